Context: an optimization exercise on an open-source flow, tuned for small area, a short achievable clock period and few clock cycles per item. The choices shown serve that exercise and are no tape-out recipe.
Only simulation tests tie the RTL to the original design; equivalence was not proved.
The runs stand in the order in which they began. Some may have run side by side, so a run need not build on the results above it, and the first need not be the original design.
Not every run is shown, and edits may drop behaviour that the tests do not exercise.

$ cat flow/design.v
module sg_mulc #(
    parameter [15:0] C = 16'h0001
) (
    input  wire [15:0] a,
    output wire [15:0] y
);
    function [255:0] gf_cols;       
        input [15:0] k;
        integer j;
        reg [15:0] p;
        begin
            p = k;
            for (j = 0; j < 16; j = j + 1) begin
                gf_cols[16*j +: 16] = p;
                p = {p[14:0], 1'b0} ^ (p[15] ? 16'h100B : 16'h0000);
            end
        end
    endfunction
    localparam [255:0] COLS = gf_cols(C);
    genvar i, j;
    generate
        for (i = 0; i < 16; i = i + 1) begin : g_row
            wire [15:0] row;
            for (j = 0; j < 16; j = j + 1) begin : g_col
                assign row[j] = COLS[16*j + i];
            end
            assign y[i] = ^(a & row);
        end
    endgenerate
endmodule
module sg_crc (
    input  wire [35:0] line,
    input  wire [1:0]  q,
    output wire [31:0] h
);
    wire [63:0] value = {26'd0, line, q};
    function [31:0] crc32c_64;
        input [63:0] d;
        integer i;
        reg [31:0] c;
        begin
            c = 32'hFFFF_FFFF;
            for (i = 0; i < 64; i = i + 1) begin
                if (c[0] ^ d[i])
                    c = {1'b0, c[31:1]} ^ 32'h82F6_3B78;
                else
                    c = {1'b0, c[31:1]};
            end
            crc32c_64 = ~c;
        end
    endfunction
    function [32*64-1:0] crc_cols;    
        input dummy;
        integer b;
        begin
            for (b = 0; b < 64; b = b + 1)
                crc_cols[32*b +: 32] = crc32c_64(64'd1 << b) ^ crc32c_64(64'd0);
        end
    endfunction
    localparam [31:0]      ZERO = crc32c_64(64'd0);
    localparam [32*64-1:0] COLS = crc_cols(1'b0);
    genvar i, b;
    generate
        for (i = 0; i < 32; i = i + 1) begin : g_row
            wire [63:0] row;
            for (b = 0; b < 64; b = b + 1) begin : g_col
                assign row[b] = COLS[32*b + i];
            end
            assign h[i] = ^(value & row) ^ ZERO[i];
        end
    endgenerate
endmodule
module sg_syndrome (
    input  wire [159:0] s,       
    output wire [15:0]  s1,
    output wire [15:0]  s2
);
    localparam [16*19-1:0] BPOW = {
        16'h402C, 16'h2016, 16'h100B, 16'h8000, 16'h4000, 16'h2000, 16'h1000,
        16'h0800, 16'h0400, 16'h0200, 16'h0100, 16'h0080, 16'h0040, 16'h0020,
        16'h0010, 16'h0008, 16'h0004, 16'h0002, 16'h0001
    };
    wire [15:0] t1 [0:9];
    wire [15:0] t2 [0:9];
    genvar v;
    generate
        for (v = 0; v < 10; v = v + 1) begin : g_term
            sg_mulc #(.C(BPOW[16*v +: 16]))     u_m1 (.a(s[16*v +: 16]), .y(t1[v]));
            sg_mulc #(.C(BPOW[16*(2*v) +: 16])) u_m2 (.a(s[16*v +: 16]), .y(t2[v]));
        end
    endgenerate
    assign s1 = t1[0] ^ t1[1] ^ t1[2] ^ t1[3] ^ t1[4] ^ t1[5] ^ t1[6] ^ t1[7] ^ t1[8] ^ t1[9];
    assign s2 = t2[0] ^ t2[1] ^ t2[2] ^ t2[3] ^ t2[4] ^ t2[5] ^ t2[6] ^ t2[7] ^ t2[8] ^ t2[9];
endmodule
module sg_cw_enc (
    input  wire [127:0] d,        
    input  wire [31:0]  h,        
    input  wire         poison,
    output wire [15:0]  s8,
    output wire [15:0]  s9
);
    wire [15:0] p1, p2;
    sg_syndrome u_syn (.s({32'd0, d}), .s1(p1), .s2(p2));
    wire [15:0] ra = p1 ^ h[15:0] ^ {15'd0, poison};
    wire [15:0] rb = p2 ^ h[31:16];
    wire [15:0] a8, b8, a9, b9;
    sg_mulc #(.C(16'hEBA6)) u_c1 (.a(ra), .y(a8));
    sg_mulc #(.C(16'h81E0)) u_c2 (.a(rb), .y(b8));
    sg_mulc #(.C(16'hB2EC)) u_c3 (.a(ra), .y(a9));
    sg_mulc #(.C(16'h40F0)) u_c4 (.a(rb), .y(b9));
    assign s8 = a8 ^ b8;
    assign s9 = a9 ^ b9;
endmodule
module sg_cw_dec (
    input  wire [159:0] s,        
    input  wire [31:0]  h,
    input  wire         era_en,
    input  wire [3:0]   era_dev,
    output reg  [1:0]   kind,
    output reg  [3:0]   dev,
    output reg  [15:0]  val
);
    localparam [16*10-1:0] BPOW = {
        16'h0200, 16'h0100, 16'h0080, 16'h0040, 16'h0020,
        16'h0010, 16'h0008, 16'h0004, 16'h0002, 16'h0001
    };
    localparam [16*10-1:0] BINV = {
        16'hC73F, 16'h9E75, 16'h2CE1, 16'h59C2, 16'hB384,
        16'h7703, 16'hEE06, 16'hCC07, 16'h8805, 16'h0001
    };
    wire [15:0] s1, s2;
    sg_syndrome u_syn (.s(s), .s1(s1), .s2(s2));
    wire [15:0] e1 = s1 ^ h[15:0];
    wire [15:0] e2 = s2 ^ h[31:16];
    wire [15:0] exp2 [0:9];
    wire [15:0] evl  [0:9];
    genvar v;
    generate
        for (v = 0; v < 10; v = v + 1) begin : g_dev
            sg_mulc #(.C(BPOW[16*v +: 16])) u_e (.a(e1), .y(exp2[v]));
            sg_mulc #(.C(BINV[16*v +: 16])) u_i (.a(e1), .y(evl[v]));
        end
    endgenerate
    integer k;
    always @(*) begin
        kind = 2'd3;
        dev  = 4'hF;
        val  = 16'h0000;
        if (e1 == 16'h0000 && e2 == 16'h0000) begin
            kind = 2'd0;
        end else if (e1 == 16'h0001 && e2 == 16'h0000) begin
            kind = 2'd2;
        end else if (era_en) begin
            for (k = 0; k < 10; k = k + 1) begin
                if (era_dev == k[3:0] && e1 != 16'h0000 && e2 == exp2[k]) begin
                    kind = 2'd1;
                    dev  = k[3:0];
                    val  = evl[k];
                end
            end
        end else if (e1 != 16'h0000 && e2 != 16'h0000) begin
            for (k = 0; k < 10; k = k + 1) begin
                if (e2 == exp2[k]) begin
                    kind = 2'd1;
                    dev  = k[3:0];
                    val  = evl[k];
                end
            end
        end
    end
endmodule
module symbol_guard (
    input  wire         clk,
    input  wire         rst,           
    input  wire         in_valid,
    output wire         in_ready,
    input  wire [1:0]   in_op,         
    input  wire [35:0]  in_line,       
    input  wire         in_era_en,     
    input  wire [3:0]   in_era_dev,    
    input  wire [639:0] in_data,       
    output reg          out_valid,
    input  wire         out_ready,
    output reg  [639:0] out_data,      
    output reg  [1:0]   out_status,    
    output reg  [3:0]   out_dev        
);
    assign in_ready = !out_valid || out_ready;
    wire accept = in_valid && in_ready;
    wire [31:0] h [0:3];
    genvar q, v, j;
    generate
        for (q = 0; q < 4; q = q + 1) begin : g_crc
            sg_crc u_crc (.line(in_line), .q(q[1:0]), .h(h[q]));
        end
    endgenerate
    wire [159:0] enc_sym [0:3];    
    wire [639:0] enc_burst;
    generate
        for (q = 0; q < 4; q = q + 1) begin : g_enc
            wire [15:0] s8, s9;
            sg_cw_enc u_enc (
                .d      (in_data[128*q +: 128]),
                .h      (h[q]),
                .poison (in_op[0]),
                .s8     (s8),
                .s9     (s9)
            );
            assign enc_sym[q] = {s9, s8, in_data[128*q +: 128]};
            for (v = 0; v < 10; v = v + 1) begin : g_dev
                for (j = 0; j < 4; j = j + 1) begin : g_nib
                    assign enc_burst[(4*q+j)*40 + 4*v +: 4] = enc_sym[q][16*v + 4*j +: 4];
                end
            end
        end
    endgenerate
    wire [159:0] dec_sym [0:3];    
    wire [1:0]   cw_kind [0:3];
    wire [3:0]   cw_dev  [0:3];
    wire [15:0]  cw_val  [0:3];
    generate
        for (q = 0; q < 4; q = q + 1) begin : g_dec
            for (v = 0; v < 10; v = v + 1) begin : g_dev
                for (j = 0; j < 4; j = j + 1) begin : g_nib
                    assign dec_sym[q][16*v + 4*j +: 4] = in_data[(4*q+j)*40 + 4*v +: 4];
                end
            end
            sg_cw_dec u_dec (
                .s       (dec_sym[q]),
                .h       (h[q]),
                .era_en  (in_era_en),
                .era_dev (in_era_dev),
                .kind    (cw_kind[q]),
                .dev     (cw_dev[q]),
                .val     (cw_val[q])
            );
        end
    endgenerate
    reg  [1:0]   dec_status;
    reg  [3:0]   dec_dev;
    reg          any_unc, any_poi, all_poi, any_cor, dev_clash;
    reg  [3:0]   cor_dev;
    reg  [511:0] dec_line;
    integer      n, m;
    always @(*) begin
        any_unc   = 1'b0;
        any_poi   = 1'b0;
        all_poi   = 1'b1;
        any_cor   = 1'b0;
        dev_clash = 1'b0;
        cor_dev   = 4'hF;
        for (n = 0; n < 4; n = n + 1) begin
            if (cw_kind[n] == 2'd3) any_unc = 1'b1;
            if (cw_kind[n] == 2'd2) any_poi = 1'b1;
            if (cw_kind[n] != 2'd2) all_poi = 1'b0;
            if (cw_kind[n] == 2'd1) begin
                if (any_cor && cw_dev[n] != cor_dev) dev_clash = 1'b1;
                any_cor = 1'b1;
                cor_dev = cw_dev[n];
            end
        end
        if (any_unc || dev_clash || (any_poi && !all_poi)) begin
            dec_status = 2'd3;
            dec_dev    = 4'hF;
        end else if (all_poi) begin
            dec_status = 2'd2;
            dec_dev    = 4'hF;
        end else if (any_cor) begin
            dec_status = 2'd1;
            dec_dev    = cor_dev;
        end else begin
            dec_status = 2'd0;
            dec_dev    = 4'hF;
        end
        for (n = 0; n < 4; n = n + 1) begin
            for (m = 0; m < 8; m = m + 1) begin
                dec_line[128*n + 16*m +: 16] = dec_sym[n][16*m +: 16];
                if (dec_status == 2'd1 && cw_kind[n] == 2'd1 && cw_dev[n] == m[3:0])
                    dec_line[128*n + 16*m +: 16] = dec_sym[n][16*m +: 16] ^ cw_val[n];
            end
        end
    end
    always @(posedge clk) begin
        if (rst) begin
            out_valid <= 1'b0;
        end else if (accept) begin
            out_valid <= 1'b1;
        end else if (out_ready) begin
            out_valid <= 1'b0;
        end
    end
    always @(posedge clk) begin
        if (accept) begin
            if (in_op[1]) begin
                out_data   <= {128'd0, dec_line};
                out_status <= dec_status;
                out_dev    <= dec_dev;
            end else begin
                out_data   <= enc_burst;
                out_status <= 2'd0;
                out_dev    <= 4'hF;
            end
        end
    end
endmodule
$ cat flow/config.mk
export PLATFORM = sky130hd
export DESIGN_NAME = symbol_guard
export DESIGN_NICKNAME = symbol_guard
export VERILOG_FILES = /design/flow/design.v
export SDC_FILE = /design/flow/constraint.sdc
export NUM_CORES = 4
export LEC_CHECK = 0
export CAP_MARGIN = 20
export CORE_MARGIN = 2
export CORE_UTILIZATION = 22
export SLEW_MARGIN = 20
$ cat flow/constraint.sdc
create_clock -name core_clock -period 16.0 [get_ports {clk}]
set_input_delay 3.2000 -clock core_clock [delete_from_list [all_inputs] [get_ports {clk}]]
set_output_delay 3.2000 -clock core_clock [all_outputs]
set_load 0.01 [all_outputs]
$ cat flow/run.sh
#!/bin/bash
# synth_recipe.tcl (not shown) runs the flow's synth.tcl, then flattens the netlist and writes it again
# the make line also repeats each setting of config.mk as NAME=value (left out here)
make -C /OpenROAD-flow-scripts/flow DESIGN_CONFIG=/design/flow/config.mk WORK_HOME=/design/flow/orfs CLKGATE_MAP_FILE= SYNTH_SCRIPT=/design/flow/synth_recipe.tcl finish
==> results of run 1 <==
-- metrics by stage --
step           instances  setup WS, ns
2_1_floorplan      11300          4.24
3_3_place_gp       18900          1.74
3_5_place_dp       18900          1.83
4_1_cts            19100          2.66
5_1_grt            19100          2.09
6_report           19100          2.13
-- worst max path at each step --
stage	startpoint	end	slack (ns)	cells after the start
3_3_place_gp	in_line[2]	out_data[460]$_DFFE_PP_	1.74	22
4_1_cts	in_line[2]	out_data[234]$_DFFE_PP_	2.66	23
2_1_floorplan	out_ready	out_data[0]$_DFFE_PP_	4.24	2
3_5_place_dp	in_line[2]	out_data[16]$_DFFE_PP_	1.83	23
6_report	in_line[9]	out_data[234]$_DFFE_PP_	2.13	23
5_1_grt	in_line[9]	out_data[234]$_DFFE_PP_	2.09	27
-- synth_stat cells (58+ instances only) --
cell type  count  area (µm²)
o22ai_1       58         363
mux2_2       430        4840
edfxtp_1     646       19400
nor3_1       315        1580
mux2i_1      144        1440
and3_1        59         369
a21oi_1      344        1720
nor3_2        91         911
clkbuf_1     808        3030
nor2b_1      126         788
nor2_1       449        1690
nand2_1      378        1420
nand4_1       74         463
buf_2        178         891
nand2b_1      81         507
inv_1         86         323
buf_1         59         221
nand3_1      280        1400
o21ai_0      350        1750
xor2_1      1120        9810
nor4_1        62         388
xor3_1        72        1710
xnor3_1      588       13200
xnor2_1     3585       31400
-- per-layer routing --
layer	track usage [%]	up-vias	routed length, µm
met3	12.8	2414	116000
met1	40.1	53400	319000
met4	25.0	106	83100
met2	45.0	9582	333000
li1	-	41000	-
met5	0	-	695
-- worst reg2reg max path, delay by kind of cell (launching register included) --
family                 cells  cell delay (ns)
buffers and inverters      3             2.39
flip-flops                 1             0.31
AND/OR/NAND/NOR            2             0.34
-- sequential cells by signal, indices dropped and copies added (netlist names) --
name	cells
out_valid	1
out_status	2
out_data	640
out_dev	4
-- kinds of logic after synthesis --
kind of cell / Yosys count
flops: 647
compound gates: 1333
buf+inv: 1183
mux: 574
simple gates: 2150
xor+xnor: 5432
fa+ha+maj: 25
-- area by class of cell --
type	instances	share of cell area (%)
repair buffers	2174	14.6
multi-input cells	9514	62.7
well taps	6475	5.97
clock inverters	60	0.481
clock buffers	90	1.53
diodes	75	0.138
flip-flops and latches	647	14.3
inverters	106	0.295
==> run_results.csv, run 1 <==
group,metric,value,unit
sta,rsz0062_at_grt,"false",
critical_path,worstRegToRegCells,5,
die,die_h,706,µm
grt,grt_max_degree,140,
critical_path,cp_max_fo,50,
sta,report.final.setup_viol,0,
routing,vias,107000,
grt,antenna_found_initial,200,
critical_path,worstPathArrival,14.34,ns
grt,grt_pass1_vias,96200,
sta,tightestPinTransition,1.45,ns
logic_synthesis,synth.cell_area,108000,µm²
critical_path,crit_required,16.47,ns
cells_and_area,final_util,27.7,%
cells_and_area,final_cell_mix,"xnor2_1, clkdlybuf4s50_1, xor2_1",
clocking,tritoncts,"done",
flow_run,drv_cap,0,
logic_synthesis,synth_cells,11300,
logic_synthesis,synth_area_per_cell,9.55,µm²
critical_path,crit_family,"XOR/XNOR gates",
critical_path,critical-path-slowest-cell,"xor2_1",
logic_synthesis,synth.ff_latch_count,647,
logic_synthesis,synth_comb_area_leader,"XOR/XNOR gates",
clocking,cts_inserted_buffers,81,
logic_synthesis,ys_async_sr_fraction,0,%
clocking,clock_sink_count,647,
die,io_pins,1335,
sta,slew_headroom,2.54,%
cells_and_area,nNetsFinal,13200,
cells_and_area,fill_cells,52000,
routing,dr.pass1.iters,7,
run_status,status,"no timing/DRC/antenna violations",
sta,fin_crit,13.87,ns
cells_and_area,final_common_cell,"xnor2_1",
logic_synthesis,yosysWarningCount,3,
cells_and_area,register_area,19400,µm²
critical_path,crit_chain,"clkdlybuf4s50_1 -> xor2_1 -> xnor3_1 -> xor3_2 -> xor2_1 -> xnor3_1 -> xnor3_1 -> nor3_1 -> o2111ai_1 -> a2111oi_2 -> and2_1 -> and3_1 -> a2bb2oi_1 -> o211ai_1 -> a21oi_1 -> or3_1 -> a2111o_1 -> a211o_4 -> buf_12 -> buf_12 -> or3_1 -> xor2_1 -> a21oi_1",
clocking,post_cts_buffers,0,
logic_synthesis,synth_xor_area_share,53.0,%
place,io_buffers,1334,
logic_synthesis,synth_edf_count,646,
sta,hold_viol_final,0,
sta,drv_slew,0,
sta,hold_slack,0.532,ns
place,dpl.hpwl,683,mm
critical_path,timing.reg2reg.setup_slack,12.53,ns
place,placedInstanceArea,133000,µm²
logic_synthesis,synth_compound_area_share,8.20,%
critical_path,crit_buf_inv,3,
clocking,clk_pin_slew_worst_paths,0.06,ns
critical_path,cp-end-kind,"flop",
die,fp.dieW,706,µm
sta,tns,0,ns
routing,drc,0,
critical_path,slowest_delay,0.87,ns
die,core_area,490000,µm²
cells_and_area,layout-drive-gt1-share,14.1,%
routing,viasPerCell,5.57,
clocking,htree_levels,3,
sta,clock_skew,0.0919,ns
logic_synthesis,seq_area_frac_synth,17.9,%
logic_synthesis,synth.distinct_cells,120,
routing,antenna_left,0,
critical_path,cp-start-kind,"input port",
critical_path,crit_type,"in -> reg",
worst_hold_path,hold_depth,2,
clocking,clk_latency,0.83,ns
grt,grt_use_total,32.5,%
clocking,post_cts_resized,0,
logic_synthesis,synthMuxAreaShare,5.80,%
worst_hold_path,holdPathEnd,"out_valid$_SDFFE_PP0P_",
die,start_util,22.1,%
cells_and_area,multi_input_area,85000,µm²
grt,grt_pass1_wl,1070,mm
cells_and_area,area_growth,25.2,%
die,fp-row-count,257,
critical_path,r2r_end,"out_data[542]$_SDFFCE_PP0P_",
logic_synthesis,syn-num-nets,12100,
routing,avgRoutedWirePerCell,44.5,µm
worst_hold_path,min_from,"out_valid$_SDFFE_PP0P_",
die,dieArea,498000,µm²
logic_synthesis,synthAdderAreaFrac,0.289,%
logic_synthesis,ys.flop_type,"edfxtp_1",
worst_hold_path,hp-class,"reg -> reg",
clocking,cts_root_buf,"clkbuf_16",
critical_path,r2r_start,"out_valid$_SDFFE_PP0P_",
clocking,cts_buffer_depth,3,
routing,drtIter0Drc,18600,
place,place_congestion,1.10,
logic_synthesis,synthSimpleGateAreaFrac,10.4,%
cells_and_area,final_cell_area,136000,µm²
routing,routed_wl,851,mm
sta,layout_worst_path_cycle_share,86.7,%
sta,max_freq,0.0721,GHz
clocking,hold_buffers,0,
grt,overflow,0,
Testbench counts, summed over its fixed seeds: cycles 9,608, items 9,600.
Power of run 1 is left out: the tool's default activity adds up to more than one toggle a clock period on the data nets, which glitch-free logic cannot reach.
==> run 2, diff against run 1 <==
==> flow/design.v (replaced) <==
module sg_mulc #(
    parameter [15:0] C = 16'h0001
) (
    input  wire [15:0] a,
    output wire [15:0] y
);
    function [255:0] gf_cols;       
        input [15:0] k;
        integer j;
        reg [15:0] p;
        begin
            p = k;
            for (j = 0; j < 16; j = j + 1) begin
                gf_cols[16*j +: 16] = p;
                p = {p[14:0], 1'b0} ^ (p[15] ? 16'h100B : 16'h0000);
            end
        end
    endfunction
    localparam [255:0] COLS = gf_cols(C);
    genvar i, j;
    generate
        for (i = 0; i < 16; i = i + 1) begin : g_row
            wire [15:0] row;
            for (j = 0; j < 16; j = j + 1) begin : g_col
                assign row[j] = COLS[16*j + i];
            end
            assign y[i] = ^(a & row);
        end
    endgenerate
endmodule
module sg_crc (
    input  wire [35:0]  line,
    output wire [127:0] h         
);
    function [31:0] crc32c_64;
        input [63:0] d;
        integer i;
        reg [31:0] c;
        begin
            c = 32'hFFFF_FFFF;
            for (i = 0; i < 64; i = i + 1) begin
                if (c[0] ^ d[i])
                    c = {1'b0, c[31:1]} ^ 32'h82F6_3B78;
                else
                    c = {1'b0, c[31:1]};
            end
            crc32c_64 = ~c;
        end
    endfunction
    function [32*36-1:0] crc_cols;    
        input dummy;
        integer b;
        begin
            for (b = 0; b < 36; b = b + 1)
                crc_cols[32*b +: 32] = crc32c_64(64'd1 << (b + 2)) ^ crc32c_64(64'd0);
        end
    endfunction
    localparam [32*36-1:0] COLS = crc_cols(1'b0);
    wire [31:0] base;
    genvar i, b, q;
    generate
        for (i = 0; i < 32; i = i + 1) begin : g_row
            wire [35:0] row;
            for (b = 0; b < 36; b = b + 1) begin : g_col
                assign row[b] = COLS[32*b + i];
            end
            assign base[i] = ^(line & row);
        end
        for (q = 0; q < 4; q = q + 1) begin : g_q
            localparam [31:0] K = crc32c_64(q);
            assign h[32*q +: 32] = base ^ K;
        end
    endgenerate
endmodule
module sg_syndrome (
    input  wire [159:0] s,       
    output wire [15:0]  s1,
    output wire [15:0]  s2
);
    function [16*34-1:0] xpow;
        input dummy;
        integer k;
        reg [15:0] p;
        begin
            p = 16'h0001;
            for (k = 0; k < 34; k = k + 1) begin
                xpow[16*k +: 16] = p;
                p = {p[14:0], 1'b0} ^ (p[15] ? 16'h100B : 16'h0000);
            end
        end
    endfunction
    localparam [16*34-1:0] XP = xpow(1'b0);
    wire [24:0] u1;              
    wire [33:0] u2;              
    genvar i, v, k;
    generate
        for (i = 0; i < 25; i = i + 1) begin : g_u1
            wire [9:0] t;
            for (v = 0; v < 10; v = v + 1) begin : g_v
                if (i - v >= 0 && i - v < 16) begin : g_on
                    assign t[v] = s[16*v + i - v];
                end else begin : g_off
                    assign t[v] = 1'b0;
                end
            end
            assign u1[i] = ^t;
        end
        for (i = 0; i < 34; i = i + 1) begin : g_u2
            wire [9:0] t;
            for (v = 0; v < 10; v = v + 1) begin : g_v
                if (i - 2*v >= 0 && i - 2*v < 16) begin : g_on
                    assign t[v] = s[16*v + i - 2*v];
                end else begin : g_off
                    assign t[v] = 1'b0;
                end
            end
            assign u2[i] = ^t;
        end
        for (i = 0; i < 16; i = i + 1) begin : g_red
            wire [24:0] r1;
            wire [33:0] r2;
            for (k = 0; k < 25; k = k + 1) begin : g_k1
                assign r1[k] = XP[16*k + i];
            end
            for (k = 0; k < 34; k = k + 1) begin : g_k2
                assign r2[k] = XP[16*k + i];
            end
            assign s1[i] = ^(u1 & r1);
            assign s2[i] = ^(u2 & r2);
        end
    endgenerate
endmodule
module sg_cw_enc_t (
    input  wire [15:0] ra,
    input  wire [15:0] rb,
    output wire [15:0] t
);
    wire [15:0] ra9;
    sg_mulc #(.C(16'h0200)) u_b9 (.a(ra), .y(ra9));     
    assign t = rb ^ ra9;
endmodule
module sg_cw_enc (
    input  wire [15:0] ra,
    input  wire [15:0] t,
    output wire [15:0] s8,
    output wire [15:0] s9
);
    wire [15:0] rai9, s8i;
    sg_mulc #(.C(16'h81E0)) u_c   (.a(t),  .y(s8));     
    sg_mulc #(.C(16'hC73F)) u_bi9 (.a(ra), .y(rai9));   
    sg_mulc #(.C(16'h8805)) u_bi1 (.a(s8), .y(s8i));    
    assign s9 = rai9 ^ s8i;
endmodule
module sg_cw_dec (
    input  wire [15:0]  e1,
    input  wire [15:0]  e2,
    input  wire         era_en,
    input  wire [3:0]   era_dev,
    output wire         good,
    output wire         poison,
    output wire         single,
    output wire [9:0]   hit
);
    localparam [16*10-1:0] BPOW = {
        16'h0200, 16'h0100, 16'h0080, 16'h0040, 16'h0020,
        16'h0010, 16'h0008, 16'h0004, 16'h0002, 16'h0001
    };
    wire z1 = (e1 == 16'h0000);
    wire z2 = (e2 == 16'h0000);
    assign good   = z1 && z2;
    assign poison = (e1 == 16'h0001) && z2;
    wire [9:0] match;             
    wire [9:0] era_sel;
    genvar v;
    generate
        for (v = 0; v < 10; v = v + 1) begin : g_m
            wire [15:0] up;
            sg_mulc #(.C(BPOW[16*v +: 16])) u_up (.a(e1), .y(up));
            assign match[v]   = (e2 == up);
            assign era_sel[v] = (era_dev == v);
        end
    endgenerate
    wire [9:0] cand = era_en ? (match & era_sel) : match;
    assign hit    = z1 ? 10'd0 : cand;
    assign single = |hit;
endmodule
module sg_cw_val (
    input  wire [15:0]  e1,
    output wire [127:0] val       
);
    function [15:0] divx;         
        input [15:0] a;
        divx = {1'b0, a[15:1]} ^ (a[0] ? 16'h8805 : 16'h0000);
    endfunction
    wire [15:0] dn [0:7];
    assign dn[0] = e1;
    genvar v;
    generate
        for (v = 1; v < 8; v = v + 1) begin : g_dn
            assign dn[v] = divx(dn[v-1]);
        end
        for (v = 0; v < 8; v = v + 1) begin : g_val
            assign val[16*v +: 16] = dn[v];
        end
    endgenerate
endmodule
module symbol_guard (
    input  wire         clk,
    input  wire         rst,           
    input  wire         in_valid,
    output wire         in_ready,
    input  wire [1:0]   in_op,         
    input  wire [35:0]  in_line,       
    input  wire         in_era_en,     
    input  wire [3:0]   in_era_dev,    
    input  wire [639:0] in_data,       
    output wire         out_valid,
    input  wire         out_ready,
    output reg  [639:0] out_data,      
    output reg  [1:0]   out_status,    
    output reg  [3:0]   out_dev        
);
    genvar q, v, j;
    wire dec_in = in_op[1];
    wire [159:0] sym [0:3];
    generate
        for (q = 0; q < 4; q = q + 1) begin : g_sym
            for (v = 0; v < 10; v = v + 1) begin : g_dev
                for (j = 0; j < 4; j = j + 1) begin : g_nib
                    if (v < 8) begin : g_data
                        assign sym[q][16*v + 4*j +: 4] = dec_in
                            ? in_data[(4*q+j)*40 + 4*v +: 4]
                            : in_data[128*q + 16*v + 4*j +: 4];
                    end else begin : g_chk
                        assign sym[q][16*v + 4*j +: 4] =
                            in_data[(4*q+j)*40 + 4*v +: 4] & {4{dec_in}};
                    end
                end
            end
        end
    endgenerate
    wire [127:0] h;
    sg_crc u_crc (.line(in_line), .h(h));
    wire [15:0] e1 [0:3];
    wire [15:0] e2 [0:3];
    generate
        for (q = 0; q < 4; q = q + 1) begin : g_syn
            wire [15:0] s1, s2;
            sg_syndrome u_syn (.s(sym[q]), .s1(s1), .s2(s2));
            assign e1[q] = s1 ^ h[32*q +: 16] ^ {15'd0, in_op == 2'b01};
            assign e2[q] = s2 ^ h[32*q + 16 +: 16];
        end
    endgenerate
    wire [15:0] slot [0:3];
    generate
        for (q = 0; q < 4; q = q + 1) begin : g_cls
            wire       good, poi, single;
            wire [9:0] hit;
            wire [15:0] t;
            sg_cw_dec u_dec (
                .e1      (e1[q]),
                .e2      (e2[q]),
                .era_en  (in_era_en),
                .era_dev (in_era_dev),
                .good    (good),
                .poison  (poi),
                .single  (single),
                .hit     (hit)
            );
            sg_cw_enc_t u_enct (.ra(e1[q]), .rb(e2[q]), .t(t));
            assign slot[q] = dec_in ? {3'd0, good, poi, single, hit} : t;
        end
    endgenerate
    reg          r_valid;
    reg          r_dec;
    reg  [511:0] r_d;              
    reg  [15:0]  r_e1 [0:3];
    reg  [15:0]  r_s  [0:3];
    assign in_ready  = !r_valid || out_ready;
    assign out_valid = r_valid;
    wire accept = in_valid && in_ready;
    always @(posedge clk) begin
        if (rst) begin
            r_valid <= 1'b0;
        end else if (accept) begin
            r_valid <= 1'b1;
        end else if (out_ready) begin
            r_valid <= 1'b0;
        end
    end
    integer n;
    always @(posedge clk) begin
        if (accept) begin
            r_dec <= dec_in;
            for (n = 0; n < 4; n = n + 1) begin
                r_d[128*n +: 128] <= sym[n][127:0];
                r_e1[n] <= e1[n];
                r_s[n]  <= slot[n];
            end
        end
    end
    wire [639:0] enc_burst;
    generate
        for (q = 0; q < 4; q = q + 1) begin : g_enc
            wire [15:0] s8, s9;
            sg_cw_enc u_enc (.ra(r_e1[q]), .t(r_s[q]), .s8(s8), .s9(s9));
            wire [159:0] cw = {s9, s8, r_d[128*q +: 128]};
            for (v = 0; v < 10; v = v + 1) begin : g_dev
                for (j = 0; j < 4; j = j + 1) begin : g_nib
                    assign enc_burst[(4*q+j)*40 + 4*v +: 4] = cw[16*v + 4*j +: 4];
                end
            end
        end
    endgenerate
    wire [3:0]   cw_good, cw_poi, cw_single;
    wire [9:0]   cw_hit [0:3];
    wire [127:0] cw_val [0:3];
    generate
        for (q = 0; q < 4; q = q + 1) begin : g_dec
            assign {cw_good[q], cw_poi[q], cw_single[q], cw_hit[q]} = r_s[q][12:0];
            sg_cw_val u_val (.e1(r_e1[q]), .val(cw_val[q]));
        end
    endgenerate
    wire [9:0] hit_any = cw_hit[0] | cw_hit[1] | cw_hit[2] | cw_hit[3];
    reg        clash;                  
    integer k, k2;
    always @(*) begin
        clash = 1'b0;
        for (k = 0; k < 10; k = k + 1)
            for (k2 = k + 1; k2 < 10; k2 = k2 + 1)
                clash = clash | (hit_any[k] & hit_any[k2]);
    end
    wire       unc_cw  = |(~(cw_good | cw_poi | cw_single));
    wire       any_poi = |cw_poi;
    wire       all_poi = &cw_poi;
    wire       any_cor = |cw_single;
    wire       unc     = unc_cw || clash || (any_poi && !all_poi);
    wire       cor     = !unc && !all_poi && any_cor;
    reg  [3:0] hit_dev;
    always @(*) begin
        hit_dev = 4'd0;
        for (k = 0; k < 10; k = k + 1)
            if (hit_any[k]) hit_dev = hit_dev | k[3:0];
    end
    reg  [1:0] dec_status;
    always @(*) begin
        if (unc)          dec_status = 2'd3;
        else if (all_poi) dec_status = 2'd2;
        else if (any_cor) dec_status = 2'd1;
        else              dec_status = 2'd0;
    end
    reg [511:0] dec_line;
    integer m;
    always @(*) begin
        for (n = 0; n < 4; n = n + 1)
            for (m = 0; m < 8; m = m + 1)
                dec_line[128*n + 16*m +: 16] = r_d[128*n + 16*m +: 16] ^
                    (cw_val[n][16*m +: 16] & {16{cor && cw_hit[n][m]}});
    end
    always @(*) begin
        if (r_dec) begin
            out_data   = {128'd0, dec_line};
            out_status = dec_status;
            out_dev    = cor ? hit_dev : 4'hF;
        end else begin
            out_data   = enc_burst;
            out_status = 2'd0;
            out_dev    = 4'hF;
        end
    end
endmodule
--- a/flow/config.mk
+++ b/flow/config.mk
@@ -7,5 +7,5 @@
 export LEC_CHECK = 0
 export CAP_MARGIN = 20
 export CORE_MARGIN = 2
-export CORE_UTILIZATION = 22
+export CORE_UTILIZATION = 50
 export SLEW_MARGIN = 20
==> run 2 against run 1 <==
Against the previous run:
- now fails the layout checks on capacitance limit, slew limit
- sequential share of layout area is 4.9 points higher
- register-to-register slack lost 0.94 ns
- clock-buffer cell count up 11
- synthesized cell count fell by 26%
- critical path depth fell by 10
- clock skew decreased by 0.038 ns
- routed wire length fell by 39%
- sequential cell count down 5
- largest cell class unchanged
- highest routed layer unchanged
==> run_results.csv, run 2 <==
group,metric,value,unit
run_status,status,"finished with violations",
run_status,violatedChecks,"capacitance limit, slew limit",
critical_path,r2r_end,"r_d[369]$_DFFE_PP_",
logic_synthesis,seq_area_frac_synth,23.5,%
cells_and_area,largest_reg_flops,512,
cells_and_area,nNetsFinal,10100,
cells_and_area,finalNonFillerCells,11700,
logic_synthesis,ys_async_sr_fraction,0,%
die,dieArea,168000,µm²
clocking,cts_root_buf,"clkbuf_16",
critical_path,crit_required,12.80,ns
sta,drv_slew,4,
cells_and_area,top_register,"r_d",
logic_synthesis,synth.ff_latch_count,642,
critical_path,worstPathArrival,7.76,ns
critical_path,worstRegToRegCells,5,
grt,met2_usage,75.9,%
routing,avgRoutedWirePerCell,44.1,µm
grt,overflow,0,
cells_and_area,final_cell_mix,"xnor2_1, clkdlybuf4s50_1, xor2_1",
cells_and_area,final_common_cell,"xnor2_1",
sta,rsz0062_at_grt,"false",
worst_hold_path,hp-class,"reg -> reg",
sta,clock_skew,0.0535,ns
die,fp-row-count,148,
grt,grt_max_degree,208,
place,dp.cells,11400,
logic_synthesis,synth.cell_area,82200,µm²
clocking,clk_latency,0.77,ns
die,die_h,409,µm
logic_synthesis,synth_cells,8419,
cells_and_area,layout-drive-gt1-share,9.19,%
routing,routed_wl,515,mm
cells_and_area,area_growth,22.0,%
grt,grtUsageMet3,35.2,%
sta,report.final.setup_viol,0,
routing,drc,0,
critical_path,cp-start-kind,"flop",
grt,grt_use_total,58.7,%
place,io_buffers,1334,
die,io_pins,1335,
clocking,tritoncts,"done",
logic_synthesis,synth_edf_count,641,
grt,grt_use_met1,71.5,%
sta,fin_crit,10.96,ns
critical_path,crit_type,"reg -> out",
sta,slew_headroom,-4.42,%
routing,viasPerCell,6.85,
clocking,post_cts_buffers,0,
die,fp.dieW,409,µm
critical_path,cp_max_fo,32,
clocking,clock_sink_count,642,
critical_path,timing.reg2reg.setup_slack,11.59,ns
place,place_congestion,1.17,
logic_synthesis,syn-num-nets,9122,
clocking,cts_inserted_buffers,87,
sta,hold_viol_final,0,
grt,busiest_layer,"met2",
logic_synthesis,yosysMostFrequentCell,"xnor2_1",
grt,grt_pass1_wl,663,mm
logic_synthesis,synth_area_per_cell,9.76,µm²
critical_path,cp-startpoint,"r_s[2][5]$_DFFE_PP_",
routing,antenna_left,0,
place,dpl.hpwl,409,mm
critical_path,cp-end-kind,"output pin",
sta,layout_worst_path_cycle_share,68.5,%
sta,max_freq,0.0912,GHz
sta,tightestPinTransition,1.56,ns
routing,drtIter0Drc,17300,
logic_synthesis,synth_common_cells,"xnor2_1, xor2_1, nor2_1",
sta,tns,0,ns
critical_path,r2r_start,"r_valid$_SDFFE_PP0P_",
routing,dr.pass1.iters,7,
clocking,hold_buffers,0,
clocking,cts_buffer_depth,3,
clocking,htree_levels,3,
die,start_util,50.4,%
logic_synthesis,yosys.area.top_type,"edfxtp_1",
logic_synthesis,ys.flop_type,"edfxtp_1",
critical_path,worstSetupEndpoint,"out_data[390]",
grt,antenna_found_initial,96,
logic_synthesis,yosysWarningCount,6,
place,placedInstanceArea,96900,µm²
die,core_area,163000,µm²
logic_synthesis,synth_top_area_share,23.4,%
cells_and_area,reg_top3,"r_d (512), r_e1 (64), r_s (64)",
flow_run,drv_cap,1,
grt,grt_pass1_vias,72400,
logic_synthesis,synth.distinct_cells,78,
clocking,clk_pin_slew_worst_paths,0.06,ns
routing,vias,80000,
logic_synthesis,synthTopCellsByArea,"edfxtp_1, xnor2_1, xor2_1",
cells_and_area,final_cell_area,100000,µm²
clocking,post_cts_resized,0,
==> run 2: cell types whose count changed after synthesis, sizes merged, moves of 146 or more <==
cell and delta:
a21oi +245, clkbuf -402, mux2i +223, nand3 -236
nor2 +383, nor3 -352, o21ai -317, xnor2 -1671
xnor3 -245, xor2 +146
==> run 2: how the worst min path moves through the flow <==
stage	from	end	slack, ns	cells past startpoint
2_1_floorplan	r_valid$_SDFFE_PP0P_	r_valid$_SDFFE_PP0P_	0.59	2
3_3_place_gp	r_valid$_SDFFE_PP0P_	r_valid$_SDFFE_PP0P_	0.50	2
3_5_place_dp	r_valid$_SDFFE_PP0P_	r_valid$_SDFFE_PP0P_	0.54	2
4_1_cts	r_valid$_SDFFE_PP0P_	r_valid$_SDFFE_PP0P_	0.55	2
5_1_grt	r_valid$_SDFFE_PP0P_	r_valid$_SDFFE_PP0P_	0.61	2
6_report	r_valid$_SDFFE_PP0P_	r_valid$_SDFFE_PP0P_	0.55	2
==> run 2: layer usage <==
layer	vias up	part of all wire (%)	wire length [µm]
met5	-	0.39	1990
met4	58	9.1	47000
met3	2402	19	98300
met2	8892	37	190000
met1	38600	34	178000
li1	30000	-	-
==> run 2: worst max-delay path, cell delays in order (launching register included) <==
cell	delay (ns)
edfxtp_1	0.79
nor4_1	0.57
maj3_1	0.28
a21oi_1	0.06
o21ai_0	0.21
o2bb2ai_1	0.17
and4_1	0.23
nor2b_4	0.80
buf_4	0.58
and2_1	0.90
nand2_1	0.15
xor2_1	1.05
a21oi_1	0.55
clkdlybuf4s50_1	0.61
==> run 2: layout make-up <==
cell class	count	area, µm²
Sequential cell	642	19300
Antenna cell	70	175
Tap cell	2175	2720
Clock buffer	101	2230
Clock inverter	61	739
Fill cell	13700	62800
Timing Repair Buffer	1511	14800
Multi-Input combinational cell	7006	59800
Inverter	117	455
==> run 2: per-stage QoR <==
stage | utilization (%) | setup WS, ns | hold slack (ns)
after CTS | 61.3 | 5.80 | 0.552
after detailed placement | 59.4 | 5.76 | 0.543
after floorplan | - | 4.31 | 0.593
after global placement | 59.4 | 5.89 | 0.504
final | 61.5 | 5.04 | 0.549
after global routing | 61.4 | 5.16 | 0.609
==> run 2: cell families after synthesis <==
group                    after synthesis  share of synthesized area [%]
AND/OR/NAND/NOR                     1788                           9.70
flip-flops                           642                           23.5
adder cells (fa/ha/maj)               18                          0.268
buffers and inverters                771                           4.20
AO/OA/AOI/OAI                        721                           4.74
XOR/XNOR                            3673                           47.1
multiplexers                         806                           10.5
Testbench counts for the RTL of run 2, summed over its fixed seeds: cycles 9,608, items 9,600.
Power of run 2 is left out for the same reason.
==> run 3, diff against run 2 <==
--- a/flow/design.v
+++ b/flow/design.v
@@ -77,22 +77,9 @@
     output wire [15:0]  s1,
     output wire [15:0]  s2
 );
-    function [16*34-1:0] xpow;
-        input dummy;
-        integer k;
-        reg [15:0] p;
-        begin
-            p = 16'h0001;
-            for (k = 0; k < 34; k = k + 1) begin
-                xpow[16*k +: 16] = p;
-                p = {p[14:0], 1'b0} ^ (p[15] ? 16'h100B : 16'h0000);
-            end
-        end
-    endfunction
-    localparam [16*34-1:0] XP = xpow(1'b0);
     wire [24:0] u1;              
     wire [33:0] u2;              
-    genvar i, v, k;
+    genvar i, v;
     generate
         for (i = 0; i < 25; i = i + 1) begin : g_u1
             wire [9:0] t;
@@ -116,38 +103,29 @@
             end
             assign u2[i] = ^t;
         end
-        for (i = 0; i < 16; i = i + 1) begin : g_red
-            wire [24:0] r1;
-            wire [33:0] r2;
-            for (k = 0; k < 25; k = k + 1) begin : g_k1
-                assign r1[k] = XP[16*k + i];
-            end
-            for (k = 0; k < 34; k = k + 1) begin : g_k2
-                assign r2[k] = XP[16*k + i];
-            end
-            assign s1[i] = ^(u1 & r1);
-            assign s2[i] = ^(u2 & r2);
-        end
     endgenerate
-endmodule
-module sg_cw_enc_t (
-    input  wire [15:0] ra,
-    input  wire [15:0] rb,
-    output wire [15:0] t
-);
-    wire [15:0] ra9;
-    sg_mulc #(.C(16'h0200)) u_b9 (.a(ra), .y(ra9));     
-    assign t = rb ^ ra9;
+    reg [24:0] a1;
+    reg [33:0] a2;
+    integer n;
+    always @(*) begin
+        a1 = u1;
+        for (n = 24; n >= 16; n = n - 1)
+            a1 = a1 ^ ({25{a1[n]}} & ({9'd0, 16'h100B} << (n - 16)));
+        a2 = u2;
+        for (n = 33; n >= 16; n = n - 1)
+            a2 = a2 ^ ({34{a2[n]}} & ({18'd0, 16'h100B} << (n - 16)));
+    end
+    assign s1 = a1[15:0];
+    assign s2 = a2[15:0];
 endmodule
 module sg_cw_enc (
-    input  wire [15:0] ra,
     input  wire [15:0] t,
+    input  wire [15:0] rai9,      
     output wire [15:0] s8,
     output wire [15:0] s9
 );
-    wire [15:0] rai9, s8i;
+    wire [15:0] s8i;
     sg_mulc #(.C(16'h81E0)) u_c   (.a(t),  .y(s8));     
-    sg_mulc #(.C(16'hC73F)) u_bi9 (.a(ra), .y(rai9));   
     sg_mulc #(.C(16'h8805)) u_bi1 (.a(s8), .y(s8i));    
     assign s9 = rai9 ^ s8i;
 endmodule
@@ -159,50 +137,63 @@
     output wire         good,
     output wire         poison,
     output wire         single,
-    output wire [9:0]   hit
+    output wire [9:0]   hit,
+    output wire [15:0]  t         
 );
-    localparam [16*10-1:0] BPOW = {
-        16'h0200, 16'h0100, 16'h0080, 16'h0040, 16'h0020,
-        16'h0010, 16'h0008, 16'h0004, 16'h0002, 16'h0001
-    };
+    function [15:0] mulx;         
+        input [15:0] a;
+        mulx = {a[14:0], 1'b0} ^ (a[15] ? 16'h100B : 16'h0000);
+    endfunction
     wire z1 = (e1 == 16'h0000);
     wire z2 = (e2 == 16'h0000);
     assign good   = z1 && z2;
     assign poison = (e1 == 16'h0001) && z2;
+    wire [15:0] up [0:9];
+    assign up[0] = e1;
+    sg_mulc #(.C(16'h0020)) u_b5 (.a(e1), .y(up[5]));
     wire [9:0] match;             
     wire [9:0] era_sel;
     genvar v;
     generate
+        for (v = 1; v < 10; v = v + 1) begin : g_up
+            if (v != 5) begin : g_step
+                assign up[v] = mulx(up[v-1]);
+            end
+        end
         for (v = 0; v < 10; v = v + 1) begin : g_m
-            wire [15:0] up;
-            sg_mulc #(.C(BPOW[16*v +: 16])) u_up (.a(e1), .y(up));
-            assign match[v]   = (e2 == up);
+            assign match[v]   = ((e2 ^ up[v]) == 16'h0000);
             assign era_sel[v] = (era_dev == v);
         end
     endgenerate
+    assign t = e2 ^ up[9];
     wire [9:0] cand = era_en ? (match & era_sel) : match;
     assign hit    = z1 ? 10'd0 : cand;
     assign single = |hit;
 endmodule
 module sg_cw_val (
     input  wire [15:0]  e1,
-    output wire [127:0] val       
+    output wire [127:0] val,      
+    output wire [15:0]  e1i9
 );
     function [15:0] divx;         
         input [15:0] a;
         divx = {1'b0, a[15:1]} ^ (a[0] ? 16'h8805 : 16'h0000);
     endfunction
-    wire [15:0] dn [0:7];
+    wire [15:0] dn [0:9];
     assign dn[0] = e1;
+    sg_mulc #(.C(16'h7703)) u_bi4 (.a(e1), .y(dn[4]));    
     genvar v;
     generate
-        for (v = 1; v < 8; v = v + 1) begin : g_dn
-            assign dn[v] = divx(dn[v-1]);
+        for (v = 1; v < 10; v = v + 1) begin : g_dn
+            if (v != 4) begin : g_step
+                assign dn[v] = divx(dn[v-1]);
+            end
         end
         for (v = 0; v < 8; v = v + 1) begin : g_val
             assign val[16*v +: 16] = dn[v];
         end
     endgenerate
+    assign e1i9 = dn[9];
 endmodule
 module symbol_guard (
     input  wire         clk,
@@ -265,9 +256,9 @@
                 .good    (good),
                 .poison  (poi),
                 .single  (single),
-                .hit     (hit)
+                .hit     (hit),
+                .t       (t)
             );
-            sg_cw_enc_t u_enct (.ra(e1[q]), .rb(e2[q]), .t(t));
             assign slot[q] = dec_in ? {3'd0, good, poi, single, hit} : t;
         end
     endgenerate
@@ -299,11 +290,12 @@
             end
         end
     end
+    wire [15:0]  e1i9 [0:3];        
     wire [639:0] enc_burst;
     generate
         for (q = 0; q < 4; q = q + 1) begin : g_enc
             wire [15:0] s8, s9;
-            sg_cw_enc u_enc (.ra(r_e1[q]), .t(r_s[q]), .s8(s8), .s9(s9));
+            sg_cw_enc u_enc (.t(r_s[q]), .rai9(e1i9[q]), .s8(s8), .s9(s9));
             wire [159:0] cw = {s9, s8, r_d[128*q +: 128]};
             for (v = 0; v < 10; v = v + 1) begin : g_dev
                 for (j = 0; j < 4; j = j + 1) begin : g_nib
@@ -318,7 +310,7 @@
     generate
         for (q = 0; q < 4; q = q + 1) begin : g_dec
             assign {cw_good[q], cw_poi[q], cw_single[q], cw_hit[q]} = r_s[q][12:0];
-            sg_cw_val u_val (.e1(r_e1[q]), .val(cw_val[q]));
+            sg_cw_val u_val (.e1(r_e1[q]), .val(cw_val[q]), .e1i9(e1i9[q]));
         end
     endgenerate
     wire [9:0] hit_any = cw_hit[0] | cw_hit[1] | cw_hit[2] | cw_hit[3];
==> flow/flow/run.sh (new file) <==
#!/bin/bash
# The standard layout (standard.sh) with two changes to how it is
# made: port buffers are the small buf_1 (every port is still buffered, and
# the timing repair may resize them), and the timing repair is asked to keep
# more setup slack than the clock period alone demands. The clock, the
# constraints and every other step are the standard flow's.
set -euo pipefail
bash standard.sh finish \
    SETUP_SLACK_MARGIN=8 \
    "BUFFER_PORTS_ARGS=-buffer_cell sky130_fd_sc_hd__buf_1" \
    > standard.log 2>&1
==> flow/standard.sh (new file) <==
#!/bin/bash
# synth_recipe.tcl (not shown) runs the flow's synth.tcl, then flattens the netlist and writes it again
# the make line also repeats each setting of config.mk as NAME=value (left out here)
make -C /OpenROAD-flow-scripts/flow DESIGN_CONFIG=/design/flow/config.mk WORK_HOME=/design/flow/orfs CLKGATE_MAP_FILE= SYNTH_SCRIPT=/design/flow/synth_recipe.tcl "${@:-finish}"
--- a/flow/config.mk
+++ b/flow/config.mk
@@ -5,7 +5,7 @@
 export SDC_FILE = /design/flow/constraint.sdc
 export NUM_CORES = 4
 export LEC_CHECK = 0
-export CAP_MARGIN = 20
+export CAP_MARGIN = 40
 export CORE_MARGIN = 2
 export CORE_UTILIZATION = 50
-export SLEW_MARGIN = 20
+export SLEW_MARGIN = 40
removed: flow/run.sh
==> run 3 against run 2 <==
Against the previous run:
- now clean on timing, DRC and antenna
- core utilization is 2.7 points lower
- non-clock buffer count grew 153
- first-iteration DRC count is 5.3% lower
- via count increased by 0.56%
- hold slack got worse by 0.032 ns
- final area is 5.7% lower
- highest routed layer unchanged
==> run_results.csv, run 3 <==
group,metric,value,unit
clocking,htree_levels,3,
logic_synthesis,synth_common_cells,"xnor2_1, xor2_1, nor2_1",
logic_synthesis,ys_async_sr_fraction,0,%
critical_path,r2r_end,"r_d[356]$_DFFE_PP_",
sta,tns,0,ns
routing,routed_wl,519,mm
critical_path,worstRegToRegCells,6,
cells_and_area,reg_top3,"r_d (512), r_e1 (64), r_s (64)",
worst_hold_path,min_from,"r_valid$_SDFFE_PP0P_",
clocking,tritoncts,"done",
critical_path,timing.reg2reg.setup_slack,12.19,ns
cells_and_area,register_area,19300,µm²
routing,drtIter0Drc,16400,
grt,grt_use_total,60.3,%
place,pre_cts_ws,5.55,ns
sta,tightestPinTransition,1.15,ns
clocking,hold_buffers,0,
cells_and_area,top_register,"r_d",
sta,setup_ws,7.86,ns
die,io_pins,1335,
logic_synthesis,synth_area_per_cell,9.67,µm²
grt,grt_pass1_vias,71300,
logic_synthesis,synth.cell_area,81000,µm²
logic_synthesis,yosysWarningCount,8,
logic_synthesis,synth.ff_latch_count,642,
die,fp.dieW,407,µm
place,io_buffers,1334,
die,core_area,161000,µm²
flow_run,drv_cap,0,
sta,max_freq,0.123,GHz
run_status,status,"no timing/DRC/antenna violations",
logic_synthesis,synth_cells,8380,
die,dieArea,165000,µm²
logic_synthesis,synth_top_area_share,23.8,%
logic_synthesis,ys.flop_type,"edfxtp_1",
sta,slew_headroom,22.8,%
clocking,clk_latency,0.74,ns
sta,rsz0062_at_grt,"true",
logic_synthesis,yosysMostFrequentCell,"xnor2_1",
place,place_congestion,1.16,
sta,clock_skew,0.0224,ns
routing,avgRoutedWirePerCell,44.2,µm
critical_path,cp_max_fo,11,
clocking,clock_sink_count,642,
die,fp-row-count,147,
sta,hold_viol_final,0,
logic_synthesis,yosys.area.top_type,"edfxtp_1",
worst_hold_path,hp-class,"reg -> reg",
clocking,cts_buffer_depth,3,
routing,vias,80400,
critical_path,crit_type,"in -> reg",
logic_synthesis,synth_edf_count,641,
routing,dr.pass1.iters,10,
die,die_h,407,µm
logic_synthesis,synth.distinct_cells,77,
grt,grt_pass1_wl,663,mm
critical_path,cp-start-kind,"input port",
logic_synthesis,seq_area_frac_synth,23.8,%
routing,drc,0,
cells_and_area,area_growth,16.6,%
critical_path,r2r_start,"r_valid$_SDFFE_PP0P_",
routing,viasPerCell,6.85,
place,dpl.hpwl,406,mm
sta,layout_worst_path_cycle_share,50.9,%
grt,antenna_found_initial,109,
cells_and_area,nNetsFinal,10100,
clocking,cts_root_buf,"clkbuf_16",
grt,grt_max_degree,228,
worst_hold_path,holdPathEnd,"r_valid$_SDFFE_PP0P_",
worst_hold_path,hold_depth,2,
routing,antenna_left,0,
clocking,cts_inserted_buffers,86,
logic_synthesis,synthTopCellsByArea,"edfxtp_1, xnor2_1, xor2_1",
die,start_util,50.4,%
cells_and_area,final_common_cell,"xnor2_1",
sta,drv_slew,0,
logic_synthesis,syn-num-nets,9075,
cells_and_area,layout-drive-gt1-share,14.0,%
clocking,clk_pin_slew_worst_paths,0.06,ns
grt,overflow,0,
sta,fin_crit,8.14,ns
cells_and_area,fill_cells,13900,
critical_path,crit_required,16.58,ns
cells_and_area,multi_input_area,60800,µm²
cells_and_area,final_cell_mix,"xnor2_1, xor2_1, buf_1",
sta,report.final.setup_viol,0,
critical_path,cp-end-kind,"flop",
critical_path,worstPathArrival,8.72,ns
cells_and_area,largest_reg_flops,512,
[run 3: cell types whose count changed after synthesis, moves of 23 or more]
cell / change
buf_1: +42
buf_2: -25
clkbuf_1: +64
inv_1: -30
mux2_2: +34
mux2i_1: -33
nand2_1: +160
nor2_1: -174
nor3_1: -23
xnor2_1: -146
xor2_1: +164
xor3_1: -32
[run 3: how the worst max path moves through the flow]
stage                         from              endpoint  slack [ns]  depth (start not counted)
2_1_floorplan            out_ready      r_d[0]$_DFFE_PP_        7.78                          2
3_3_place_gp              in_op[1]  r_s[2][10]$_DFFE_PP_        5.56                         15
3_5_place_dp              in_op[1]  r_s[0][10]$_DFFE_PP_        5.55                         17
4_1_cts        r_s[0][4]$_DFFE_PP_         out_data[451]        7.96                         13
5_1_grt                 in_line[0]  r_s[2][10]$_DFFE_PP_        7.74                         14
6_report              in_data[476]  r_s[2][10]$_DFFE_PP_        7.86                         13
[run 3: stage by stage]
step	area [µm²]	hold slack, ns	cells	util (%)
finish	94500	0.518	11700	58.8
global route	94400	0.548	11700	58.7
CTS	93100	0.517	11600	57.9
detailed placement	89000	0.508	11400	55.3
global placement	88200	0.494	11400	54.9
floorplan	81100	0.545	8380	-
[run 3: timing repair]
action | CTS | global route
endpoints found under the setup margin | 448 | 259
gates cloned | 6 | 4
resized for setup | 184 | 108
setup buffers | 25 | 16
pin swaps | 9 | 10
[run 3: cell families (layout without fill, tap and decap cells)]
logic type	after synthesis	in the layout	share of synthesized area, %
XOR/XNOR	3650	3650	46.8
multiplexers	809	809	10.7
AO/OA/AOI/OAI	720	720	4.76
other	0	81	0
AND/OR/NAND/NOR	1770	1771	9.80
buffers and inverters	780	1906	3.99
adder cells (fa/ha/maj)	9	9	0.136
flip-flops	642	642	23.8
[run 3: area by class of cell]
type | count | share of cell area [%]
flip-flops and latches | 642 | 20.4
repair buffers | 1664 | 8.75
inverters | 83 | 0.363
clock buffers | 100 | 2.36
well taps | 2160 | 2.86
clock inverters | 58 | 0.751
multi-input cells | 6959 | 64.3
diodes | 81 | 0.214
repair inverters | 1 | 0.00927
[run 3: layer usage]
metal	up-vias	track usage (%)	routed length, µm
li1	30100	-	-
met1	38700	72.9	177000
met2	9100	77.0	193000
met3	2531	36.3	98200
met4	54	43.8	49800
met5	-	3.42	887
[run 3: worst max-delay path, stage by stage]
cell and delay (ns):
buf_1 0.59, xor2_1 0.59, xnor3_1 0.61, a21o_1 0.33, xnor3_1 0.52, xnor2_1 0.28
xnor3_2 0.49, xnor2_1 0.21, or4_1 0.52, or4_1 0.57, a2111oi_2 0.45, nor4_1 0.12
a41oi_1 0.23
Testbench counts for the RTL of run 3, summed over its fixed seeds: cycles 9,608, items 9,600.
Power of run 3 is left out for the same reason.
==> run 4, diff against run 3 <==
==> flow/run.sh (new file) <==
#!/bin/bash
# synth_recipe.tcl (not shown) runs the flow's synth.tcl, then flattens the netlist and writes it again
# the make line also repeats each setting of config.mk as NAME=value (left out here)
make -C /OpenROAD-flow-scripts/flow DESIGN_CONFIG=/design/flow/config.mk WORK_HOME=/design/flow/orfs CLKGATE_MAP_FILE= SYNTH_SCRIPT=/design/flow/synth_recipe.tcl finish
--- a/flow/config.mk
+++ b/flow/config.mk
@@ -8,4 +8,5 @@
 export CAP_MARGIN = 40
 export CORE_MARGIN = 2
 export CORE_UTILIZATION = 50
+export SETUP_SLACK_MARGIN = 5
 export SLEW_MARGIN = 40
removed: flow/flow/run.sh
removed: flow/standard.sh
==> run 4 against run 3 <==
Against the previous run:
- setup slack got worse by 1.4 ns
- core utilization up 3.5 points
- routed wire length is 2.8% lower
- maximum frequency fell by 14%
- synthesized area is the same
- final area up 6.0%
- hold slack better by 0.014 ns
- non-clock buffer count shrank 102
- global-route usage shrank 1.5 points
- still clean
- sequential cell count is the same
- clock-buffer cell count grew 4
==> run_results.csv, run 4 <==
group,metric,value,unit
grt,grt_max_degree,241,
clocking,hold_buffers,0,
cells_and_area,area_growth,23.6,%
sta,max_freq,0.105,GHz
logic_synthesis,yosys.area.top_type,"edfxtp_1",
grt,grt_pass1_wl,649,mm
clocking,clk_latency,0.74,ns
grt,grt_use_total,58.8,%
critical_path,cp-startpoint,"r_s[1][3]$_DFFE_PP_",
grt,overflow,0,
run_status,status,"no timing/DRC/antenna violations",
routing,avgRoutedWirePerCell,43.4,µm
logic_synthesis,synth_edf_count,641,
sta,slew_headroom,21.9,%
clocking,clock_sink_count,642,
worst_hold_path,min_from,"r_valid$_SDFFE_PP0P_",
routing,routed_wl,505,mm
flow_run,drv_cap,0,
logic_synthesis,seq_area_frac_synth,23.8,%
routing,vias,79000,
clocking,clk_pin_slew_worst_paths,0.06,ns
logic_synthesis,synth_top_area_share,23.8,%
routing,antenna_left,0,
routing,dr.pass1.iters,12,
critical_path,worstPathArrival,6.32,ns
clocking,cts_root_buf,"clkbuf_16",
logic_synthesis,yosysWarningCount,8,
sta,rsz0062_at_grt,"false",
sta,layout_worst_path_cycle_share,59.5,%
clocking,htree_levels,3,
logic_synthesis,yosysMostFrequentCell,"xnor2_1",
critical_path,cp_max_fo,24,
cells_and_area,layout-drive-gt1-share,11.1,%
cells_and_area,nNetsFinal,10000,
logic_synthesis,synth.cell_area,81000,µm²
critical_path,cp-start-kind,"flop",
logic_synthesis,synth.ff_latch_count,642,
routing,viasPerCell,6.79,
critical_path,worstRegToRegCells,6,
clocking,post_cts_resized,0,
logic_synthesis,synth_common_cells,"xnor2_1, xor2_1, nor2_1",
sta,report.final.setup_viol,0,
cells_and_area,final_cell_mix,"xnor2_1, xor2_1, clkdlybuf4s50_1",
clocking,cts_inserted_buffers,85,
cells_and_area,largest_reg_flops,512,
die,die_h,407,µm
sta,clock_skew,0.0581,ns
cells_and_area,reg_top3,"r_d (512), r_e1 (64), r_s (64)",
die,fp.dieW,407,µm
grt,antenna_found_initial,87,
logic_synthesis,synth.distinct_cells,77,
cells_and_area,top_register,"r_d",
routing,drc,0,
worst_hold_path,hp-class,"reg -> reg",
logic_synthesis,ys_async_sr_fraction,0,%
clocking,post_cts_buffers,0,
sta,tns,0,ns
cells_and_area,final_common_cell,"xnor2_1",
sta,drv_slew,0,
critical_path,crit_required,12.80,ns
logic_synthesis,synth_cells,8380,
clocking,cts_buffer_depth,3,
grt,grt_pass1_vias,71600,
clocking,tritoncts,"done",
sta,hold_slack,0.532,ns
place,place_congestion,1.15,
critical_path,r2r_start,"r_valid$_SDFFE_PP0P_",
logic_synthesis,synthTopCellsByArea,"edfxtp_1, xnor2_1, xor2_1",
die,core_area,161000,µm²
critical_path,cp-end-kind,"output pin",
critical_path,crit_type,"reg -> out",
sta,tightestPinTransition,1.17,ns
sta,fin_crit,9.52,ns
die,dieArea,165000,µm²
die,io_pins,1335,
die,fp-row-count,147,
place,dpl.hpwl,398,mm
logic_synthesis,syn-num-nets,9075,
die,start_util,50.4,%
routing,drtIter0Drc,15700,
logic_synthesis,synth_area_per_cell,9.67,µm²
place,io_buffers,1334,
worst_hold_path,hold_depth,2,
sta,hold_viol_final,0,
logic_synthesis,ys.flop_type,"edfxtp_1",
-- run 4: final cells by class --
type,count,area (µm²)
tap,2160,2700
sequential,642,19300
clock inverter,46,547
clock buffer,104,2200
multi-input combinational,6958,59600
inverter,83,328
timing repair buffer,1562,15300
antenna,72,180
fill,13300,60600
-- run 4: per-stage QoR --
step / utilization, % / worst slack, ns / cells / cell area (µm²)
finish: 62.3 / 6.48 / 11600 / 100000
global route: 62.2 / 6.33 / 11600 / 100000
CTS: 62.0 / 6.78 / 11500 / 99600
detailed placement: 60.2 / 6.06 / 11400 / 96900
global placement: 59.8 / 5.80 / 11400 / 96200
floorplan: - / 7.69 / 8380 / 81000
-- run 4: path summary, 6_finish.rpt --
kind                            slack (ns)              endpoint
worst min register to register        0.53  r_valid$_SDFFE_PP0P_
worst max-delay path                  6.48         out_data[143]
worst min-delay path                  0.53  r_valid$_SDFFE_PP0P_
worst max register to register       12.35    r_d[344]$_DFFE_PP_
-- run 4: routing by layer --
layer	wire (µm)	up-vias	GRT usage [%]
met3	94900	2476	35.5
met4	50300	59	44.5
met5	1770	-	10.8
met1	171000	37900	69.3
met2	187000	8712	75.4
li1	-	29800	-
-- run 4: logic make-up (layout without fill, tap and decap cells) --
kind of cell | after synthesis | count (layout) | share of synthesized area [%]
other | 0 | 72 | 0
AOI/OAI and AO/OA | 720 | 720 | 4.76
xor gates and xnor gates | 3650 | 3650 | 46.8
DFF | 642 | 642 | 23.8
muxes | 809 | 809 | 10.7
buffers and inverters | 780 | 1795 | 3.99
adders and majority gates | 9 | 9 | 0.136
and+or+nand+nor | 1770 | 1770 | 9.80
-- run 4: critical path, stage by stage, from the launching register on --
cell and delay, ns:
edfxtp_1 0.66, or4_1 0.62, nor2_1 0.21, nand2_1 0.17
o22a_1 0.20, o32ai_1 0.14, nand4_1 0.20, nor2_2 0.41
buf_4 0.47, and2_1 0.62, nand2_1 0.15, xor2_1 0.66
a21oi_1 0.42, clkdlybuf4s50_1 0.60
Power of run 4 is left out for the same reason.
==> run 5, diff against run 4 <==
==> flow/flow/run.sh (new file) <==
#!/bin/bash
# The standard layout (standard.sh) with two changes to how it is
# made: port buffers are the small buf_1 (every port is still buffered, and
# the timing repair may resize them), and the timing repair is asked to keep
# more setup slack than the clock period alone demands. The clock, the
# constraints and every other step are the standard flow's.
set -euo pipefail
bash standard.sh finish \
    SETUP_SLACK_MARGIN=8.5 \
    "BUFFER_PORTS_ARGS=-buffer_cell sky130_fd_sc_hd__buf_1" \
    > standard.log 2>&1
==> flow/standard.sh (new file) <==
#!/bin/bash
# synth_recipe.tcl (not shown) runs the flow's synth.tcl, then flattens the netlist and writes it again
# the make line also repeats each setting of config.mk as NAME=value (left out here)
make -C /OpenROAD-flow-scripts/flow DESIGN_CONFIG=/design/flow/config.mk WORK_HOME=/design/flow/orfs CLKGATE_MAP_FILE= SYNTH_SCRIPT=/design/flow/synth_recipe.tcl "${@:-finish}"
--- a/flow/config.mk
+++ b/flow/config.mk
@@ -8,5 +8,5 @@
 export CAP_MARGIN = 40
 export CORE_MARGIN = 2
 export CORE_UTILIZATION = 50
-export SETUP_SLACK_MARGIN = 5
 export SLEW_MARGIN = 40
+export TNS_END_PERCENT = 5
removed: flow/run.sh
==> run 5 against run 4 <==
Against the previous run:
- die area is the same
- highest routed layer unchanged
- still clean
- first-iteration DRC count decreased by 4.2%
- core utilization fell by 2.2 points
==> run_results.csv, run 5 <==
group,metric,value,unit
run_status,status,"no timing/DRC/antenna violations",
routing,drtIter0Drc,15000,
sta,rsz0062_at_grt,"true",
logic_synthesis,synth.cell_area,81000,µm²
sta,layout_worst_path_cycle_share,48.9,%
grt,grt_pass1_wl,659,mm
clocking,cts_buffer_depth,3,
logic_synthesis,synth_cells,8380,
routing,viasPerCell,6.78,
logic_synthesis,ys.flop_type,"edfxtp_1",
logic_synthesis,synth_common_cells,"xnor2_1, xor2_1, nor2_1",
worst_hold_path,hp-class,"reg -> reg",
routing,routed_wl,521,mm
flow_run,drv_cap,0,
critical_path,slowest_delay,0.81,ns
cells_and_area,final_cell_mix,"xnor2_1, xor2_1, buf_1",
routing,avgRoutedWirePerCell,43.9,µm
logic_synthesis,synth_top_area_share,23.8,%
critical_path,cp-start-kind,"input port",
place,io_buffers,1334,
die,core_area,161000,µm²
sta,tightestPinTransition,1.18,ns
clocking,clk_pin_slew_worst_paths,0.07,ns
cells_and_area,area_growth,19.2,%
routing,dr.pass1.iters,9,
critical_path,crit_type,"in -> reg",
logic_synthesis,synth.ff_latch_count,642,
clocking,htree_levels,3,
sta,tns,0,ns
routing,antenna_left,0,
critical_path,worstPathArrival,8.29,ns
logic_synthesis,synth_area_per_cell,9.67,µm²
logic_synthesis,ys_async_sr_fraction,0,%
clocking,tritoncts,"done",
sta,report.final.setup_viol,0,
logic_synthesis,synthTopCellsByArea,"edfxtp_1, xnor2_1, xor2_1",
logic_synthesis,synth.distinct_cells,77,
critical_path,crit_chain,"clkdlybuf4s15_1 -> xnor2_2 -> mux2i_1 -> xnor3_1 -> xor2_2 -> xnor3_1 -> xnor3_2 -> nor4bb_1 -> mux2_2 -> nor3_1 -> o41ai_2 -> a2111oi_2 -> a41oi_1",
logic_synthesis,yosys.area.top_type,"edfxtp_1",
cells_and_area,final_common_cell,"xnor2_1",
logic_synthesis,yosysMostFrequentCell,"xnor2_1",
sta,slew_headroom,21.0,%
sta,hold_viol_final,0,
grt,grt_max_degree,186,
critical_path,cp_common_cell,"xnor3_1",
die,fp-row-count,147,
critical_path,crit_required,16.46,ns
critical_path,critical-path-slowest-cell,"clkdlybuf4s15_1",
cells_and_area,layout-drive-gt1-share,16.7,%
logic_synthesis,syn-num-nets,9075,
place,place_congestion,1.18,
cells_and_area,largest_reg_flops,512,
clocking,clk_latency,0.73,ns
clocking,cts_root_buf,"clkbuf_16",
sta,clock_skew,0.0311,ns
die,io_pins,1335,
sta,drv_slew,0,
cells_and_area,top_register,"r_d",
clocking,cts_inserted_buffers,83,
critical_path,cp_max_fo,14,
die,start_util,50.4,%
logic_synthesis,yosysWarningCount,8,
grt,antenna_found_initial,89,
logic_synthesis,synth_edf_count,641,
die,die_h,407,µm
die,dieArea,165000,µm²
grt,grt_pass1_vias,71500,
routing,drc,0,
clocking,hold_buffers,0,
routing,vias,80500,
clocking,clock_sink_count,642,
grt,overflow,0,
critical_path,cp-end-kind,"flop",
cells_and_area,reg_top3,"r_d (512), r_e1 (64), r_s (64)",
cells_and_area,nNetsFinal,10300,
grt,grt_use_total,59.9,%
die,fp.dieW,407,µm
sta,fin_crit,7.83,ns
sta,max_freq,0.128,GHz
logic_synthesis,seq_area_frac_synth,23.8,%
place,dpl.hpwl,404,mm
[run 5: cell counts after synthesis]
No cell type changed its count.
[run 5: cells by family (layout without fill, tap and decap cells)]
kind of cell | count (synthesis) | after routing | share of synthesized area [%]
buffers and inverters | 780 | 2032 | 3.99
and+or+nand+nor | 1770 | 1772 | 9.80
muxes | 809 | 809 | 10.7
DFF | 642 | 642 | 23.8
other | 0 | 66 | 0
xor gates and xnor gates | 3650 | 3650 | 46.8
adders and majority gates | 9 | 9 | 0.136
AOI/OAI and AO/OA | 720 | 720 | 4.76
[run 5: area by class of cell]
type / count / area (µm²)
timing repair inverter: 3 / 31.3
antenna: 66 / 165
sequential: 642 / 19300
inverter: 83 / 348
multi-input combinational: 6960 / 61700
tap: 2160 / 2700
fill: 13900 / 64100
clock inverter: 53 / 489
clock buffer: 101 / 2210
timing repair buffer: 1792 / 9680
[run 5: timing repair]
action,CTS,global route
setup buffers,60,105
gates cloned,15,10
resized for setup,349,180
pin swaps,28,29
endpoints found under the setup margin,577,322
[run 5: stage by stage]
stage               cell area [µm²]  utilization [%]  cells  worst slack (ns)  hold WS (ns)
global route                  96500             60.1  11800              8.28         0.529
floorplan                     81100                -   8380              7.78         0.545
finish                        96600             60.1  11900              8.17         0.518
CTS                           94300             58.7  11700              8.42         0.519
detailed placement            88900             55.3  11400              5.95         0.512
global placement              88100             54.8  11400              5.98         0.488
[run 5: critical path: cells and delay by family]
family	cells	cell delay (ns)
compound gates	3	0.69
mux	2	0.46
simple gates	2	0.58
xor+xnor	5	2.51
buf+inv	1	0.81
[run 5: path summary, 6_finish.rpt]
path / slack (ns) / start / end / depth (start not counted)
hold reg to reg: 0.52 / r_valid$_SDFFE_PP0P_ / r_valid$_SDFFE_PP0P_ / 2
setup reg to reg: 11.80 / r_valid$_SDFFE_PP0P_ / r_d[354]$_DFFE_PP_ / 7
hold / removal: 0.52 / r_valid$_SDFFE_PP0P_ / r_valid$_SDFFE_PP0P_ / 2
setup / recovery: 8.17 / in_data[298] / r_s[1][10]$_DFFE_PP_ / 13
[run 5: metal layers]
layer	vias to the layer above	GRT usage (%)	part of all wire, %
met5	-	4.64	0.37
met4	62	44.0	10
met3	2482	35.6	19
met2	8770	77.3	37
met1	38800	71.8	34
li1	30300	-	-
Power of run 5 is left out for the same reason.
==> run 6, diff against run 5 <==
--- a/flow/flow/run.sh
+++ b/flow/flow/run.sh
@@ -6,6 +6,6 @@
 # constraints and every other step are the standard flow's.
 set -euo pipefail
 bash standard.sh finish \
-    SETUP_SLACK_MARGIN=8.5 \
+    SETUP_SLACK_MARGIN=9 \
     "BUFFER_PORTS_ARGS=-buffer_cell sky130_fd_sc_hd__buf_1" \
     > standard.log 2>&1
==> run 6 against run 5 <==
Against the previous run:
- still clean
- synthesized area unchanged
- critical path depth unchanged
- clock-buffer cell count unchanged
- non-clock buffer count increased by 142
- highest routed layer unchanged
==> run_results.csv, run 6 <==
group,metric,value,unit
run_status,status,"no timing/DRC/antenna violations",
routing,drtIter0Drc,15800,
die,dieArea,165000,µm²
grt,grt_pass1_wl,675,mm
cells_and_area,final_common_cell,"xnor2_1",
sta,hold_viol_final,0,
grt,grt_use_total,61.5,%
logic_synthesis,synth_area_per_cell,9.67,µm²
critical_path,cp-startpoint,"r_s[0][3]$_DFFE_PP_",
logic_synthesis,synth_comb_area_leader,"XOR/XNOR gates",
sta,clock_skew,0.0284,ns
routing,viasPerCell,6.83,
logic_synthesis,synth_cells,8380,
cells_and_area,largest_reg_flops,512,
cells_and_area,area_growth,23.4,%
flow_run,drv_cap,0,
critical_path,worstRegToRegCells,7,
logic_synthesis,yosysWarningCount,8,
critical_path,worstPathArrival,4.31,ns
die,die_h,407,µm
critical_path,r2r_start,"r_valid$_SDFFE_PP0P_",
clocking,cts_root_buf,"clkbuf_16",
clocking,clk_pin_slew_worst_paths,0.07,ns
critical_path,crit_required,12.80,ns
logic_synthesis,synthAdderAreaFrac,0.136,%
cells_and_area,fill_cells,13400,
logic_synthesis,synthMuxAreaShare,10.7,%
grt,grt_pass1_vias,73600,
sta,layout_worst_path_cycle_share,46.9,%
cells_and_area,layout-drive-gt1-share,20.4,%
grt,overflow,0,
routing,routed_wl,532,mm
die,start_util,50.4,%
logic_synthesis,synthSimpleGateAreaFrac,9.80,%
place,dpl.hpwl,404,mm
clocking,tritoncts,"done",
logic_synthesis,yosys.area.top_type,"edfxtp_1",
cells_and_area,nNetsFinal,10400,
logic_synthesis,synth.cell_area,81000,µm²
sta,max_freq,0.133,GHz
sta,slew_headroom,25.3,%
critical_path,cp-end-kind,"output pin",
cells_and_area,final_cell_mix,"xnor2_1, xor2_1, buf_1",
routing,drc,0,
sta,setup_ws,8.49,ns
logic_synthesis,synth.distinct_cells,77,
logic_synthesis,synth_edf_count,641,
routing,avgRoutedWirePerCell,44.2,µm
critical_path,crit_type,"reg -> out",
critical_path,cp-start-kind,"flop",
die,fp.dieW,407,µm
logic_synthesis,ys.flop_type,"edfxtp_1",
clocking,clock_sink_count,642,
clocking,cts_inserted_buffers,83,
logic_synthesis,synth_common_cells,"xnor2_1, xor2_1, nor2_1",
worst_hold_path,hp-class,"reg -> reg",
sta,report.final.setup_viol,0,
sta,drv_slew,0,
sta,rsz0062_at_grt,"true",
critical_path,worstSetupEndpoint,"out_data[65]",
cells_and_area,final_cell_area,100000,µm²
cells_and_area,reg_top3,"r_d (512), r_e1 (64), r_s (64)",
logic_synthesis,synth_top_area_share,23.8,%
critical_path,cp_max_fo,9,
place,pre_cts_ws,5.95,ns
routing,antenna_left,0,
sta,tns,0,ns
logic_synthesis,yosysMostFrequentCell,"xnor2_1",
grt,grt_max_degree,186,
logic_synthesis,synth_xor_area_share,46.8,%
die,io_pins,1335,
die,fp-row-count,147,
logic_synthesis,synthTopCellsByArea,"edfxtp_1, xnor2_1, xor2_1",
logic_synthesis,syn-num-nets,9075,
sta,tightestPinTransition,1.12,ns
logic_synthesis,seq_area_frac_synth,23.8,%
die,core_area,161000,µm²
clocking,clk_latency,0.73,ns
logic_synthesis,synth.ff_latch_count,642,
routing,dr.pass1.iters,12,
logic_synthesis,synth_compound_area_share,4.76,%
clocking,hold_buffers,0,
place,place_congestion,1.18,
grt,antenna_found_initial,112,
place,placedInstanceArea,88900,µm²
critical_path,timing.reg2reg.setup_slack,11.94,ns
clocking,htree_levels,3,
cells_and_area,top_register,"r_d",
routing,vias,82200,
logic_synthesis,ys_async_sr_fraction,0,%
clocking,cts_buffer_depth,3,
place,io_buffers,1334,
sta,fin_crit,7.51,ns
critical_path,r2r_end,"r_d[327]$_DFFE_PP_",
==> run 6: worst max-delay path: stages (launching register included) <==
cell and delay [ns]:
edfxtp_1 0.43, or4_4 0.58, buf_4 0.17, nand2_1 0.09, nor3b_1 0.26, nand4_1 0.23
nor2_4 0.22, buf_12 0.16, buf_6 0.15, and2_4 0.33, nand2_1 0.11, xor2_1 0.43
a21oi_1 0.22, buf_1 0.19
==> run 6: worst min-delay path by stage <==
stage / from / end / depth (start not counted) / slack (ns)
3_5_place_dp: r_valid$_SDFFE_PP0P_ / r_valid$_SDFFE_PP0P_ / 2 / 0.51
3_3_place_gp: r_valid$_SDFFE_PP0P_ / r_valid$_SDFFE_PP0P_ / 2 / 0.49
2_1_floorplan: r_valid$_SDFFE_PP0P_ / r_valid$_SDFFE_PP0P_ / 2 / 0.54
6_report: r_valid$_SDFFE_PP0P_ / r_valid$_SDFFE_PP0P_ / 2 / 0.52
4_1_cts: r_valid$_SDFFE_PP0P_ / r_valid$_SDFFE_PP0P_ / 2 / 0.52
5_1_grt: r_valid$_SDFFE_PP0P_ / r_valid$_SDFFE_PP0P_ / 2 / 0.53
==> run 6: metrics by stage <==
stage          util (%)  std cells  hold slack [ns]
6_report           62.2      12000            0.519
5_1_grt            62.2      12000            0.529
4_1_cts            61.3      11900            0.519
3_5_place_dp       55.3      11400            0.512
3_3_place_gp       54.8      11400            0.488
2_1_floorplan         -       8380            0.545
==> run 6: layer usage <==
layer / up-vias / routed length (µm) / track usage (%) / share of wire (%)
met2: 9289 / 197000 / 78.8 / 37
met5: - / 922 / 4.97 / 0.17
li1: 30600 / - / - / -
met4: 62 / 53700 / 46.6 / 10
met1: 39600 / 177000 / 72.2 / 33
met3: 2653 / 103000 / 38.7 / 19
==> run 6: kinds of logic (layout without fill, tap and decap cells) <==
group | Yosys count | count (layout)
buffers and inverters | 780 | 2175
other | 0 | 85
adder cells (fa/ha/maj) | 9 | 9
flip-flops | 642 | 642
AO/OA/AOI/OAI | 720 | 720
XOR/XNOR | 3650 | 3650
AND/OR/NAND/NOR | 1770 | 1778
multiplexers | 809 | 809
==> run 6: what timing repair did <==
action,CTS,global route
setup buffers,246,50
gates resized for setup,801,140
pin swaps,135,35
cloned,32,10
setup endpoints to repair,592,568
==> run 6: cell type report <==
type / count / area [µm²] / area share (%)
clock inverters: 53 / 489 / 0.489
inverters: 83 / 339 / 0.339
multi-input cells: 6966 / 63000 / 63.0
diodes: 85 / 213 / 0.213
flip-flops and latches: 642 / 19300 / 19.3
repair inverters: 4 / 40.0 / 0.0400
well taps: 2160 / 2700 / 2.70
repair buffers: 1934 / 11700 / 11.7
clock buffers: 101 / 2210 / 2.21
Power of run 6 is left out for the same reason.

separate check: timing with driven ports:
The flow's constraints put no driver on any port. The routed layouts listed below were extracted and timed again, unchanged, in two steps.
Step 1 (the two cells are an assumption about what drives the block):
set clk [get_ports {clk}]
set_driving_cell -lib_cell sky130_fd_sc_hd__clkbuf_16 $clk
set_driving_cell -lib_cell sky130_fd_sc_hd__buf_2 [delete_from_list [all_inputs] $clk]
Step 2, shift: input delay + t, output delay - t, t = (earliest + latest rising clock arrival at the registers) / 2. This alone moves slack from input paths to output paths.
a / b / c = ideal ports / drivers / drivers and shift; a / b = the first two.
run	shift t [ns]	slack for setup (ns)	clock arrival spread, ns
run 1	0.879	2.130 / 2.069 / 1.190	0.095 / 0.095
run 2	0.843	5.038 / 4.935 / 5.239	0.061 / 0.061
run 3	0.839	7.856 / 7.773 / 6.934	0.036 / 0.036
run 4	0.822	6.484 / 6.389 / 5.761	0.088 / 0.088
run 5	0.816	8.171 / 8.238 / 7.422	0.039 / 0.039
run 6	0.823	8.489 / 8.390 / 7.741	0.038 / 0.038
For run 1, which loses most, drivers alone change the setup slack by -0.061 ns; drivers and shift together by -0.940 ns.
